Background: an optimization exercise with open tools, aiming at small area, a short achievable clock period and few clock cycles per item. Do not read the settings as production practice.
RTL that was checked went through simulation tests only; none was proved equivalent to the original.
The runs stand in the order in which they began. Some may have run side by side, so a run need not build on the results above it, and the first need not be the original design.
Not every run is shown, and edits may drop behaviour that the tests do not exercise.
Function not checked in run 1: the RTL went through the layout flow alone.
Power figures rest on the tool's default switching activity, not on a simulated workload.

[design.v]
module ext48_mac (
    input  wire [47:0] acc,
    input  wire [47:0] a,
    input  wire [47:0] b,
    output reg  [47:0] r
);
    wire        a_zero = (a[46:39] == 8'd0);
    wire        b_zero = (b[46:39] == 8'd0);
    wire        c_zero = (acc[46:39] == 8'd0);
    wire [39:0] sig_a = {1'b1, a[38:0]};
    wire [39:0] sig_b = {1'b1, b[38:0]};
    wire [79:0] prod  = sig_a * sig_b;
    wire signed [11:0] pe_raw = $signed({4'd0, a[46:39]}) + $signed({4'd0, b[46:39]}) - 12'sd127;
    wire signed [11:0] p_exp  = prod[79] ? pe_raw + 12'sd1 : pe_raw;
    wire [79:0]        p_sig  = prod[79] ? prod : {prod[78:0], 1'b0};
    wire               p_sign = a[47] ^ b[47];
    wire signed [11:0] c_exp  = $signed({4'd0, acc[46:39]});
    wire [79:0]        c_sig  = {1'b1, acc[38:0], 40'd0};
    wire               c_sign = acc[47];
    wire p_bigger = c_zero || (p_exp > c_exp) || ((p_exp == c_exp) && (p_sig >= c_sig));
    wire signed [11:0] big_exp  = p_bigger ? p_exp  : c_exp;
    wire [79:0]        big_sig  = p_bigger ? p_sig  : c_sig;
    wire               big_sign = p_bigger ? p_sign : c_sign;
    wire [79:0]        sml_sig  = p_bigger ? c_sig  : p_sig;
    wire signed [11:0] sml_exp  = p_bigger ? c_exp  : p_exp;
    wire signed [11:0] diff = big_exp - sml_exp;
    wire [7:0]         sh   = (diff > 12'sd120) ? 8'd120 : diff[7:0];
    wire [167:0] sml_wide = {1'b0, sml_sig, 3'b000, 84'd0} >> sh;
    wire [83:0]  big_f    = {1'b0, big_sig, 3'b000};
    wire [83:0]  sml_f    = c_zero ? 84'd0 : {sml_wide[167:85], sml_wide[84] | (|sml_wide[83:0])};
    wire         eff_sub  = p_sign ^ c_sign;
    wire [83:0]  sum      = eff_sub ? big_f - sml_f : big_f + sml_f;
    reg  [6:0]   lz;
    integer      i;
    always @(*) begin
        lz = 7'd84;
        for (i = 0; i < 84; i = i + 1)
            if (sum[i]) lz = 7'd83 - i[6:0];
    end
    wire [83:0]        norm    = sum << lz;
    wire signed [11:0] n_exp   = big_exp + 12'sd1 - $signed({5'd0, lz});
    wire [39:0]        keep    = norm[83:44];
    wire               rbit    = norm[43];
    wire               sticky  = |norm[42:0];
    wire               inc     = rbit & (sticky | keep[0]);
    wire [40:0]        rounded = {1'b0, keep} + {40'd0, inc};
    wire signed [11:0] r_exp   = rounded[40] ? n_exp + 12'sd1 : n_exp;
    wire [38:0]        r_frac  = rounded[40] ? 39'd0 : rounded[38:0];
    always @(*) begin
        if (a_zero || b_zero)
            r = acc;
        else if (sum == 84'd0)
            r = 48'd0;
        else if (r_exp < 12'sd1)
            r = {big_sign, 47'd0};
        else if (r_exp > 12'sd255)
            r = {big_sign, 8'hFF, {39{1'b1}}};
        else
            r = {big_sign, r_exp[7:0], r_frac};
    end
endmodule
module biquad_chain (
    input  wire        clk,
    input  wire        rst,
    input  wire        coef_we,
    input  wire [3:0]  coef_sel,
    input  wire [31:0] coef_data,
    input  wire        in_valid,
    output wire        in_ready,
    input  wire [31:0] in_x,
    output reg         out_valid,
    output reg  [31:0] out_y
);
    localparam NSEC = 2;
    function [47:0] f32_to_ext;
        input [31:0] f;
        begin
            if (f[30:23] == 8'd0)
                f32_to_ext = {f[31], 47'd0};
            else
                f32_to_ext = {f[31], f[30:23], f[22:0], 16'd0};
        end
    endfunction
    function [31:0] ext_to_port;
        input [47:0] v;
        reg   [24:0] m;
        reg   [8:0]  e;
        begin
            if (v[46:39] == 8'd0) begin
                ext_to_port = {v[47], 31'd0};
            end else begin
                m = {2'b01, v[38:16]} + {24'd0, v[15] & ((|v[14:0]) | v[16])};
                e = {1'b0, v[46:39]};
                if (m[24]) begin
                    e = e + 9'd1;
                    m = {2'b01, 23'd0};
                end
                if (e > 9'd135 || (e == 9'd135 && m[22:0] != 23'd0))
                    ext_to_port = {v[47], 8'd135, 23'd0};
                else
                    ext_to_port = {v[47], e[7:0], m[22:0]};
            end
        end
    endfunction
    reg [31:0] coef [0:5*NSEC-1];
    reg [47:0] x1 [0:NSEC-1];
    reg [47:0] x2 [0:NSEC-1];
    reg [47:0] y1 [0:NSEC-1];
    reg [47:0] y2 [0:NSEC-1];
    reg        busy;
    reg [0:0]  sec;
    reg [2:0]  term;
    reg [47:0] cur;    
    reg [47:0] acc;
    assign in_ready = !busy;
    reg [47:0] op_c;
    reg [47:0] op_v;
    always @(*) begin
        op_c = f32_to_ext(coef[5*sec + term]);
        if (term >= 3'd3)
            op_c[47] = ~op_c[47];
        case (term)
            3'd0:    op_v = cur;
            3'd1:    op_v = x1[sec];
            3'd2:    op_v = x2[sec];
            3'd3:    op_v = y1[sec];
            default: op_v = y2[sec];
        endcase
    end
    wire [47:0] mac_r;
    ext48_mac u_mac (.acc(acc), .a(op_c), .b(op_v), .r(mac_r));
    integer k;
    always @(posedge clk) begin
        if (rst) begin
            busy      <= 1'b0;
            sec       <= 1'b0;
            term      <= 3'd0;
            cur       <= 48'd0;
            acc       <= 48'd0;
            out_valid <= 1'b0;
            out_y     <= 32'd0;
            for (k = 0; k < NSEC; k = k + 1) begin
                x1[k] <= 48'd0;
                x2[k] <= 48'd0;
                y1[k] <= 48'd0;
                y2[k] <= 48'd0;
            end
            for (k = 0; k < 5*NSEC; k = k + 1)
                coef[k] <= (k % 5 == 0) ? 32'h3F80_0000 : 32'd0;
        end else begin
            out_valid <= 1'b0;
            if (coef_we && coef_sel < 5*NSEC)
                coef[coef_sel] <= coef_data;
            if (!busy) begin
                if (in_valid) begin
                    busy <= 1'b1;
                    sec  <= 1'b0;
                    term <= 3'd0;
                    cur  <= f32_to_ext(in_x);
                    acc  <= 48'd0;
                end
            end else begin
                if (term != 3'd4) begin
                    acc  <= mac_r;
                    term <= term + 3'd1;
                end else begin
                    x2[sec] <= x1[sec];
                    x1[sec] <= cur;
                    y2[sec] <= y1[sec];
                    y1[sec] <= mac_r;
                    cur     <= mac_r;
                    acc     <= 48'd0;
                    term    <= 3'd0;
                    if (sec == NSEC - 1) begin
                        busy      <= 1'b0;
                        out_valid <= 1'b1;
                        out_y     <= ext_to_port(mac_r);
                    end else begin
                        sec <= sec + 1'b1;
                    end
                end
            end
        end
    end
endmodule
[run.sh]
#!/bin/bash
# synth_recipe.tcl (not shown) runs the flow's synth.tcl, then flattens the netlist and writes it again
# the make line also repeats each setting of config.mk as NAME=value (left out here)
make -C /OpenROAD-flow-scripts/flow DESIGN_CONFIG=/design/flow/config.mk WORK_HOME=/design/flow/orfs CLKGATE_MAP_FILE= SYNTH_SCRIPT=/design/flow/synth_recipe.tcl finish
[config.mk]
export PLATFORM = sky130hd
export DESIGN_NAME = biquad_chain
export DESIGN_NICKNAME = biquad_chain
export VERILOG_FILES = /design/flow/design.v
export SDC_FILE = /design/flow/constraint.sdc
export NUM_CORES = 4
export LEC_CHECK = 0
export CAP_MARGIN = 20
export CORE_MARGIN = 2
export CORE_UTILIZATION = 25
export PLACE_DENSITY = 0.4
export SLEW_MARGIN = 20
[constraint.sdc]
create_clock -name core_clock -period 36.0 [get_ports {clk}]
set_input_delay 7.2000 -clock core_clock [delete_from_list [all_inputs] [get_ports {clk}]]
set_output_delay 7.2000 -clock core_clock [all_outputs]
set_load 0.01 [all_outputs]
==> results of run 1 <==
-- registers in the layout (all words and copies together), names as in the netlist, named ones only --
name	flops
term	3
x1	96
acc	48
y2	96
out_y	32
out_valid	1
cur	48
busy	1
y1	96
x2	96
coef	512
sec	1
-- cell families after synthesis --
group,Yosys count,share of synthesized area (%)
XOR/XNOR,243,1.93
adder cells (fa/ha/maj),1363,20.6
buffers and inverters,2137,7.48
AND/OR/NAND/NOR,4840,19.3
other,1,0.00331
AO/OA/AOI/OAI,3080,18.7
flip-flops,1031,26.1
multiplexers,490,5.81
-- worst min-delay path, delay by kind of cell (launching register included) --
| family | cells | cell delay (ps) |
|---|---|---|
| and+or+nand+nor | 1 | 50 |
| DFF | 1 | 310 |
| AOI/OAI and AO/OA | 1 | 50 |
-- timing repair --
| action | 4_1_cts | 5_1_grt |
|---|---|---|
| resized for setup | 0 | 34 |
| setup buffers | 0 | 18 |
| setup endpoints to repair | 0 | 144 |
-- metrics by stage --
stage               area, um^2  hold slack [ps]  setup slack [ps]  std cells
global placement        125000              440               119      19300
floorplan               114000              467              4700      13400
global route            129000              493              26.0      19500
detailed placement      125000              455               216      19300
finish                  129000              460              1230      19500
CTS                     128000              470               104      19500
-- path summary, 6_finish.rpt --
| path | start | slack (ps) | endpoint |
|---|---|---|---|
| worst max-delay path | term[1] | 1230 | out_y[26] |
| worst min-delay path | out_y[29] | 460 | out_y[29] |
| worst max register to register | term[1] | 1230 | out_y[26] |
| worst min register to register | out_y[29] | 460 | out_y[29] |
-- synthesized netlist by cell type, types with 111 or more instances --
library cell	count	area [um^2]
nand2_1	1459	5480
a21oi_1	672	3360
ha_1	525	6570
o211ai_1	149	1120
buf_2	113	566
dfxtp_1	135	2700
nand3_1	292	1460
nand4_1	121	757
inv_1	1267	4760
clkbuf_1	585	2200
fa_1	838	16800
mux4_2	130	2930
and2_1	235	1470
nor2_1	1781	6690
a21o_1	124	931
xnor2_1	158	1380
a31oi_1	127	795
o21ai_0	534	2670
nor3_1	319	1600
mux2i_1	317	3170
o22ai_1	157	982
edfxtp_1	896	26900
a211oi_1	134	1010
a22oi_1	111	833
-- layout by cell type, fill, tap and decap left out, drive strengths merged, types with 55 or more instances in the layout --
master            n
a2111oi          68
a211oi          143
a21o            124
a21oi           675
a22oi           112
a31oi           130
and2            239
and3             92
buf             707
clkbuf          136
clkdlybuf4s50   104
conb            192
dfxtp           135
edfxtp          896
fa              838
ha              525
inv            1276
mux2i           317
mux4            130
nand2          1462
nand2b          106
nand3           295
nand4           122
nor2           1789
nor3            330
nor4             99
o211ai          150
o21a             75
o21ai           609
o21bai           71
o221ai           57
o22ai           157
o31ai           106
or2              62
or3              55
xnor2           161
xor2             81
-- cell type report --
class                           count  area (um^2)
Fill cell                       48900       323000
Multi-Input combinational cell  10200        76800
Sequential cell                  1031        29600
Tap cell                         5976         7480
Timing Repair Buffer              811         6730
Inverter                         1287         4850
Clock buffer                      136         2700
Clock inverter                     49          502
Antenna cell                        9         22.5
-- routing by layer --
metal  share of wire [%]  global-route usage [%]  vias to the layer above
met5               0.017                       0                        -
met4                 5.0                    10.5                       16
met3                 6.7                    3.60                     1002
met2                  44                    39.4                     4639
met1                  44                    34.4                    54400
li1                    -                       -                    46800
==> metrics.md, run 1 <==
| Metric | Value |
|---|---|
| Gr usage total | `25.1%` |
| Post-synthesis sequential area ratio | `26.1%` |
| Global-route wire length before repair | `835 mm` |
| CTS sink cnt | `1031` |
| Critical path arrival | `35380 ps` |
| Final hold violation count | `0` |
| Via Count | `107000` |
| Drt pass-1 iters | `8` |
| Die width | `677 um` |
| Antenna Violating Nets Remaining | `0` |
| Fraction of layout instances using a drive strength above 1 | `10.2%` |
| Layout Area Growth over Synthesis | `13.6%` |
| Final setup viols | `0` |
| CTS Buffer Depth | `3` |
| Fin Setup TNS | `0 ps` |
| CP Buf/Inv Count | `16` |
| CTS tree | `built` |
| Worst-case reg-to-reg path depth | `113` |
| Max-Cap Viols | `0` |
| Slowest-stage cell, CP | `a21boi_1` |
| Worst Setup Path Type | `reg -> reg` |
| GP Congestion | `0.997` |
| RSZ-0062 raised after global routing | `false` |
| Routed length per instance | `30.5 um` |
| Skew final | `46.3 ps` |
| Initial antenna violation count | `25` |
| Number of distinct library cells after synthesis | `146` |
| Most used DFF post-synth | `edfxtp_1` |
| Outcome | `timing/DRC/antenna clean` |
| Port-buffer cells | `105` |
| Die ar. | `459000 um^2` |
| Worst Path Required | `36610 ps` |
| Ports | `106` |
| Initial Util | `25.1%` |
| Mean post-synth cell area | `8.59 um^2` |
| Detailed placement HPWL | `466 mm` |
| Post-synth EDFFs | `896` |
| CTS clock-pin slew for the worst setup and hold paths | `60 ps` |
| Post-CTS Hold Buffers | `0` |
| Yosys warns | `2` |
| First DRT Iteration DRCs | `11300` |
| Core area | `452000 um^2` |
| Final wirelength | `595 mm` |
| Worst-Skew Late Latency | `720 ps` |
| Post-Syn Instances | `13200` |
| H-Tree Depth | `3` |
| Clk root buf | `clkbuf_16` |
| CP Depth | `113` |
| Slowest stage delay, CP | `820 ps` |
| Ratio of final minimum period to clock period | `96.6%` |
| Worst hold path stage count | `2` |
| Nets | `14900` |
| Post-synthesis register bit count | `1031` |
| CTS Buf Count | `100` |
| Post-layout min period | `34770 ps` |
| Rows | `247` |
| Post-Syn Area | `113000 um^2` |
| CP most frequent cell | `a21oi_1` |
| Final Slew Violations | `0` |
| Fmax | `28.8 MHz` |
| Largest net degree at the start of global routing | `140` |
| DRC viols | `0` |
| CP top delay family | `compound AO/OA/AOI/OAI gates` |
| Vias in the first global route | `105000` |
| Worst setup EP type | `register` |
| CP startpoint kind | `register` |
| Worst min path class | `reg -> reg` |
| Gr ovfl total | `0` |
| Vias per std cell | `5.48` |
| Die Span Y | `677 um` |
| Async S/R FF share, synth | `0%` |
| Worst-Margin Slew | `1260 ps` |
| Relative slew slack | `15.2%` |
| Crit Path Max Fanout | `35` |
| Core Util, Final | `28.5%` |
Power of run 1 is left out: the tool's default activity adds up to more than one toggle a clock period on the data nets, which glitch-free logic cannot reach.
==> inputs of run 2 (changes only) <==
==> design.v (replaced) <==
module ext48_mac (
    input  wire        clk,
    input  wire [31:0] c,        
    input  wire [47:0] v,        
    input  wire        first,    
    output reg  [47:0] r
);
    wire        m_zero = (c[30:23] == 8'd0) || (v[46:39] == 8'd0);
    wire [63:0] m_prod = {1'b1, c[22:0]} * {1'b1, v[38:0]};
    wire [9:0]  m_exp  = {2'b00, c[30:23]} + {2'b00, v[46:39]} - 10'd127;
    reg  [63:0] p_sig;
    reg  [9:0]  p_exp;
    reg         p_sign;
    reg         p_zero;
    always @(posedge clk) begin
        p_sig  <= m_prod;
        p_exp  <= m_exp;
        p_sign <= c[31] ^ v[47];
        p_zero <= m_zero;
    end
    wire [47:0] acc    = first ? 48'd0 : r;
    wire        c_zero = (acc[46:39] == 8'd0);
    wire        c_sign = acc[47];
    wire [9:0]  c_exp  = {2'b00, acc[46:39]};
    wire [63:0] c_sig  = {1'b1, acc[38:0], 24'd0};
    wire [63:0] ps     = p_sig[63] ? p_sig : {p_sig[62:0], 1'b0};
    wire [9:0]  pe     = p_exp + {9'd0, p_sig[63]};
    wire        pe_gt  = $signed(pe) > $signed(c_exp);
    wire        pe_eq  = (pe == c_exp);
    wire        p_big  = !p_zero && (c_zero || pe_gt || (pe_eq && ps >= c_sig));
    wire        both   = !p_zero && !c_zero;
    wire [63:0] big_sig  = p_big ? ps     : c_sig;
    wire [9:0]  big_exp  = p_big ? pe     : c_exp;
    wire        big_sign = p_big ? p_sign : c_sign;
    wire [63:0] sml_sig  = p_big ? c_sig  : ps;
    wire [9:0]  sml_exp  = p_big ? c_exp  : pe;
    wire [9:0]  diff   = big_exp - sml_exp;
    wire [6:0]  sh     = (diff[9:7] != 3'd0) ? 7'd127 : diff[6:0];
    wire [63:0] shr    = sml_sig >> sh;
    wire [63:0] lost   = sml_sig & ~({64{1'b1}} << sh);
    wire [64:0] sml_f  = both ? {1'b0, shr[63:1], shr[0] | (|lost)} : 65'd0;
    wire [64:0] big_f  = {1'b0, big_sig};
    wire        eff_sub = p_sign ^ c_sign;
    wire [64:0] sum    = (both && eff_sub) ? big_f - sml_f : big_f + sml_f;
    reg  [64:0] s_sum;
    reg  [9:0]  s_exp;
    reg         s_sign;
    reg         s_keep;    
    always @(posedge clk) begin
        s_sum  <= sum;
        s_exp  <= big_exp;
        s_sign <= (p_zero && c_zero) ? c_sign : big_sign;
        s_keep <= p_zero && c_zero;
    end
    reg  [6:0]   lz;
    integer      i;
    always @(*) begin
        lz = 7'd65;
        for (i = 0; i < 65; i = i + 1)
            if (s_sum[i]) lz = 7'd64 - i[6:0];
    end
    wire [64:0] norm    = s_sum << lz;
    wire [9:0]  n_exp   = s_exp + 10'd1 - {3'd0, lz};
    wire [39:0] keep    = norm[64:25];
    wire        rbit    = norm[24];
    wire        sticky  = |norm[23:0];
    wire        inc     = rbit & (sticky | keep[0]);
    wire [40:0] rounded = {1'b0, keep} + {40'd0, inc};
    wire [9:0]  r_exp   = n_exp + {9'd0, rounded[40]};
    wire [38:0] r_frac  = rounded[40] ? 39'd0 : rounded[38:0];
    always @(posedge clk) begin
        if (s_keep)
            r <= {s_sign, 47'd0};
        else if (s_sum == 65'd0)
            r <= 48'd0;
        else if ($signed(r_exp) < 10'sd1)
            r <= {s_sign, 47'd0};
        else if ($signed(r_exp) > 10'sd255)
            r <= {s_sign, 8'hFF, {39{1'b1}}};
        else
            r <= {s_sign, r_exp[7:0], r_frac};
    end
endmodule
module biquad_chain (
    input  wire        clk,
    input  wire        rst,
    input  wire        coef_we,
    input  wire [3:0]  coef_sel,
    input  wire [31:0] coef_data,
    input  wire        in_valid,
    output wire        in_ready,
    input  wire [31:0] in_x,
    output reg         out_valid,
    output reg  [31:0] out_y
);
    function [47:0] f32_to_ext;
        input [31:0] f;
        begin
            f32_to_ext = {f[31], f[30:23], f[22:0], 16'd0};
        end
    endfunction
    function [31:0] ext_to_port;
        input [47:0] v;
        reg   [24:0] m;
        reg   [8:0]  e;
        begin
            if (v[46:39] == 8'd0) begin
                ext_to_port = {v[47], 31'd0};
            end else begin
                m = {2'b01, v[38:16]} + {24'd0, v[15] & ((|v[14:0]) | v[16])};
                e = {1'b0, v[46:39]};
                if (m[24]) begin
                    e = e + 9'd1;
                    m = {2'b01, 23'd0};
                end
                if (e > 9'd135 || (e == 9'd135 && m[22:0] != 23'd0))
                    ext_to_port = {v[47], 8'd135, 23'd0};
                else
                    ext_to_port = {v[47], e[7:0], m[22:0]};
            end
        end
    endfunction
    function [2:0] slot_of;
        input [2:0] idx;
        begin
            case (idx)
                3'd0:    slot_of = 3'd0;
                3'd1:    slot_of = 3'd2;
                3'd2:    slot_of = 3'd4;
                3'd3:    slot_of = 3'd1;
                default: slot_of = 3'd3;
            endcase
        end
    endfunction
    function [2:0] mod5;
        input [3:0] a;
        begin
            mod5 = (a >= 4'd10) ? a - 4'd10 : (a >= 4'd5) ? a - 4'd5 : a[2:0];
        end
    endfunction
    reg  [4:0] ph;         
    reg        rdy;
    reg        v0, v1, v2;    
    reg        w0, w1, w2;    
    assign in_ready = rdy;
    wire accept = in_valid && rdy;
    wire [2:0] phn = ph[0] ? 3'd0 : ph[1] ? 3'd1 : ph[2] ? 3'd2 : ph[3] ? 3'd3 : 3'd4;
    reg [31:0] cr0 [0:4];
    reg [31:0] cr1 [0:4];
    wire        we0  = coef_we && (coef_sel < 4'd5);
    wire        we1  = coef_we && (coef_sel >= 4'd5) && (coef_sel < 4'd10);
    wire [2:0]  idx0 = coef_sel[2:0];
    wire [3:0]  sel5 = coef_sel - 4'd5;
    wire [2:0]  idx1 = sel5[2:0];
    wire [31:0] wdat0 = {coef_data[31] ^ (idx0 >= 3'd3), coef_data[30:0]};
    wire [31:0] wdat1 = {coef_data[31] ^ (idx1 >= 3'd3), coef_data[30:0]};
    wire [2:0]  tgt0 = mod5({1'b0, slot_of(idx0)} + 4'd4 - {1'b0, phn});
    wire [2:0]  tgt1 = mod5({1'b0, slot_of(idx1)} + 4'd6 - {1'b0, phn});
    integer k;
    always @(posedge clk) begin
        if (rst) begin
            for (k = 0; k < 5; k = k + 1) begin
                cr0[k] <= (k == 0) ? 32'h3F80_0000 : 32'd0;
                cr1[k] <= (k == 2) ? 32'h3F80_0000 : 32'd0;
            end
        end else begin
            for (k = 0; k < 5; k = k + 1) begin
                cr0[k] <= (we0 && tgt0 == k) ? wdat0 : cr0[(k + 1) % 5];
                cr1[k] <= (we1 && tgt1 == k) ? wdat1 : cr1[(k + 1) % 5];
            end
        end
    end
    reg  [31:0] xn, x1, x2;       
    reg  [47:0] y1, y2, y3;       
    reg  [47:0] z1, z2;           
    wire [47:0] r0, r1;
    reg  [47:0] v0op, v1op;
    always @(*) begin
        case (1'b1)
            ph[0]:   v0op = f32_to_ext(xn);
            ph[1]:   v0op = v2 ? r0 : y1;
            ph[2]:   v0op = f32_to_ext(x1);
            ph[3]:   v0op = y2;
            default: v0op = f32_to_ext(x2);
        endcase
        case (1'b1)
            ph[2]:   v1op = y1;
            ph[3]:   v1op = w2 ? r1 : z1;
            ph[4]:   v1op = y2;
            ph[0]:   v1op = z2;
            default: v1op = y3;
        endcase
    end
    reg first0, first1;    
    always @(posedge clk) begin
        first0 <= ph[0];
        first1 <= ph[2];
    end
    ext48_mac u_mac0 (.clk(clk), .c(cr0[0]), .v(v0op), .first(first0), .r(r0));
    ext48_mac u_mac1 (.clk(clk), .c(cr1[0]), .v(v1op), .first(first1), .r(r1));
    always @(posedge clk) begin
        if (rst) begin
            ph        <= 5'b00001;
            rdy       <= 1'b0;
            v0 <= 1'b0; v1 <= 1'b0; v2 <= 1'b0;
            w0 <= 1'b0; w1 <= 1'b0; w2 <= 1'b0;
            x1 <= 32'd0; x2 <= 32'd0;
            y1 <= 48'd0; y2 <= 48'd0; y3 <= 48'd0;
            z1 <= 48'd0; z2 <= 48'd0;
            out_valid <= 1'b0;
        end else begin
            ph  <= {ph[3:0], ph[4]};
            rdy <= ph[3];
            if (ph[4]) begin
                v0 <= accept; v1 <= v0; v2 <= v1;
                xn <= in_x;
                if (v0) begin
                    x1 <= xn;
                    x2 <= x1;
                end
            end
            if (ph[1]) begin
                w0 <= v2; w1 <= w0; w2 <= w1;
                if (v2) begin
                    y1 <= r0;
                    y2 <= y1;
                    y3 <= y2;
                end
            end
            out_valid <= ph[3] && w2;
            if (ph[3] && w2) begin
                z1 <= r1;
                z2 <= z1;
                out_y <= ext_to_port(r1);
            end
        end
    end
endmodule
==> run 2 against run 1 <==
Effect of this change: register-to-register slack improved by 19000 ps; wire length increased by 17%; first-iteration DRC count increased by 16%; clock skew increased by 39 ps; clock-buffer cell count increased by 52; sequential share of layout area decreased by 8.7 points; via count increased by 25%; die area increased by 27%; utilization decreased by 0.85 points; synthesized cell count increased by 38%; flip-flop and latch count increased by 73.
==> metrics.md, run 2 <==
| Metric | Value |
|---|---|
| Via Count | `133000` |
| Leak | `64.4 nW` |
| Post-route cell area | `159000 um^2` |
| Die ar. | `583000 um^2` |
| Skew final | `85.2 ps` |
| Post-synthesis register bit count | `1104` |
| Antenna Violating Nets Remaining | `0` |
| Outcome | `timing/DRC/antenna clean` |
| Initial antenna violation count | `85` |
| Post-synth EDFFs | `64` |
| CP startpoint kind | `register` |
| Gr usage total | `23.2%` |
| Most used DFF post-synth | `dfxtp_1` |
| Vias in the first global route | `132000` |
| GP Congestion | `0.984` |
| Placed Area | `154000 um^2` |
| Yosys warns | `6` |
| Ratio of final minimum period to clock period | `44.5%` |
| Post-Syn Area | `144000 um^2` |
| Commonest cells after routing, fill and taps aside | `2875 x nand2_1, 1942 x inv_1, 1678 x fa_1` |
| Yosys top cell area share | `23.3%` |
| Slowest-stage cell, CP | `a2111oi_0` |
| Layout Area Growth over Synthesis | `10.3%` |
| Adder-cell share of the synthesized area | `29.2%` |
| Regs by FF count | `cr0 x160, cr1 x160` |
| Number of distinct library cells after synthesis | `128` |
| Gr ovfl total | `0` |
| CTS Buffer Depth | `4` |
| Worst setup EP type | `register` |
| Mean post-synth cell area | `7.95 um^2` |
| Worst-case reg-to-reg path depth | `49` |
| Core area | `576000 um^2` |
| CP most frequent cell | `ha_1` |
| Worst min path class | `reg -> reg` |
| Die width | `764 um` |
| CTS sink cnt | `1104` |
| Fmax | `62.5 MHz` |
| Critical path arrival | `16760 ps` |
| Mux cell area share after synthesis | `6.49%` |
| CTS tree | `built` |
| CTS clock-pin slew for the worst setup and hold paths | `80 ps` |
| First DRT Iteration DRCs | `13100` |
| CTS Buf Count | `140` |
| Max-Cap Viols | `0` |
| Final hold violation count | `0` |
| Hold path start | `cr1[1][3]` |
| CTS resizes | `0` |
| Die Span Y | `764 um` |
| Worst vdd ir | `0.0789 mV` |
| Post-CTS Setup Inserts | `0` |
| Final setup viols | `0` |
| Fraction of layout instances using a drive strength above 1 | `6.90%` |
| RSZ-0062 raised after global routing | `false` |
| Largest net degree at the start of global routing | `181` |
| Slowest stage delay, CP | `750 ps` |
| Power, Total | `13.0 mW` |
| Post-CTS Hold Buffers | `0` |
| Port-buffer cells | `105` |
| Complex-gate fraction of the synthesized area | `16.9%` |
| Post-synthesis sequential area ratio | `15.8%` |
| Power Dens Cells | `81.7 nW/um^2` |
| Final Slew Violations | `0` |
| Final wirelength | `695 mm` |
| Detailed placement HPWL | `536 mm` |
| Vias per std cell | `5.25` |
| Async S/R FF share, synth | `0%` |
| H-Tree Depth | `4` |
| Drt pass-1 iters | `7` |
| Simple-Gate Fraction of Synth Area | `20.1%` |
| Worst Path Required | `36750 ps` |
| Post-layout min period | `16010 ps` |
| Worst R2R End | `u_mac0.s_sum[62]` |
| Top cells by count, synth | `2883 x nand2_1, 1943 x inv_1, 1678 x fa_1, 1229 x nor2_1, 1097 x a21oi_1` |
| Post-synth top area cell | `fa_1` |
| Worst Setup Path Type | `reg -> reg` |
| WHS Endpoint | `cr1[0][3]` |
| Nets | `20100` |
| Largest cells by area after synthesis | `fa_1 23%, dfxtp_1 14%, nand2_1 7.5%` |
| Clk root buf | `clkbuf_16` |
| Routed length per instance | `27.4 um` |
| Ports | `106` |
| DRC viols | `0` |
| Crit Path Max Fanout | `52` |
| Global-route wire length before repair | `997 mm` |
| Initial Util | `25.0%` |
| FF-to-FF Start | `u_mac0.p_sig[63]` |
| Relative slew slack | `10.4%` |
| Worst-Margin Slew | `1330 ps` |
| Rows | `279` |
| Worst hold path stage count | `2` |
| Fin Setup TNS | `0 ps` |
| R2r setup slk | `19990 ps` |
| Xor-xnor portion of the synthesized cell area | `3.09%` |
| Worst-Skew Late Latency | `870 ps` |
| Most common cell after layout, fill and taps aside | `nand2_1` |
| Count leader, synth | `nand2_1` |
| Main combinational cell family by area after synthesis | `adder cells` |
| Post-Syn Instances | `18200` |
run 2: cell count changes after synthesis, sizes merged, moves of 148 or more:
| cell | previous run | this run |
|---|---|---|
| and2 | 239 | 728 |
| mux2i | 317 | 705 |
| edfxtp | 896 | 64 |
| nand2 | 1462 | 2884 |
| xnor2 | 161 | 309 |
| a21oi | 675 | 1097 |
| ha | 525 | 678 |
| dfxtp | 135 | 1040 |
| clkbuf | 585 | 999 |
| inv | 1276 | 1948 |
| nor2 | 1789 | 1233 |
| fa | 838 | 1678 |
| o21ai | 609 | 880 |
run 2: worst max-delay path by stage:
stage,from,to
2_1_floorplan,u_mac1.p_sig[63],u_mac1.s_sum[61]
3_3_place_gp,u_mac0.p_sig[63],u_mac0.s_sum[62]
3_5_place_dp,u_mac0.p_sig[63],u_mac0.s_sum[62]
4_1_cts,u_mac0.p_sig[63],u_mac0.s_sum[62]
5_1_grt,u_mac0.p_sig[63],u_mac0.s_sum[64]
6_report,u_mac0.p_sig[63],u_mac0.s_sum[62]
run 2: where the power goes:
group	switching, mW	leakage, nW	internal [mW]
combinational	6.56	53.0	3.09
sequential	0.397	9.10	1.48
clock	0.620	2.26	0.838
total	7.58	64.4	5.41
run 2: per-layer routing:
metal / track usage, % / vias to the layer above / wire length [um]
met5: 0 / - / 67
met1: 32.0 / 67400 / 311000
li1: - / 59800 / -
met3: 2.81 / 1133 / 41100
met2: 36.4 / 4908 / 306000
met4: 10.2 / 10 / 36500
run 2: cell families (layout without fill, tap and decap cells):
logic type,Yosys count,count (layout)
adder cells (fa/ha/maj),2358,2358
AND/OR/NAND/NOR,6343,6343
XOR/XNOR,508,508
other,0,41
flip-flops,1104,1104
buffers and inverters,3187,2773
AO/OA/AOI/OAI,3781,3781
multiplexers,876,876
run 2: critical path, delay by kind of cell (launching register included):
family                   cells  cell delay (ps)
AO/OA/AOI/OAI               25             8000
XOR/XNOR                     3              680
adder cells (fa/ha/maj)      5             1640
buffers and inverters        3             1140
flip-flops                   1              660
multiplexers                 1              400
AND/OR/NAND/NOR             12             3270
run 2: stage by stage:
step	hold WS [ps]	setup slack (ps)	utilization [%]	cells
4_1_cts	413	20120	27.6	25300
3_3_place_gp	418	20030	26.8	25100
6_report	417	19990	27.6	25400
5_1_grt	424	18970	27.6	25400
2_1_floorplan	329	23100	-	18200
3_5_place_dp	421	20160	26.8	25100
run 2: layout make-up:
| class | count | area [um^2] |
|---|---|---|
| clock inverters | 58 | 613 |
| flip-flops and latches | 1104 | 22800 |
| well taps | 7587 | 9490 |
| repair buffers | 573 | 4620 |
| inverters | 1954 | 7340 |
| multi-input cells | 13900 | 110000 |
| clock buffers | 188 | 3970 |
| fillers | 63200 | 417000 |
| diodes | 41 | 103 |
Testbench counts for the RTL of run 2, summed over its fixed seeds: cycles 20,648, items 4,096.
==> inputs of run 3 (changes only) <==
==> design.v (replaced) <==
module ext48_mac (
    input  wire        clk,
    input  wire [31:0] c,        
    input  wire [31:0] c_next,   
    input  wire [47:0] v,        
    input  wire        first,    
    output reg  [47:0] r
);
    integer     i;
    wire        m_zero = (c[30:23] == 8'd0) || (v[46:39] == 8'd0);
    wire [9:0]  m_exp  = {2'b00, c[30:23]} + {2'b00, v[46:39]} - 10'd127;
    wire [39:0] vs     = {1'b1, v[38:0]};
    reg  [11:0] bd_one, bd_two, bd_neg;
    wire [26:0] cx = {2'b00, 1'b1, c_next[22:0], 1'b0};    
    always @(posedge clk)
        for (i = 0; i < 12; i = i + 1) begin
            bd_neg[i] <= cx[2*i + 2];
            bd_one[i] <= cx[2*i + 1] ^ cx[2*i];
            bd_two[i] <= (cx[2*i + 2] & ~cx[2*i + 1] & ~cx[2*i]) |
                         (~cx[2*i + 2] & cx[2*i + 1] & cx[2*i]);
        end
    reg  [40:0] e [0:11];
    always @(*)
        for (i = 0; i < 12; i = i + 1)
            e[i] = (({41{bd_one[i]}} & {1'b0, vs}) | ({41{bd_two[i]}} & {vs, 1'b0})) ^ {41{bd_neg[i]}};
    wire [63:0] pp [0:12];
    assign pp[0]  = {20'd0, ~bd_neg[0], bd_neg[0], bd_neg[0], e[0]};
    genvar g;
    generate
        for (g = 1; g < 12; g = g + 1) begin : rows
            wire [65:0] w = {1'b1, ~bd_neg[g], e[g], 1'b0, bd_neg[g-1]} << (2 * g - 2);
            assign pp[g] = w[63:0];
        end
    endgenerate
    assign pp[12] = {vs, 1'b0, bd_neg[11], 22'd0};
    function [127:0] csa;    
        input [63:0] a, b, c;
        reg   [63:0] mj;
        begin
            mj  = (a & b) | (a & c) | (b & c);
            csa = {mj[62:0], 1'b0, a ^ b ^ c};
        end
    endfunction
    wire [127:0] l1a = csa(pp[0],  pp[1],  pp[2]);
    wire [127:0] l1b = csa(pp[3],  pp[4],  pp[5]);
    wire [127:0] l1c = csa(pp[6],  pp[7],  pp[8]);
    wire [127:0] l1d = csa(pp[9],  pp[10], pp[11]);
    wire [127:0] l2a = csa(l1a[63:0], l1a[127:64], l1b[63:0]);
    wire [127:0] l2b = csa(l1b[127:64], l1c[63:0], l1c[127:64]);
    wire [127:0] l2c = csa(l1d[63:0], l1d[127:64], pp[12]);
    wire [127:0] l3a = csa(l2a[63:0], l2a[127:64], l2b[63:0]);
    wire [127:0] l3b = csa(l2b[127:64], l2c[63:0], l2c[127:64]);
    wire [127:0] l4a = csa(l3a[63:0], l3a[127:64], l3b[63:0]);
    wire [127:0] l5a = csa(l3b[127:64], l4a[63:0], l4a[127:64]);
    wire [63:0]  m_prod = l5a[63:0] + l5a[127:64];
    reg  [4:0]  tzc;
    reg  [5:0]  tzv;
    always @(*) begin
        tzc = 5'd23;
        for (i = 22; i >= 0; i = i - 1)
            if (c[i]) tzc = i[4:0];
        tzv = 6'd39;
        for (i = 38; i >= 0; i = i - 1)
            if (v[i]) tzv = i[5:0];
    end
    reg  [63:0] p_sig;
    reg  [9:0]  p_exp;
    reg  [6:0]  p_tz;      
    reg         p_sign;
    reg         p_zero;
    always @(posedge clk) begin
        p_sig  <= m_prod;
        p_exp  <= m_exp;
        p_tz   <= {2'b00, tzc} + {1'b0, tzv} + 7'd1;
        p_sign <= c[31] ^ v[47];
        p_zero <= m_zero;
    end
    reg  [6:0]  q_sh;      
    reg         q_neg;     
    reg         q_eq;      
    reg         q_m1;      
    wire        a_zero = first || (r[46:39] == 8'd0);
    wire        a_sign = r[47] && !first;
    wire [9:0]  a_exp  = {2'b00, r[46:39]};
    wire [65:0] af     = {2'b01, r[38:0], 24'd0};
    wire [65:0] pf     = {1'b0, p_sig, 1'b0};
    reg  [6:0]  atz;
    always @(*) begin
        atz = 7'd63;
        for (i = 38; i >= 0; i = i - 1)
            if (r[i]) atz = 7'd24 + i[6:0];
    end
    wire        both    = !p_zero && !a_zero;
    wire        eff_sub = both && (p_sign ^ a_sign);
    wire        x_is_a  = p_zero || (!a_zero && q_neg);
    wire [65:0] xf      = x_is_a ? af : pf;
    wire [9:0]  x_exp   = x_is_a ? a_exp : p_exp;
    wire [65:0] yv      = q_neg ? pf : af;
    wire [6:0]  y_tz    = q_neg ? p_tz : atz;
    wire        sticky  = both && (q_sh > y_tz);
    wire [65:0] y_shr   = both ? (yv >> q_sh) : 66'd0;
    wire [65:0] yf      = {y_shr[65:1], y_shr[0] | sticky};
    wire        a_gt_p  = {2'b01, r[38:0]} > {1'b0, p_sig[63:23]};
    wire        p_gt_a  = {2'b00, p_sig[63:24]} > {2'b01, r[38:0]} ||
                          ({2'b00, p_sig[63:24]} == {2'b01, r[38:0]} && p_sig[23:0] != 24'd0);
    wire        swp     = eff_sub && ((q_eq && a_gt_p) || (q_m1 && p_gt_a));
    wire [66:0] sum_c   = {xf ^ {66{swp}}, 1'b1} + {yf ^ {66{eff_sub && !swp}}, eff_sub};
    wire [65:0] sum     = sum_c[66:1];
    wire        x_sign  = x_is_a ? a_sign : p_sign;
    wire        y_sign  = x_is_a ? p_sign : a_sign;
    wire        res_sign = p_zero ? a_sign : a_zero ? p_sign :
                           swp ? y_sign : x_sign;
    reg  [65:0] s_sum;
    reg  [9:0]  s_exp;
    reg         s_sign;
    reg         s_keep;    
    always @(posedge clk) begin
        s_sum  <= sum;
        s_exp  <= x_exp;
        s_sign <= res_sign;
        s_keep <= p_zero && a_zero;
    end
    reg  [6:0]   lz;
    always @(*) begin
        lz = 7'd66;
        for (i = 0; i < 66; i = i + 1)
            if (s_sum[i]) lz = 7'd65 - i[6:0];
    end
    wire [65:0] norm    = s_sum << lz;
    wire [9:0]  n_exp   = s_exp + 10'd2 - {3'd0, lz};
    wire [9:0]  n_exp1  = s_exp + 10'd3 - {3'd0, lz};
    wire [39:0] keep    = norm[65:26];
    wire [40:0] keep1   = {1'b0, keep} + 41'd1;
    wire        rbit    = norm[25];
    wire        stk     = |norm[24:0];
    wire        inc     = rbit & (stk | keep[0]);
    wire        carry   = inc & keep1[40];
    wire [9:0]  r_exp   = carry ? n_exp1 : n_exp;
    wire [38:0] r_frac  = inc ? keep1[38:0] : keep[38:0];
    wire        res_zero = s_keep || (s_sum == 66'd0) || ($signed(r_exp) < 10'sd1);
    wire        res_sat  = !res_zero && ($signed(r_exp) > 10'sd255);
    always @(posedge clk) begin
        if (s_keep)
            r <= {s_sign, 47'd0};
        else if (s_sum == 66'd0)
            r <= 48'd0;
        else if ($signed(r_exp) < 10'sd1)
            r <= {s_sign, 47'd0};
        else if ($signed(r_exp) > 10'sd255)
            r <= {s_sign, 8'hFF, {39{1'b1}}};
        else
            r <= {s_sign, r_exp[7:0], r_frac};
    end
    function [9:0] dinfo;    
        input [9:0] d;
        reg   [9:0] a;
        begin
            a = d[9] ? (10'd0 - d) : d;
            dinfo = {d[9], d == 10'd0, d == 10'h3FF, (a[9:7] != 3'd0) ? 7'd127 : a[6:0]};
        end
    endfunction
    wire [9:0]  t0   = m_exp - n_exp;
    wire [9:0]  i_n  = dinfo(t0);
    wire [9:0]  i_c  = dinfo(t0 - 10'd1);
    wire [9:0]  i_s  = dinfo(m_exp - 10'd255);
    always @(posedge clk)
        {q_neg, q_eq, q_m1, q_sh} <= res_sat ? i_s : carry ? i_c : i_n;
endmodule
module biquad_chain (
    input  wire        clk,
    input  wire        rst,
    input  wire        coef_we,
    input  wire [3:0]  coef_sel,
    input  wire [31:0] coef_data,
    input  wire        in_valid,
    output wire        in_ready,
    input  wire [31:0] in_x,
    output reg         out_valid,
    output reg  [31:0] out_y
);
    function [47:0] f32_to_ext;
        input [31:0] f;
        begin
            f32_to_ext = {f[31], f[30:23], f[22:0], 16'd0};
        end
    endfunction
    function [31:0] ext_to_port;
        input [47:0] v;
        reg   [24:0] m;
        reg   [8:0]  e;
        begin
            if (v[46:39] == 8'd0) begin
                ext_to_port = {v[47], 31'd0};
            end else begin
                m = {2'b01, v[38:16]} + {24'd0, v[15] & ((|v[14:0]) | v[16])};
                e = {1'b0, v[46:39]};
                if (m[24]) begin
                    e = e + 9'd1;
                    m = {2'b01, 23'd0};
                end
                if (e > 9'd135 || (e == 9'd135 && m[22:0] != 23'd0))
                    ext_to_port = {v[47], 8'd135, 23'd0};
                else
                    ext_to_port = {v[47], e[7:0], m[22:0]};
            end
        end
    endfunction
    function [2:0] slot_of;
        input [2:0] idx;
        begin
            case (idx)
                3'd0:    slot_of = 3'd0;
                3'd1:    slot_of = 3'd2;
                3'd2:    slot_of = 3'd4;
                3'd3:    slot_of = 3'd1;
                default: slot_of = 3'd3;
            endcase
        end
    endfunction
    function [2:0] mod5;
        input [3:0] a;
        begin
            mod5 = (a >= 4'd10) ? a - 4'd10 : (a >= 4'd5) ? a - 4'd5 : a[2:0];
        end
    endfunction
    reg        rst_r;
    reg  [4:0] ph;         
    reg        rdy;
    reg        v0, v1, v2;    
    reg        w0, w1, w2;    
    assign in_ready = rdy;
    wire accept = in_valid && rdy && !rst;
    wire [2:0] phn = ph[0] ? 3'd0 : ph[1] ? 3'd1 : ph[2] ? 3'd2 : ph[3] ? 3'd3 : 3'd4;
    reg        cw_we;
    reg [3:0]  cw_sel;
    reg [31:0] cw_data;
    always @(posedge clk) begin
        rst_r   <= rst;
        cw_we   <= coef_we && !rst;
        cw_sel  <= coef_sel;
        cw_data <= coef_data;
    end
    reg [31:0] cr0 [0:4];
    reg [31:0] cr1 [0:4];
    wire        we0  = cw_we && (cw_sel < 4'd5);
    wire        we1  = cw_we && (cw_sel >= 4'd5) && (cw_sel < 4'd10);
    wire [2:0]  idx0 = cw_sel[2:0];
    wire [3:0]  sel5 = cw_sel - 4'd5;
    wire [2:0]  idx1 = sel5[2:0];
    wire [31:0] wdat0 = {cw_data[31] ^ (idx0 >= 3'd3), cw_data[30:0]};
    wire [31:0] wdat1 = {cw_data[31] ^ (idx1 >= 3'd3), cw_data[30:0]};
    wire [2:0]  tgt0 = mod5({1'b0, slot_of(idx0)} + 4'd4 - {1'b0, phn});
    wire [2:0]  tgt1 = mod5({1'b0, slot_of(idx1)} + 4'd6 - {1'b0, phn});
    integer k;
    always @(posedge clk) begin
        if (rst_r) begin
            for (k = 0; k < 5; k = k + 1) begin
                cr0[k] <= (k == 0) ? 32'h3F80_0000 : 32'd0;
                cr1[k] <= (k == 2) ? 32'h3F80_0000 : 32'd0;
            end
        end else begin
            for (k = 0; k < 5; k = k + 1) begin
                cr0[k] <= (we0 && tgt0 == k) ? wdat0 : cr0[(k + 1) % 5];
                cr1[k] <= (we1 && tgt1 == k) ? wdat1 : cr1[(k + 1) % 5];
            end
        end
    end
    wire [31:0] c0op = (ph[0] && cw_we && cw_sel == 4'd0) ? cw_data : cr0[0];
    wire [31:0] c0nx = rst_r ? 32'h3F80_0000 :
                       (ph[4] && coef_we && coef_sel == 4'd0 && !rst) ? coef_data :
                       (we0 && tgt0 == 3'd0) ? wdat0 : cr0[1];
    wire [31:0] c1nx = rst_r ? 32'd0 :
                       (we1 && tgt1 == 3'd0) ? wdat1 : cr1[1];
    reg  [31:0] xn, x1, x2;       
    reg  [47:0] y1, y2, y3;       
    reg  [47:0] z1, z2;           
    wire [47:0] r0, r1;
    reg  [47:0] v0n, v1n;
    always @(posedge clk) begin
        case (1'b1)
            ph[4]:   v0n <= f32_to_ext(in_x);    
            ph[0]:   v0n <= y1;                  
            ph[1]:   v0n <= f32_to_ext(x1);      
            ph[2]:   v0n <= y2;                  
            default: v0n <= f32_to_ext(x2);      
        endcase
        case (1'b1)
            ph[1]:   v1n <= v2 ? r0 : y1;        
            ph[2]:   v1n <= z1;                  
            ph[3]:   v1n <= y2;                  
            ph[4]:   v1n <= z2;                  
            default: v1n <= y3;                  
        endcase
    end
    wire [47:0] v0op = (ph[1] && v2) ? r0 : v0n;
    wire [47:0] v1op = (ph[3] && w2) ? r1 : v1n;
    reg first0, first1;    
    always @(posedge clk) begin
        first0 <= ph[0];
        first1 <= ph[2];
    end
    ext48_mac u_mac0 (.clk(clk), .c(c0op), .c_next(c0nx), .v(v0op), .first(first0), .r(r0));
    ext48_mac u_mac1 (.clk(clk), .c(cr1[0]), .c_next(c1nx), .v(v1op), .first(first1), .r(r1));
    always @(posedge clk) begin
        rdy       <= ph[3] && !rst && !rst_r;
        out_valid <= ph[3] && w2 && !rst && !rst_r;
        if (rst_r) begin
            ph <= 5'b00001;
            v0 <= 1'b0; v1 <= 1'b0; v2 <= 1'b0;
            w0 <= 1'b0; w1 <= 1'b0; w2 <= 1'b0;
            x1 <= 32'd0; x2 <= 32'd0;
            y1 <= 48'd0; y2 <= 48'd0; y3 <= 48'd0;
            z1 <= 48'd0; z2 <= 48'd0;
        end else begin
            ph <= {ph[3:0], ph[4]};
            if (ph[4]) begin
                v0 <= accept; v1 <= v0; v2 <= v1;
                xn <= in_x;
                if (v0) begin
                    x1 <= xn;
                    x2 <= x1;
                end
            end
            if (ph[1]) begin
                w0 <= v2; w1 <= w0; w2 <= w1;
                if (v2) begin
                    y1 <= r0;
                    y2 <= y1;
                    y3 <= y2;
                end
            end
            if (ph[3] && w2) begin
                z1 <= r1;
                z2 <= z1;
                out_y <= ext_to_port(r1);
            end
        end
    end
endmodule
==> flow/run.sh (new file) <==
#!/bin/bash
# Standard layout, with timing repair asked to overfix setup by 27.1 ns
# (the design is still laid out and signed off at the design's 36 ns).
set -o pipefail
export SETUP_SLACK_MARGIN=27.1
bash standard.sh > standard.log 2>&1
==> standard.sh (new file) <==
#!/bin/bash
# synth_recipe.tcl (not shown) runs the flow's synth.tcl, then flattens the netlist and writes it again
# the make line also repeats each setting of config.mk as NAME=value (left out here)
make -C /OpenROAD-flow-scripts/flow DESIGN_CONFIG=/design/flow/config.mk WORK_HOME=/design/flow/orfs CLKGATE_MAP_FILE= SYNTH_SCRIPT=/design/flow/synth_recipe.tcl "${@:-finish}"
--- a/config.mk
+++ b/config.mk
@@ -7,6 +7,7 @@
 export LEC_CHECK = 0
+export ABC_AREA = 1
 export CAP_MARGIN = 20
 export CORE_MARGIN = 2
-export CORE_UTILIZATION = 25
-export PLACE_DENSITY = 0.4
+export CORE_UTILIZATION = 45
+export PLACE_DENSITY = 0.6
 export SLEW_MARGIN = 20
removed: run.sh
==> run 3 against run 2 <==
Effect of this change: utilization up 24 points; critical path depth up 10; wire length down 18%; sequential power up 18%; synthesized cell count up 1.3%.
==> metrics.md, run 3 <==
| Metric | Value |
|---|---|
| Outcome | `timing/DRC/antenna clean` |
| Die Span Y | `544 um` |
| WHS Endpoint | `u_mac0.s_exp[9]` |
| Global-route wire length before repair | `818 mm` |
| Switching power | `8.09 mW` |
| Max-Cap Viols | `0` |
| Ratio of final minimum period to clock period | `26.2%` |
| Rows | `198` |
| Final Non-Filler Cells | `22400` |
| Layout Area Growth over Synthesis | `14.1%` |
| Final hold violation count | `0` |
| CP startpoint kind | `register` |
| First DRT Iteration DRCs | `16400` |
| Post-route cell area | `150000 um^2` |
| Largest net degree at the start of global routing | `211` |
| Post-synth EDFFs | `64` |
| Final Slew Violations | `0` |
| Commonest cells after routing, fill and taps aside | `2925 x nand2_1, 2092 x inv_1, 1692 x nor2_1` |
| Most used DFF post-synth | `dfxtp_1` |
| Leak | `65.0 nW` |
| CTS Buffer Depth | `4` |
| DRC viols | `0` |
| Gr usage total | `36.8%` |
| Top cells by count, synth | `3002 x nand2_1, 2203 x inv_1, 1750 x nor2_1, 1475 x o21ai_0, 1269 x dfxtp_1` |
| Worst vdd ir | `0.128 mV` |
| Post-CTS Hold Buffers | `0` |
| H-Tree Depth | `4` |
| Final wirelength | `570 mm` |
| Placed Area | `135000 um^2` |
| RSZ-0062 raised after global routing | `true` |
| Fmax | `106 MHz` |
| Switching Share | `55.0%` |
| Gate power share | `73.2%` |
| Port-buffer cells | `105` |
| Nets | `20000` |
| Die width | `544 um` |
| CTS sink cnt | `1333` |
| Worst Path Required | `36720 ps` |
| Most common cell after layout, fill and taps aside | `nand2_1` |
| Reg area | `27400 um^2` |
| DP Cell Count | `21500` |
| Skew final | `95.6 ps` |
| FF-to-FF Start | `ph[3]` |
| Clk pwr share | `11.7%` |
| Worst min path class | `reg -> reg` |
| Register name with the most flops | `cr0` |
| Post-synth top area cell | `dfxtp_1` |
| CTS tree | `built` |
| Ports | `106` |
| CTS Buf Count | `160` |
| Async S/R FF share, synth | `0%` |
| Slowest-stage cell, CP | `fa_2` |
| Worst setup EP type | `register` |
| Fraction of layout instances using a drive strength above 1 | `10.8%` |
| Yosys top cell area share | `19.3%` |
| Critical path arrival | `10130 ps` |
| Hold path start | `u_mac0.p_exp[9]` |
| Yosys warns | `7` |
| Mean post-synth cell area | `7.14 um^2` |
| Relative slew slack | `16.5%` |
| Antenna Violating Nets Remaining | `0` |
| Fin Setup TNS | `0 ps` |
| Worst-Margin Slew | `1240 ps` |
| Internal | `6.61 mW` |
| Vias in the first global route | `121000` |
| Initial antenna violation count | `59` |
| Flop pwr share | `15.1%` |
| Via Count | `132000` |
| Worst-Skew Late Latency | `880 ps` |
| Max reg flops | `160` |
| Largest cells by area after synthesis | `dfxtp_1 19%, fa_1 13%, nand2_1 8.6%` |
| Regs by FF count | `cr0 x160, cr1 x149` |
| Post-Syn Area | `131000 um^2` |
| Post-synthesis register bit count | `1333` |
| Crit Path Max Fanout | `24` |
| Count leader, synth | `nand2_1` |
| Vias per std cell | `5.88` |
| Power, Total | `14.7 mW` |
| GP Congestion | `1.06` |
| Fill count | `28800` |
| Worst R2R End | `u_mac1.p_sig[60]` |
| CTS clock-pin slew for the worst setup and hold paths | `60 ps` |
| Post-layout min period | `9420 ps` |
| Number of distinct library cells after synthesis | `76` |
| Final setup viols | `0` |
| Detailed placement HPWL | `418 mm` |
| R2r setup slk | `26580 ps` |
| Core area | `291000 um^2` |
| Clk root buf | `clkbuf_16` |
| Power Dens Cells | `98.0 nW/um^2` |
| Routed length per instance | `25.4 um` |
| Drt pass-1 iters | `9` |
| Initial Util | `45.2%` |
| Slowest stage delay, CP | `580 ps` |
| Worst hold path stage count | `2` |
| Gr ovfl total | `0` |
| Post-synthesis sequential area ratio | `20.8%` |
| Area of the multi-input gates | `94200 um^2` |
| Worst Setup Path Type | `reg -> reg` |
| Die ar. | `296000 um^2` |
| Worst-case reg-to-reg path depth | `59` |
| Post-Syn Instances | `18400` |
## run 3: cell count changes after synthesis, sizes merged, moves of 133 or more
cell    previous run  this run
a211oi           163        30
a21oi           1097       904
and2             728         5
dfxtp           1040      1269
fa              1678       878
inv             1948      2252
mux2             138         0
mux2i            705       164
nand2b           138         0
nand3            382      1192
nor2            1233      1779
o21ai            880      1533
o22ai            115       941
xor2             199      1213
## run 3: cells by family after synthesis
kind of cell | after synthesis | synth area share [%]
AO/OA/AOI/OAI | 3872 | 16.8
flip-flops | 1333 | 20.8
XOR/XNOR | 1602 | 10.7
adder cells (fa/ha/maj) | 1569 | 19.9
buffers and inverters | 3451 | 10.2
multiplexers | 164 | 1.25
AND/OR/NAND/NOR | 6409 | 20.3
## run 3: layer usage
| layer | vias to the layer above | track usage, % | wire length (um) |
|---|---|---|---|
| met5 | - | 0 | 278 |
| met4 | 42 | 25.2 | 47800 |
| met3 | 1620 | 8.57 | 59400 |
| met2 | 6988 | 53.4 | 236000 |
| met1 | 62700 | 48.1 | 226000 |
| li1 | 60400 | - | - |
## run 3: how the worst max path moves through the flow
stage | to | slack, ps | start
CTS | u_mac0.p_sig[61] | 26930 | ph[1]
global route | u_mac0.s_sum[64] | 26070 | u_mac0.r[38]
global placement | u_mac1.p_sig[62] | 24200 | ph[3]
floorplan | u_mac1.p_sig[62] | 26830 | w2
finish | u_mac1.p_sig[60] | 26580 | ph[3]
detailed placement | u_mac1.p_sig[60] | 24110 | ph[3]
## run 3: power groups by stage
stage,combinational [mW],clock [mW],sequential (mW)
6_report,10.8,1.73,2.22
5_1_grt,11.6,1.80,2.21
4_1_cts,9.46,1.74,2.19
3_5_place_dp,8.94,0,2.21
3_3_place_gp,8.93,0,2.21
2_1_floorplan,6.46,0,1.96
## run 3: repair_timing
| action | 4_1_cts | 5_1_grt |
|---|---|---|
| hold endpoints to repair | 0 | 0 |
| pin swaps | 153 | 236 |
| setup endpoints to repair | 232 | 209 |
| gates cloned | 40 | 11 |
| resized for setup | 511 | 621 |
| setup buffers | 318 | 156 |
## run 3: through the flow
stage | hold WS, ps | worst slack, ps | util, %
floorplan | 329 | 26830 | -
global placement | 397 | 24200 | 46.5
detailed placement | 397 | 24110 | 46.6
CTS | 389 | 26930 | 50.1
global route | 422 | 26070 | 51.6
finish | 401 | 26580 | 51.6
## run 3: critical path: cells and delay by family (launching register included)
kind | cells | cell delay [ps]
xor gates and xnor gates | 2 | 250
AOI/OAI and AO/OA | 21 | 3230
and+or+nand+nor | 16 | 1370
DFF | 1 | 370
buffers and inverters | 14 | 1040
adders and majority gates | 6 | 2960
## run 3: layout make-up
cell class / instances / share of cell area [%]
Multi-Input combinational cell: 13600 / 62.8
Sequential cell: 1333 / 18.3
Inverter: 2289 / 5.94
Timing Repair Buffer: 901 / 5.83
Tap cell: 3900 / 3.25
Clock buffer: 212 / 3.01
Clock inverter: 77 / 0.657
Timing Repair inverter: 18 / 0.0926
Antenna cell: 54 / 0.0901
Testbench counts for the RTL of run 3, summed over its fixed seeds: cycles 20,648, items 4,096.
==> inputs of run 4 (changes only) <==
--- a/config.mk
+++ b/config.mk
@@ -7,3 +7,2 @@
 export LEC_CHECK = 0
-export ABC_AREA = 1
 export CAP_MARGIN = 20
==> run 4 against run 3 <==
Effect of this change: final area fell by 3.1%; register-to-register slack gained 570 ps; highest routed layer unchanged; still clean on timing, DRC and antenna; final cell count decreased by 11%.
==> metrics.md, run 4 <==
| Metric | Value |
|---|---|
| Async S/R FF share, synth | `0%` |
| Vias in the first global route | `117000` |
| Routed length per instance | `26.1 um` |
| Fmax | `113 MHz` |
| Most used DFF post-synth | `dfxtp_1` |
| Gr usage total | `33.2%` |
| Relative slew slack | `15.6%` |
| DRC viols | `0` |
| Switching Share | `52.1%` |
| Max-Cap Viols | `0` |
| Mux cell area share after synthesis | `8.23%` |
| Worst setup EP type | `primary output` |
| Reg area | `27500 um^2` |
| Post-Syn Area | `135000 um^2` |
| Final hold violation count | `0` |
| H-Tree Depth | `4` |
| Worst R2R End | `u_mac0.s_sum[63]` |
| Detailed placement HPWL | `375 mm` |
| Xor-xnor portion of the synthesized cell area | `10.9%` |
| Clk pwr share | `14.1%` |
| CP startpoint kind | `register` |
| Number of distinct library cells after synthesis | `112` |
| Clk root buf | `clkbuf_16` |
| Crit Path Max Fanout | `2` |
| Vias per std cell | `6.22` |
| Largest net degree at the start of global routing | `195` |
| Outcome | `timing/DRC/antenna clean` |
| CP Buf/Inv Count | `1` |
| Critical path arrival | `1660 ps` |
| Post-synth EDFFs | `64` |
| Final setup viols | `0` |
| Worst-Margin Slew | `1230 ps` |
| Register name with the most flops | `cr0` |
| Commonest cells after routing, fill and taps aside | `1532 x nand2_1, 1321 x a21oi_1, 1313 x inv_1` |
| Worst-Skew Late Latency | `870 ps` |
| Complex-gate fraction of the synthesized area | `20.1%` |
| R2r setup slk | `27150 ps` |
| Ports | `106` |
| Initial Util | `45.1%` |
| CP startpoint | `rdy` |
| CTS tree | `built` |
| CTS Buffer Depth | `4` |
| Max reg flops | `160` |
| Most common cell after layout, fill and taps aside | `nand2_1` |
| Via Count | `124000` |
| Post-CTS Hold Buffers | `0` |
| Rows | `201` |
| RSZ-0062 raised after global routing | `false` |
| Post-layout min period | `8860 ps` |
| Skew final | `66.6 ps` |
| Port-buffer cells | `105` |
| CP Depth | `1` |
| CTS sink cnt | `1333` |
| Switching power | `5.92 mW` |
| Worst Path Required | `28800 ps` |
| Power Dens Cells | `78.1 nW/um^2` |
| Area of the multi-input gates | `98300 um^2` |
| FF-to-FF Start | `u_mac0.r[1]` |
| Final Slew Violations | `0` |
| Main combinational cell family by area after synthesis | `compound AO/OA/AOI/OAI gates` |
| Adder-cell share of the synthesized area | `19.4%` |
| Critical-path cell list | `dlygate4sd2_1` |
| Regs by FF count | `cr0 x160, cr1 x149` |
| Mean post-synth cell area | `8.19 um^2` |
| Worst-case reg-to-reg path depth | `29` |
| Gr ovfl total | `0` |
| Simple-Gate Fraction of Synth Area | `13.7%` |
| Final wirelength | `521 mm` |
| Post-synthesis register bit count | `1333` |
| Worst Setup Path Type | `reg -> out` |
| CTS clock-pin slew for the worst setup and hold paths | `50 ps` |
| Fin Setup TNS | `0 ps` |
| Internal | `5.44 mW` |
| Fill count | `29100` |
| Flop pwr share | `19.5%` |
| Die ar. | `304000 um^2` |
| Largest cells by area after synthesis | `dfxtp_1 19%, fa_1 13%, xnor2_1 8.2%` |
| Post-synth top area cell | `dfxtp_1` |
| Worst vdd ir | `0.110 mV` |
| Global-route wire length before repair | `771 mm` |
| CTS Buf Count | `156` |
| Slowest stage delay, CP | `470 ps` |
| Post-Syn Instances | `16500` |
| Count leader, synth | `nand2_1` |
| Drt pass-1 iters | `9` |
| GP Congestion | `1.04` |
| Die width | `552 um` |
| Core area | `299000 um^2` |
| Die Span Y | `552 um` |
| Yosys top cell area share | `18.8%` |
| Crit path capture | `in_ready` |
| Worst hold margin | `423 ps` |
| Leak | `57.7 nW` |
| Core Util, Final | `48.6%` |
| Post-synthesis sequential area ratio | `20.3%` |
| Nets | `17500` |
| Antenna Violating Nets Remaining | `0` |
| Yosys warns | `7` |
| Gate power share | `66.4%` |
| Worst min path class | `reg -> reg` |
| Slowest-stage cell, CP | `dfxtp_2` |
| CP top delay family | `flip-flops` |
| Layout Area Growth over Synthesis | `7.73%` |
| Ratio of final minimum period to clock period | `24.6%` |
| First DRT Iteration DRCs | `15500` |
| Fraction of layout instances using a drive strength above 1 | `7.61%` |
| Initial antenna violation count | `32` |
| Top cells by count, synth | `1538 x nand2_1, 1336 x a21oi_1, 1327 x inv_1, 1269 x dfxtp_1, 1268 x nor2_1` |
run 4: changes by cell type in the layout (fill, tap and decap cells not counted), sizes merged, moves of 874 or more:
| cell | change |
|---|---|
| nand2 | -1485 |
| nand3 | -956 |
| inv | -911 |
| o21ai | -896 |
| a22oi | +892 |
| xnor2 | +874 |
run 4: repair_timing:
item / in CTS / in global routing
resized for setup: 131 / 150
endpoints found under the setup margin: 144 / 103
hold endpoints to repair: 0 / 0
cloned: 4 / 6
pin swaps: 18 / 49
setup buffers: 16 / 38
run 4: cell families (layout without fill, tap and decap cells):
kind of cell             after synthesis  after routing
flip-flops                          1333           1333
other                                  0             14
buffers and inverters               2632           2112
adder cells (fa/ha/maj)             1569           1569
multiplexers                         941            941
AO/OA/AOI/OAI                       4200           4201
AND/OR/NAND/NOR                     4119           4123
XOR/XNOR                            1671           1671
run 4: cell type report:
cell class,count,share of cell area (%)
well taps,3958,3.41
flip-flops and latches,1333,18.9
inverters,1357,3.56
clock buffers,205,2.97
diodes,14,0.0241
repair buffers,486,2.98
multi-input cells,12500,67.7
clock inverters,63,0.492
repair inverters,1,0.00344
run 4: metrics by stage:
| stage | setup slack, ps | power, mW | instance area [um^2] | cells |
|---|---|---|---|---|
| 2_1_floorplan | 27110 | 7.05 | 135000 | 16500 |
| 3_3_place_gp | 25220 | 9.34 | 139000 | 19600 |
| 3_5_place_dp | 25180 | 9.33 | 139000 | 19600 |
| 4_1_cts | 27020 | 11.0 | 144000 | 19900 |
| 5_1_grt | 27040 | 12.0 | 145000 | 19900 |
| 6_report | 27140 | 11.4 | 145000 | 19900 |
run 4: metal layers:
layer	GRT usage (%)	up-vias	share of wire, %
met4	15.0	18	5.2
li1	-	55500	-
met5	0	-	0.024
met1	46.5	60000	43
met2	47.9	7141	41
met3	8.23	1312	11
run 4: how the worst min path moves through the flow:
stage                          startpoint         endpoint  slack (ps)  depth (start not counted)
after floorplan                     ph[2]           first1         330                          0
after global placement    u_mac0.p_exp[9]  u_mac0.s_exp[9]         410                          1
after detailed placement  u_mac0.p_exp[9]  u_mac0.s_exp[9]         410                          1
after CTS                 u_mac0.p_exp[9]  u_mac0.s_exp[9]         420                          1
after global routing      u_mac0.p_exp[9]  u_mac0.s_exp[9]         440                          1
final                     u_mac0.p_exp[9]  u_mac0.s_exp[9]         420                          1
run 4: power groups by stage:
stage	Combinational (mW)	Sequential [mW]	Clock, mW
global route	8.14	2.21	1.67
global placement	7.14	2.20	0
detailed placement	7.13	2.20	0
finish	7.54	2.22	1.60
floorplan	5.12	1.93	0
CTS	7.22	2.17	1.61
==> inputs of run 5 (changes only) <==
--- a/config.mk
+++ b/config.mk
@@ -9,4 +9,4 @@
 export CORE_MARGIN = 2
-export CORE_UTILIZATION = 45
-export PLACE_DENSITY = 0.6
+export CORE_UTILIZATION = 55
+export PLACE_DENSITY = 0.7
 export SLEW_MARGIN = 20
==> run 5 against run 4 <==
Effect of this change: still clean; clock skew rose by 22 ps; hold slack got worse by 11 ps; die area fell by 18%; synthesized area did not move; utilization rose by 11 points; sequential share of layout area rose by 0.11 points; wire length rose by 0.45%; clock power rose by 4%; first-iteration DRC count rose by 13%; synthesized cell count did not move; critical path type unchanged.
==> metrics.md, run 5 <==
| Metric | Value |
|---|---|
| Outcome | `timing/DRC/antenna clean` |
| Reg area | `27400 um^2` |
| Routed length per instance | `27.3 um` |
| Ports | `106` |
| DRC viols | `0` |
| Post-synthesis register bit count | `1333` |
| Final hold violation count | `0` |
| Initial Util | `55.4%` |
| GP Congestion | `1.06` |
| Global-route wire length before repair | `772 mm` |
| Clk pwr share | `14.5%` |
| Layout Area Growth over Synthesis | `7.04%` |
| Worst R2R End | `u_mac0.p_sig[60]` |
| Post-synth EDFFs | `64` |
| Post-Syn Area | `135000 um^2` |
| Fill count | `22000` |
| Die ar. | `249000 um^2` |
| Switching power | `6.03 mW` |
| Power Dens Cells | `79.3 nW/um^2` |
| Ratio of final minimum period to clock period | `24.5%` |
| Antenna Violating Nets Remaining | `0` |
| Clk root buf | `clkbuf_16` |
| Drt pass-1 iters | `10` |
| Largest net degree at the start of global routing | `199` |
| Worst Setup Path Type | `reg -> out` |
| Critical path arrival | `1620 ps` |
| Core area | `244000 um^2` |
| Mean post-synth cell area | `8.19 um^2` |
| CTS Buf Count | `150` |
| Port-buffer cells | `105` |
| CTS tree | `built` |
| Worst-Margin Slew | `1150 ps` |
| Gate power share | `66.2%` |
| Relative slew slack | `23.6%` |
| Core Util, Final | `59.3%` |
| DP Cell Count | `18800` |
| Die width | `499 um` |
| Leak | `57.7 nW` |
| Register name with the most flops | `cr0` |
| Final Non-Filler Cells | `19200` |
| Slowest stage delay, CP | `530 ps` |
| Yosys warns | `7` |
| Final wirelength | `523 mm` |
| Vias in the first global route | `119000` |
| Worst Path Required | `28800 ps` |
| Crit Path Max Fanout | `1` |
| Internal | `5.42 mW` |
| CP Depth | `1` |
| Yosys top cell area share | `18.8%` |
| CTS sink cnt | `1333` |
| Gr usage total | `40.4%` |
| Top cells by count, synth | `1538 x nand2_1, 1336 x a21oi_1, 1327 x inv_1, 1269 x dfxtp_1, 1268 x nor2_1` |
| Placed Area | `138000 um^2` |
| Worst vdd ir | `0.0790 mV` |
| FF-to-FF Start | `u_mac0.r[15]` |
| RSZ-0062 raised after global routing | `true` |
| Regs by FF count | `cr0 x160, cr1 x149` |
| R2r setup slk | `27320 ps` |
| Die Span Y | `499 um` |
| Post-layout min period | `8820 ps` |
| Power, Total | `11.4 mW` |
| Number of distinct library cells after synthesis | `112` |
| Max reg flops | `160` |
| Detailed placement HPWL | `374 mm` |
| Skew final | `88.3 ps` |
| Post-synth top area cell | `dfxtp_1` |
| Fmax | `113 MHz` |
| CTS clock-pin slew for the worst setup and hold paths | `70 ps` |
| Slowest-stage cell, CP | `edfxtp_1` |
| Initial antenna violation count | `17` |
| Fin Setup TNS | `0 ps` |
| CP top delay family | `flip-flops` |
| Fraction of layout instances using a drive strength above 1 | `7.36%` |
| Post-route cell area | `144000 um^2` |
| Post-CTS Hold Buffers | `0` |
| Crit path capture | `out_y[7]` |
| Post-Syn Instances | `16500` |
| Flop pwr share | `19.3%` |
| CP startpoint kind | `register` |
| CTS Buffer Depth | `3` |
| Worst-case reg-to-reg path depth | `32` |
| Worst min path class | `reg -> reg` |
| Final setup viols | `0` |
| Count leader, synth | `nand2_1` |
| Most used DFF post-synth | `dfxtp_1` |
| Vias per std cell | `6.58` |
| Max-Cap Viols | `0` |
| First DRT Iteration DRCs | `17500` |
| Gr ovfl total | `0` |
| Final Slew Violations | `0` |
| CP startpoint | `out_y[7]` |
| CP Buf/Inv Count | `1` |
| Switching Share | `52.7%` |
| Rows | `181` |
| Async S/R FF share, synth | `0%` |
| Area of the multi-input gates | `98200 um^2` |
| Critical-path cell list | `clkdlybuf4s15_1` |
| H-Tree Depth | `4` |
| Commonest cells after routing, fill and taps aside | `1534 x nand2_1, 1324 x a21oi_1, 1317 x inv_1` |
| Worst setup EP type | `primary output` |
| Via Count | `126000` |
| Most common cell after layout, fill and taps aside | `nand2_1` |
| Worst-Skew Late Latency | `870 ps` |
| Largest cells by area after synthesis | `dfxtp_1 19%, fa_1 13%, xnor2_1 8.2%` |
| Nets | `17500` |
| Post-synthesis sequential area ratio | `20.3%` |
[run 5: cell counts after synthesis]
No cell type changed its count.
[run 5: area by class of cell]
| class | count | area share [%] |
|---|---|---|
| Multi-Input combinational cell | 12500 | 68.0 |
| Sequential cell | 1333 | 19.0 |
| Inverter | 1357 | 3.55 |
| Clock buffer | 195 | 2.89 |
| Timing Repair Buffer | 466 | 2.88 |
| Tap cell | 3202 | 2.77 |
| Clock inverter | 87 | 0.871 |
| Antenna cell | 5 | 0.00866 |
[run 5: worst min-delay path by stage]
stage	slack, ps	to	from	depth (start not counted)
after floorplan	330	first1	ph[2]	0
after global placement	410	u_mac1.s_exp[8]	u_mac1.p_exp[8]	1
after detailed placement	410	u_mac0.s_exp[8]	u_mac0.p_exp[8]	1
after CTS	410	cr1[2][10]	cr1[3][10]	2
after global routing	430	cr1[2][10]	cr1[3][10]	2
final	410	cr0[3][28]	cr0[4][28]	2
[run 5: routing by layer]
metal	global-route usage, %	up-vias	wire, um
met5	0.154	-	69
met2	58.4	8412	216000
met4	21.8	10	33600
met1	54.5	60500	207000
met3	11.1	1665	66600
li1	-	55500	-
[run 5: kinds of logic after synthesis]
kind of cell | Yosys count | share of synthesized area [%]
AOI/OAI and AO/OA | 4200 | 20.1
xor gates and xnor gates | 1671 | 10.9
adders and majority gates | 1569 | 19.4
and+or+nand+nor | 4119 | 13.7
buffers and inverters | 2632 | 7.46
DFF | 1333 | 20.3
muxes | 941 | 8.23
[run 5: power by group through the flow]
stage          clock network [mW]  logic (mW)  registers [mW]
3_5_place_dp                    0        7.14            2.19
3_3_place_gp                    0        7.15            2.19
4_1_cts                      1.68        7.22            2.16
2_1_floorplan                   0        5.12            1.93
6_report                     1.66        7.57            2.21
5_1_grt                      1.74        8.09            2.20
[run 5: per-stage QoR]
step                      worst slack, ps  hold slack (ps)
after floorplan                     27110              329
after global placement              25220              409
after detailed placement            25100              412
after CTS                           27070              407
after global routing                27010              428
final                               27180              412
[run 5: what timing repair did]
action                     in CTS  in global routing
pin swaps                       2                 34
resized for setup             111                142
setup endpoints to repair     162                125
hold endpoints to repair        0                  0
setup buffers                   6                 35
cloned                          3                  6

afterwards: timing with drivers on the ports:
In the flow no input, the clock included, has a driving cell. The finished layouts below were timed again as built, in two steps. Step 1 (the two cells are an assumption about what drives the block):
set clk [get_ports {clk}]
set_driving_cell -lib_cell sky130_fd_sc_hd__clkbuf_16 $clk
set_driving_cell -lib_cell sky130_fd_sc_hd__buf_2 [delete_from_list [all_inputs] $clk]
Step 2, shift: input delay + t, output delay - t, t = (earliest + latest rising clock arrival at the registers) / 2. This alone moves slack from input paths to output paths. a / b / c = ideal ports / drivers / drivers and shift; a / b = the first two.
run | t (ns) | setup slack, ns | worst slew at a driven data input, ns
run 1 | 0.809 | 1.232 / 1.232 / 1.232 | 0.15
run 2 | 0.953 | 19.994 / 19.994 / 19.994 | 0.28
run 3 | 0.927 | 26.582 / 26.582 / 26.401 | 0.21
run 4 | 0.920 | 27.138 / 27.055 / 26.522 | 0.15
run 5 | 0.920 | 27.177 / 27.086 / 26.423 | 0.11
After both steps every run listed still meets setup and hold. The setup slack of run 5, which loses most, moves by -0.091 ns with the drivers and by -0.754 ns with both steps.
